From an optimization exercise on the open Yosys and OpenROAD flow, aimed at small area, a short achievable clock period and few clock cycles; shortcuts taken in it are not production practice. In this exercise RTL edits were held to simulation tests only and were not proved equivalent to the original. The runs stand in the order in which they began. Some may have run side by side, so a run need not build on the results above it, and the first need not be the original design. Not every run is shown, and edits may drop behaviour that the tests do not exercise. The flow treats the clock pin as an ideal source, which a real chip does not have.

`config.mk`:
```
export PLATFORM = sky130hd
export DESIGN_NAME = sillage_gen
export DESIGN_NICKNAME = sillage_gen
export VERILOG_FILES = /design/flow/design.v
export SDC_FILE = /design/flow/constraint.sdc
export NUM_CORES = 4
export LEC_CHECK = 0
export CAP_MARGIN = 20
export CORE_MARGIN = 2
export CORE_UTILIZATION = 40
export SETUP_SLACK_MARGIN = 0.8
export SLEW_MARGIN = 20
```
`constraint.sdc`:
```
create_clock -name core_clock -period 10.0 [get_ports {clk}]
set_input_delay 2.0000 -clock core_clock [delete_from_list [all_inputs] [get_ports {clk}]]
set_output_delay 2.0000 -clock core_clock [all_outputs]
set_load 0.01 [all_outputs]
```
`design.v`:
```
module sillage_gen (
    input  wire         clk,
    input  wire         rst,           
    input  wire         req_valid,
    output wire         req_ready,
    input  wire [1:0]   req_op,        
    input  wire [47:0]  req_step,
    input  wire [15:0]  req_stream,
    input  wire [63:0]  req_gei,
    input  wire [127:0] req_seed,
    output wire         resp_valid,
    input  wire         resp_ready,
    output wire [31:0]  resp_data
);
    localparam [1:0] OP_WORD = 2'd0, OP_UNI = 2'd1, OP_ATM = 2'd2, OP_SEED = 2'd3;
    localparam [2:0] S_IDLE  = 3'd0,
                     S_ROUND = 3'd1,
                     S_POST  = 3'd2,
                     S_LFSR  = 3'd3,
                     S_RESP  = 3'd4;
    localparam [31:0] RK_STEP = 32'h6A5D_39E1;
    localparam [31:0] KD0 = 32'h8F3B_2C61, KD1 = 32'h1D9E_47A5,
                      KD2 = 32'hC26A_F019, KD3 = 32'h7B04_D3E8;
    localparam [63:0] LFSR_MASK = 64'hD800_0000_0000_0000;
    localparam [63:0] S_ZERO_SUB = 64'hC3A5_C85C_97CB_3127;
    function [31:0] rotl;
        input [31:0] v;
        input [4:0]  n;
        begin
            rotl = (v << n) | (v >> (6'd32 - {1'b0, n}));
        end
    endfunction
    reg [2:0]   state;
    reg [1:0]   op;
    reg [3:0]   rnd;           
    reg [31:0]  k0, k1, k2, k3;    
    reg [31:0]  m0, m1, m2, m3;    
    reg [31:0]  x0, x1, x2, x3;    
    reg [1:0]   sel;           
    reg [5:0]   pos;           
    reg [63:0]  lfsr;
    reg [31:0]  resp_q;
    assign req_ready  = (state == S_IDLE);
    assign resp_valid = (state == S_RESP);
    assign resp_data  = resp_q;
    function [127:0] round_key;
        input [1:0]  i;
        input [31:0] a0, a1, a2, a3;
        reg   [31:0] w0, w1, w2, w3;
        reg   [31:0] add;
        begin
            case (i)
                2'd0: begin w0 = a0; w1 = a1; w2 = a2; w3 = a3; end
                2'd1: begin w0 = a1; w1 = a2; w2 = a3; w3 = a0; end
                2'd2: begin w0 = a2; w1 = a3; w2 = a0; w3 = a1; end
                default: begin w0 = a3; w1 = a0; w2 = a1; w3 = a2; end
            endcase
            case (i)
                2'd0: add = 32'h0000_0000;
                2'd1: add = RK_STEP;
                2'd2: add = RK_STEP + RK_STEP;
                default: add = RK_STEP + RK_STEP + RK_STEP;
            endcase
            round_key = { rotl(w3, {i, 3'b000}) + add,
                          rotl(w2, {i, 3'b000}) + add,
                          rotl(w1, {i, 3'b000}) + add,
                          rotl(w0, {i, 3'b000}) + add };
        end
    endfunction
    wire        is_seed = (req_op == OP_SEED);
    wire [31:0] nk0 = is_seed ? KD0 : k0;
    wire [31:0] nk1 = is_seed ? KD1 : k1;
    wire [31:0] nk2 = is_seed ? KD2 : k2;
    wire [31:0] nk3 = is_seed ? KD3 : k3;
    wire [63:0] grp = (req_op == OP_ATM) ? {2'b00, req_gei[63:6], 4'b0000}
                                         : {2'b00, req_gei[63:2]};
    wire [31:0] c0 = is_seed ? req_seed[31:0]   : grp[31:0];
    wire [31:0] c1 = is_seed ? req_seed[63:32]  : grp[63:32];
    wire [31:0] c2 = is_seed ? req_seed[95:64]  : {req_step[15:0], req_stream};
    wire [31:0] c3 = is_seed ? req_seed[127:96] : req_step[47:16];
    wire [127:0] ks0 = round_key(2'd0, nk0, nk1, nk2, nk3);
    reg  [4:0]  ra, rb;
    always @(*) begin
        case (rnd[1:0])
            2'd0: begin ra = 5'd7;  rb = 5'd11; end
            2'd1: begin ra = 5'd19; rb = 5'd3;  end
            2'd2: begin ra = 5'd13; rb = 5'd29; end
            default: begin ra = 5'd25; rb = 5'd17; end
        endcase
    end
    wire [31:0] a0 = x0 + rotl(x3, ra);
    wire [31:0] a2 = x2 ^ a0;
    wire [31:0] a1 = x1 + rotl(a2, rb);
    wire [31:0] a3 = x3 ^ a1;
    wire         inject = (rnd[1:0] == 2'd3);
    wire [127:0] ksi    = round_key(rnd[3:2] + 2'd1, m0, m1, m2, m3);
    wire [31:0] r0 = inject ? (a1 ^ ksi[31:0])   : a1;
    wire [31:0] r1 = inject ? (a2 ^ ksi[63:32])  : a2;
    wire [31:0] r2 = inject ? (a3 ^ ksi[95:64])  : a3;
    wire [31:0] r3 = inject ? (a0 ^ ksi[127:96]) : a0;
    reg [31:0] y_sel;
    always @(*) begin
        case (sel)
            2'd0: y_sel = x0;
            2'd1: y_sel = x1;
            2'd2: y_sel = x2;
            default: y_sel = x3;
        endcase
    end
    wire [23:0] uni_m = y_sel[31:8];
    reg  [4:0]  uni_lead;
    integer     b;
    always @(*) begin
        uni_lead = 5'd0;
        for (b = 0; b < 24; b = b + 1)
            if (uni_m[b]) uni_lead = b[4:0];
    end
    wire [23:0] uni_norm = uni_m << (5'd23 - uni_lead);
    wire [7:0]  uni_exp  = 8'd103 + {3'b000, uni_lead};
    wire [31:0] uni_val  = (uni_m == 24'd0) ? 32'd0 : {1'b0, uni_exp, uni_norm[22:0]};
    wire [63:0] seg_seed = ({x1, x0} == 64'd0) ? S_ZERO_SUB : {x1, x0};
    reg [63:0] lfsr_nx;
    reg [7:0]  lfsr_byte;
    integer    n;
    always @(*) begin
        lfsr_nx = lfsr;
        lfsr_byte = 8'd0;
        for (n = 0; n < 8; n = n + 1) begin
            lfsr_byte[7 - n] = lfsr_nx[0];
            if (lfsr_nx[0])
                lfsr_nx = (lfsr_nx >> 1) ^ LFSR_MASK;
            else
                lfsr_nx = lfsr_nx >> 1;
        end
    end
    always @(posedge clk) begin
        if (rst) begin
            state <= S_IDLE;
            k0 <= 32'd0; k1 <= 32'd0; k2 <= 32'd0; k3 <= 32'd0;
        end else begin
            case (state)
                S_IDLE: if (req_valid) begin
                    op  <= req_op;
                    sel <= req_gei[1:0];
                    pos <= req_gei[5:0];
                    rnd <= 4'd0;
                    m0 <= nk0; m1 <= nk1; m2 <= nk2; m3 <= nk3;
                    x0 <= c0 + ks0[31:0];
                    x1 <= c1 + ks0[63:32];
                    x2 <= c2 + ks0[95:64];
                    x3 <= c3 + ks0[127:96];
                    state <= S_ROUND;
                end
                S_ROUND: begin
                    x0 <= r0; x1 <= r1; x2 <= r2; x3 <= r3;
                    rnd <= rnd + 4'd1;
                    if (rnd == 4'd11)
                        state <= S_POST;
                end
                S_POST: begin
                    case (op)
                        OP_WORD: begin resp_q <= y_sel;   state <= S_RESP; end
                        OP_UNI:  begin resp_q <= uni_val; state <= S_RESP; end
                        OP_SEED: begin
                            k0 <= x0; k1 <= x1; k2 <= x2; k3 <= x3;
                            resp_q <= x0;
                            state <= S_RESP;
                        end
                        default: begin lfsr <= seg_seed; state <= S_LFSR; end
                    endcase
                end
                S_LFSR: begin
                    lfsr <= lfsr_nx;
                    pos  <= pos - 6'd1;
                    if (pos == 6'd0) begin
                        resp_q <= {24'd0, lfsr_byte};
                        state  <= S_RESP;
                    end
                end
                S_RESP: if (resp_ready)
                    state <= S_IDLE;
                default: state <= S_IDLE;
            endcase
        end
    end
endmodule
```
`run.sh`:
```
#!/bin/bash
# synth_recipe.tcl (not shown) runs the flow's synth.tcl, then flattens the netlist and writes it again
# the make line also repeats each setting of config.mk as NAME=value (left out here)
make -C /OpenROAD-flow-scripts/flow DESIGN_CONFIG=/design/flow/config.mk WORK_HOME=/design/flow/orfs CLKGATE_MAP_FILE= SYNTH_SCRIPT=/design/flow/synth_recipe.tcl finish
```
==> flow_summary.yaml, run 1 <==
outcome:
  outcome: "timing/DRC/antenna clean"
final_layout:
  area_delta_synth_final_pct: 17.2
  fill_cells: 12250
  final_area_mm2: 0.0584
  fin_nets: 7092
  multiInputGateArea_mm2: 0.0347
  drive_above_1_share_pct: 9.92
  regArea_mm2: 0.0136
logic_synthesis:
  synth_seq_area_share_pct: 27.3
  synth_warnings: 1
  synth_cell_types: 104
  synth-seq-cells: 497
  avgSynthCellArea_um2: 7.98
  yosys.area.top_type: "edfxtp_1"
  synth_fp_nets: 6833
  synth.cell_area_mm2: 0.0498
  synth_edf_count: 366
  synth_top_cell_area_share_pct: 22.1
  syn_inst: 6242
  synthTopCellsByArea: "edfxtp_1 22%, nand2_1 9.2%, ha_1 8.0%"
  synth_ff_type: "edfxtp_1"
  async_flop_share_pct: 0
setup_path:
  cpPeakStageDelay_ps: 580
  r2r_cells: 38
  worst-setup-path-type: "reg2reg"
  crit_arrival_ps: 9880
  required_ps: 10450
  cp_slowest_cell: "o211ai_1"
  r2r-start: "rnd[1]"
  worst-path-max-fanout: 8
  crit_start: "rnd[1]"
  critPathCaptureType: "flip-flop"
  start_kind: "flip-flop"
floorplan:
  dieArea_mm2: 0.127
  initial_utilization_pct: 40.3
  die_x_um: 357
  rows: 129
  pin_count: 296
  die_h_um: 357
  core_mm2: 0.124
cts:
  clk_pin_slew_ps: 70
  clkLatencyLatePin_ps: 710
  root_buffer: "clkbuf_16"
  cts_buffers: 60
  clock-sinks: 497
  cts_tree: "done"
  cts_buffer_depth: 3
  cts_htree_levels: 2
global_route:
  grt_pass1_vias: 47409
  use_met2_pct: 55.6
  grt_overflow: 0
  grt.busiest_layer: "met2"
  globalRouteMet3Util_pct: 12.2
  gr-usage-all-layers_pct: 40.3
  grt_pass1_wl_mm: 363
  grt_max_degree: 133
  antenna_found_initial: 25
  use_met1_pct: 52.4
routing:
  viasPerCell: 6.47
  drc: 0
  vias: 53088
  totalWireLength_mm: 266
  wire_per_inst_um: 32.4
  ant_nets: 0
  drtIter0Drc: 8862
  dr.pass1.iters: 17
timing:
  drv_slew: 0
  hold_violations: 0
  grt_setup_unrepaired: "yes"
  tightestPinTransition_ps: 1270
  relSlewSlack_pct: 14.2
  setup-violations-final: 0
  fin_skew_ps: 37.3
  fin_ws_ps: 573
  hold_ws_ps: 447
  final.period_utilization_pct: 94.3
  fin_crit_ps: 9430
  tns_ps: 0
  max_freq_ghz: 0.106
place:
  hpwl_mm: 209
  post-place-ws_ps: 277
  placed_cell_area_mm2: 0.0554
  routabilityCongestion: 1.13
  portBuffers: 295
worst_hold_path:
  hold_depth: 2
  holdCritPathClass: "reg2reg"
  hp-start: "k0[7]"
job:
  drv_cap: 0
routing by layer:
| metal | vias to the layer above | part of all wire (%) |
|---|---|---|
| met2 | 3496 | 39 |
| met4 | 20 | 9.2 |
| met5 | - | 0.056 |
| met1 | 25518 | 38 |
| met3 | 752 | 13 |
| li1 | 23302 | - |
final cells by class:
cell class / count / area share, %
clock inverters: 36 / 0.834
multi-input cells: 5231 / 59.5
clock buffers: 78 / 2.84
flip-flops and latches: 497 / 23.3
repair buffers: 583 / 9.08
inverters: 128 / 0.840
well taps: 1637 / 3.51
diodes: 19 / 0.0814
kinds of logic after synthesis:
kind of cell,share of synthesized area (%)
AO/OA/AOI/OAI,24.6
XOR/XNOR,8.71
adder cells (fa/ha/maj),8.41
buffers and inverters,4.10
flip-flops,27.3
multiplexers,6.81
AND/OR/NAND/NOR,20.1
cells in the final DEF (no fill, tap or decap), drive strengths merged, types with 132 or more instances in the layout:
cell type / n
nand2: 1222
a21oi: 584
nor2: 463
o21ai: 406
edfxtp: 366
ha: 319
xnor2: 300
clkdlybuf4s50: 294
buf: 287
mux2i: 196
xor2: 152
a21o: 150
inv: 132
sequential cells by signal, summed over array words and instances (netlist names), 32 cells and up:
| signal | count |
|---|---|
| lfsr | 64 |
| k0 | 32 |
| k1 | 32 |
| k2 | 32 |
| k3 | 32 |
| m0 | 32 |
| m1 | 32 |
| m2 | 32 |
| m3 | 32 |
| resp_q | 32 |
| x0 | 32 |
| x1 | 32 |
| x2 | 32 |
| x3 | 32 |
stage by stage:
stage,std cells,util [%]
after floorplan,6242,-
after detailed placement,8035,44.8
after global routing,8190,47.2
final,8209,47.2
after global placement,8035,44.8
after CTS,8162,46.7
Yosys cell counts, types with 122 or more instances:
master,number
nand2_1,1222
a21oi_1,579
nor2_1,461
o21ai_0,390
edfxtp_1,366
ha_1,319
xnor2_1,300
clkbuf_1,291
mux2i_1,196
xor2_1,152
a21o_1,150
dfxtp_1,131
inv_1,124
a222oi_1,122
worst max-delay path: cells and delay by family, from the launching register on:
family,cells,cell delay (ps)
XOR/XNOR,4,1470
adder cells (fa/ha/maj),3,800
AND/OR/NAND/NOR,5,630
buffers and inverters,5,1000
multiplexers,3,880
flip-flops,1,530
AO/OA/AOI/OAI,18,3810
worst paths after layout:
path | end | slack (ps)
hold reg to reg | k0[7] | 450
setup / recovery | x2[30] | 570
setup reg to reg | x2[30] | 570
hold / removal | k0[7] | 450
repair_timing:
action	CTS	global route
gates cloned	1	1
pin swaps	12	37
resized for setup	32	82
setup buffers	12	26
hold buffers	0	0
endpoints found under the setup margin	18	29
Testbench counts, summed over its fixed seeds: cycles 127,658.
Power of run 1 is left out: the tool's default activity adds up to more than one toggle a clock period on the data nets, which glitch-free logic cannot reach.
==> run 2: changes to the inputs <==
==> design.v (replaced) <==
module sillage_gen (
    input  wire         clk,
    input  wire         rst,           
    input  wire         req_valid,
    output wire         req_ready,
    input  wire [1:0]   req_op,        
    input  wire [47:0]  req_step,
    input  wire [15:0]  req_stream,
    input  wire [63:0]  req_gei,
    input  wire [127:0] req_seed,
    output wire         resp_valid,
    input  wire         resp_ready,
    output wire [31:0]  resp_data
);
    localparam integer NS = 8;         
    localparam integer DL = 24;        
    localparam [1:0] OP_WORD = 2'd0, OP_UNI = 2'd1, OP_ATM = 2'd2, OP_SEED = 2'd3;
    localparam [2:0] C_NONE = 3'b011;  
    localparam [31:0]  RK_STEP = 32'h6A5D_39E1;
    localparam [127:0] KD = {32'h7B04_D3E8, 32'hC26A_F019, 32'h1D9E_47A5, 32'h8F3B_2C61};
    localparam [63:0]  S_ZERO_SUB = 64'hC3A5_C85C_97CB_3127;
    function [31:0] rotl;
        input [31:0] v;
        input integer n;
        begin
            rotl = (n == 0) ? v : ((v << n) | (v >> (32 - n)));
        end
    endfunction
    function [31:0] add32;
        input [31:0] a, b;
        reg   [31:0] g, p, gn, pn;
        integer      l, i, d;
        begin
            g = a & b;
            p = a ^ b;
            for (l = 0; l < 5; l = l + 1) begin
                d  = 1 << l;
                gn = g;
                pn = p;
                for (i = 0; i < 32; i = i + 1)
                    if ((i / d) % 2 == 1) begin
                        gn[i] = g[i] | (p[i] & g[(i / d) * d - 1]);
                        pn[i] = p[i] & p[(i / d) * d - 1];
                    end
                g = gn;
                p = pn;
            end
            add32 = (a ^ b) ^ {g[30:0], 1'b0};
        end
    endfunction
    function [127:0] round_key;
        input integer     i;
        input [127:0]     key;
        integer           j;
        reg   [31:0]      w;
        begin
            round_key = 128'd0;
            for (j = 0; j < 4; j = j + 1) begin
                w = key[32 * ((i + j) % 4) +: 32];
                round_key[32 * j +: 32] = add32(rotl(w, 8 * i), i * RK_STEP);
            end
        end
    endfunction
    reg  [127:0]    k;                 
    reg             tag_v;             
    reg             sp;                
    reg             ir_v, ir_miss;
    reg  [1:0]      ir_op;
    reg  [5:0]      ir_pos;
    reg  [127:0]    ir_c;              
    reg  [128*NS-1:0] rr;              
    reg  [3*DL+2:0] dc;                
    reg  [6*DL+5:0] dp;                
    reg  [127:0]    y;                 
    reg  [2:0]      b_c;               
    reg  [5:0]      b_pos;
    reg             b2_v, b2_uni;      
    reg  [31:0]     b2_d;
    reg  [63:0]     w;                 
    reg  [2:0]      wpos;
    reg             wval;
    reg             q0_v, q1_v;        
    reg  [31:0]     q0, q1;
    reg             rdy;
    assign resp_valid = q0_v;
    assign resp_data  = q0;
    assign req_ready  = rdy;
    function dm;                       
        input integer i;
        begin
            dm = dc[3 * i + 2];
        end
    endfunction
    function ds;                       
        input integer i;
        begin
            ds = (dc[3 * i +: 3] == 3'b111);
        end
    endfunction
    wire       b_v   = (b_c != C_NONE);
    wire [1:0] b_op  = b_c[1:0];
    wire [2:0] ph    = b_pos[5:3];
    wire [2:0] pl    = b_pos[2:0];
    wire       a_reinit = !wval || (ph < wpos);
    wire [2:0] a_cpos   = a_reinit ? 3'd0 : wpos;
    wire       a_ready  = (a_cpos == ph);
    wire       b_atm    = b_v && (b_op == OP_ATM);
    wire       be_hold  = b_atm && !a_ready;
    reg        mv;                     
    wire       move     = mv;
    wire collision = dm(8) | dm(16);
    wire ir_go   = ir_v && (!ir_miss || (!collision && !sp));
    wire launch  = move && ir_go && ir_miss;
    wire accept  = req_valid && rdy;
    wire        in_seed = (req_op == OP_SEED);
    wire [61:0] in_grp  = (req_op == OP_ATM) ? {req_gei[63:6], 4'b0000} : req_gei[63:2];
    wire [127:0] in_ctr = {req_step[47:16], req_step[15:0], req_stream, 2'b00, in_grp};
    wire [127:0] in_c   = in_seed ? req_seed : in_ctr;
    wire        eq_td   = ({req_step, req_stream} == ir_c[127:64]);
    wire        eq_ga   = ({2'b00, req_gei[63:6], 4'b0000} == ir_c[63:0]);
    wire        eq_gw   = ({2'b00, req_gei[63:2]} == ir_c[63:0]);
    wire        in_miss = in_seed || !tag_v || !eq_td || !((req_op == OP_ATM) ? eq_ga : eq_gw);
    wire [127:0] ksk1 = round_key(1, k);
    wire [127:0] ksk2 = round_key(2, k);
    wire [127:0] ksk3 = round_key(3, k);
    wire [127:0] inj  = (dm(8)  ? (ds(8)  ? round_key(1, KD) : ksk1) : 128'd0)
                      | (dm(16) ? (ds(16) ? round_key(2, KD) : ksk2) : 128'd0)
                      | (dm(24) ? (ds(24) ? round_key(3, KD) : ksk3) : 128'd0);
    wire [128*NS-1:0] ro;              
    genvar gs;
    generate
        for (gs = 0; gs < NS; gs = gs + 1) begin : stg
            wire [127:0] xin = rr[128 * gs +: 128];
            wire [31:0] x0 = xin[31:0], x1 = xin[63:32], x2 = xin[95:64], x3 = xin[127:96];
            if (gs % 2 == 0) begin : ha
                localparam integer RA = (gs / 2 == 0) ? 7 : (gs / 2 == 1) ? 19 : (gs / 2 == 2) ? 13 : 25;
                wire [31:0] a0 = add32(x0, rotl(x3, RA));
                wire [31:0] a2 = x2 ^ a0;
                assign ro[128 * gs +: 128] = {x3, a2, x1, a0};
            end else begin : hb
                localparam integer RB = (gs / 2 == 0) ? 11 : (gs / 2 == 1) ? 3 : (gs / 2 == 2) ? 29 : 17;
                wire [31:0] a1 = add32(x1, rotl(x2, RB));
                wire [31:0] a3 = x3 ^ a1;
                if (gs == NS - 1) begin : inj_s
                    assign ro[128 * gs +: 128] = {x0, a3, x2, a1} ^ inj;
                end else begin : plain
                    assign ro[128 * gs +: 128] = {x0, a3, x2, a1};
                end
            end
        end
    endgenerate
    wire [127:0] ring_out = ro[128 * (NS - 1) +: 128];
    wire [127:0] key0     = (ir_op == OP_SEED) ? KD : k;
    wire [127:0] x_init   = {add32(ir_c[127:96], key0[127:96]), add32(ir_c[95:64], key0[95:64]),
                             add32(ir_c[63:32],  key0[63:32]),  add32(ir_c[31:0],  key0[31:0])};
    reg [31:0] yw;
    always @(*) begin
        case (b_pos[1:0])
            2'd0: yw = y[31:0];
            2'd1: yw = y[63:32];
            2'd2: yw = y[95:64];
            default: yw = y[127:96];
        endcase
    end
    wire [23:0] um = yw[31:8];
    reg  [4:0]  ulz;
    integer     ub;
    always @(*) begin
        ulz = 5'd0;
        for (ub = 0; ub < 24; ub = ub + 1)
            if (um[ub]) ulz = 5'd23 - ub[4:0];
    end
    wire [63:0] sseed = (y[63:0] == 64'd0) ? S_ZERO_SUB : y[63:0];
    wire [63:0] winit = {sseed[63] ^ sseed[3] ^ sseed[2] ^ sseed[0],
                         sseed[62] ^ sseed[2] ^ sseed[1],
                         sseed[61] ^ sseed[1] ^ sseed[0],
                         sseed[60] ^ sseed[0],
                         sseed[59:0]};
    wire [63:0] wcur = a_reinit ? winit : w;
    reg  [127:0] wext;
    integer      wi;
    always @(*) begin
        wext = {64'd0, wcur};
        for (wi = 64; wi < 128; wi = wi + 1)
            wext[wi] = wext[wi - 60] ^ wext[wi - 61] ^ wext[wi - 63] ^ wext[wi - 64];
    end
    wire [63:0] wadv = wext[127:64];
    wire [7:0]  wbyte_r = wcur[8 * pl +: 8];
    wire [7:0]  wbyte = {wbyte_r[0], wbyte_r[1], wbyte_r[2], wbyte_r[3],
                         wbyte_r[4], wbyte_r[5], wbyte_r[6], wbyte_r[7]};
    reg [31:0] b_res;
    always @(*) begin
        case (b_op)
            OP_WORD: b_res = yw;
            OP_UNI:  b_res = {3'b000, ulz, um};
            OP_ATM:  b_res = {24'd0, wbyte};
            default: b_res = y[31:0];
        endcase
    end
    reg  [63:0] w_n;
    reg  [2:0]  wpos_n;
    reg         wval_n;
    always @(*) begin
        w_n = w; wpos_n = wpos; wval_n = wval;
        if (b_atm) begin
            if (!a_ready) begin
                w_n = wadv; wpos_n = a_cpos + 3'd1; wval_n = 1'b1;
            end else if (move) begin
                wval_n = 1'b1;
                if (pl == 3'd7 && ph != 3'd7) begin
                    w_n = wadv; wpos_n = ph + 3'd1;
                end else begin
                    w_n = wcur; wpos_n = a_cpos;
                end
            end
        end
        if (move && dm(DL))
            wval_n = 1'b0;
    end
    wire [23:0] b2_um   = b2_d[23:0];
    wire [4:0]  b2_lz   = b2_d[28:24];
    wire [23:0] b2_norm = b2_um << b2_lz;
    wire [31:0] b2_out  = !b2_uni ? b2_d :
                          (b2_um == 24'd0) ? 32'd0 : {1'b0, 8'd126 - {3'b000, b2_lz}, b2_norm[22:0]};
    wire enq = move && b2_v;
    wire deq = q0_v && resp_ready;
    wire q0_v_n = deq ? (q1_v || enq) : (q0_v || enq);
    wire q1_v_n = deq ? 1'b0 : (q1_v || (q0_v && enq));
    wire       ir_v_n    = move ? (accept || (ir_v && !ir_go)) : ir_v;
    wire       ir_miss_n = accept ? in_miss : ir_miss;
    wire [2:0] b_c_n     = move ? dc[3 * DL +: 3] : b_c;
    wire [5:0] b_pos_n   = move ? dp[6 * DL +: 6] : b_pos;
    wire       coll_n    = move ? (dm(7) | dm(15)) : collision;
    wire       sp_n      = (launch && ir_op == OP_SEED) ? 1'b1 :
                           (move && ds(DL))            ? 1'b0 : sp;
    wire       nb_atm    = (b_c_n != C_NONE) && (b_c_n[1:0] == OP_ATM);
    wire       nreinit   = !wval_n || (b_pos_n[5:3] < wpos_n);
    wire       nready    = (nreinit ? 3'd0 : wpos_n) == b_pos_n[5:3];
    wire       nmove     = !q1_v_n && !(nb_atm && !nready);
    wire       rdy_n     = nmove && (!ir_v_n || !ir_miss_n || (!coll_n && !sp_n));
    always @(posedge clk) begin
        if (rst) begin
            k     <= 128'd0;
            tag_v <= 1'b0;
            sp    <= 1'b0;
            ir_v  <= 1'b0;
            dc    <= {(DL + 1){C_NONE}};
            b_c   <= C_NONE;
            b2_v  <= 1'b0;
            wval  <= 1'b0;
            q0_v  <= 1'b0;
            q1_v  <= 1'b0;
            rdy   <= 1'b1;
            mv    <= 1'b1;
        end else begin
            mv   <= nmove;
            q0_v <= q0_v_n;
            q1_v <= q1_v_n;
            ir_v <= ir_v_n;
            sp   <= sp_n;
            rdy  <= rdy_n;
            wval <= wval_n;
            if (accept)
                tag_v <= !in_seed;
            if (move) begin
                dc[5:3] <= ir_go ? {ir_miss, ir_op} : C_NONE;
                dc[3 * DL + 2:6] <= dc[3 * DL - 1:3];
                b_c  <= dc[3 * DL +: 3];
                b2_v <= b_v;
                if (ds(DL))
                    k <= ring_out;
            end
        end
    end
    integer di;
    always @(posedge clk) begin
        w    <= w_n;
        wpos <= wpos_n;
        if (deq) begin
            if (q1_v)
                q0 <= q1;
            else if (enq)
                q0 <= b2_out;
        end else if (enq) begin
            if (q0_v)
                q1 <= b2_out;
            else
                q0 <= b2_out;
        end
        if (accept) begin
            ir_miss <= in_miss;
            ir_op   <= req_op;
            ir_pos  <= req_gei[5:0];
            ir_c    <= in_c;
        end
        if (move) begin
            rr[127:0] <= launch ? x_init : ring_out;
            for (di = 1; di < NS; di = di + 1)
                rr[128 * di +: 128] <= ro[128 * (di - 1) +: 128];
            dp[11:6] <= ir_pos;
            for (di = 2; di <= DL; di = di + 1)
                dp[6 * di +: 6] <= dp[6 * (di - 1) +: 6];
            b_pos <= dp[6 * DL +: 6];
            if (dm(DL))
                y <= ring_out;
            b2_uni <= (b_op == OP_UNI);
            b2_d   <= b_res;
        end
    end
endmodule
==> flow/run.sh (new file) <==
#!/bin/bash
set -euo pipefail
bash standard.sh SETUP_SLACK_MARGIN=6.5 "BUFFER_PORTS_ARGS=-buffer_cell sky130_fd_sc_hd__buf_2" finish > run_standard.log 2>&1
==> standard.sh (new file) <==
#!/bin/bash
# synth_recipe.tcl (not shown) runs the flow's synth.tcl, then flattens the netlist and writes it again
# the make line also repeats each setting of config.mk as NAME=value (left out here)
make -C /OpenROAD-flow-scripts/flow DESIGN_CONFIG=/design/flow/config.mk WORK_HOME=/design/flow/orfs CLKGATE_MAP_FILE= SYNTH_SCRIPT=/design/flow/synth_recipe.tcl "${@:-finish}"
--- a/config.mk
+++ b/config.mk
@@ -8,5 +8,4 @@
 export CAP_MARGIN = 20
 export CORE_MARGIN = 2
-export CORE_UTILIZATION = 40
-export SETUP_SLACK_MARGIN = 0.8
+export CORE_UTILIZATION = 55
 export SLEW_MARGIN = 20
removed: run.sh
==> run 2 against run 1 <==
  * Wire length rose by 49%
  * Global-route usage rose by 3.9 points
  * First-iteration DRC count rose by 25%
  * Register-to-register slack improved by 5200 ps
  * Critical endpoint is now rr[59]
  * Highest routed layer unchanged
==> flow_summary.yaml, run 2 <==
outcome:
  outcome: "timing/DRC/antenna clean"
cts:
  cts_buffer_depth: 3
  root_buffer: "clkbuf_16"
  cts_tree: "done"
  clk_pin_slew_ps: 70
  clock-sinks: 1815
  clkLatencyLatePin_ps: 860
  cts_buffers: 186
  ctsHoldBuffers: 0
  cts_htree_levels: 4
final_layout:
  reg.largest.list: "rr x1024, dp x144"
  largest_reg_flops: 1024
  final_cell_mix: "1596 x edfxtp_1, 952 x nand2_1, 539 x buf_4"
  area_delta_synth_final_pct: 25.0
  drive_above_1_share_pct: 27.1
  fin_nets: 9558
  fill_cells: 11907
  final_util_pct: 69.2
  top_register: "rr"
  regArea_mm2: 0.0525
  multiInputGateArea_mm2: 0.0465
  layout_commonest_cell: "edfxtp_1"
global_route:
  grt_pass1_wl_mm: 528
  antenna_found_initial: 55
  grt_max_degree: 206
  grt_pass1_vias: 66048
  grt_overflow: 0
  gr-usage-all-layers_pct: 44.2
timing:
  hold_violations: 0
  relSlewSlack_pct: 7.71
  fin_ws_ps: 5730
  fin_skew_ps: 48.6
  drv_slew: 0
  grt_setup_unrepaired: "yes"
  final.period_utilization_pct: 42.7
  setup-violations-final: 0
  fin_crit_ps: 4270
  tightestPinTransition_ps: 1380
  max_freq_ghz: 0.234
logic_synthesis:
  synth_edf_count: 1596
  synth_seq_area_share_pct: 55.6
  synth.cell_area_mm2: 0.0940
  synth_ff_type: "edfxtp_1"
  yosys.area.top_type: "edfxtp_1"
  synth-seq-cells: 1815
  synthTopCellsByArea: "edfxtp_1 51%, xnor2_1 6.0%, ha_1 5.8%"
  synth_warnings: 1
  synth_cell_types: 94
  synth_commonest_cells: "1596 x edfxtp_1, 987 x nand2_1, 645 x xnor2_1, 549 x xor2_1, 437 x ha_1"
  synth.most_common_cell: "edfxtp_1"
  synth_top_cell_area_share_pct: 51.0
  avgSynthCellArea_um2: 11.8
  synth_fp_nets: 8716
  syn_inst: 7957
  async_flop_share_pct: 0
routing:
  ant_nets: 0
  dr.pass1.iters: 7
  drc: 0
  totalWireLength_mm: 397
  wire_per_inst_um: 35.5
  vias: 72177
  drtIter0Drc: 11085
  viasPerCell: 6.45
floorplan:
  die_h_um: 417
  dieArea_mm2: 0.174
  rows: 151
  die_x_um: 417
  core_mm2: 0.170
  pin_count: 296
  initial_utilization_pct: 55.4
job:
  drv_cap: 0
setup_path:
  start_kind: "flip-flop"
  crit_arrival_ps: 4830
  worst-setup-path-type: "reg2reg"
  critPathCaptureType: "flip-flop"
  required_ps: 10550
  worst-path-max-fanout: 3
worst_hold_path:
  holdCritPathClass: "reg2reg"
place:
  portBuffers: 295
  post-place-ws_ps: 4420
  routabilityCongestion: 1.09
  hpwl_mm: 293
==> run 2: changes by cell type after synthesis, sizes merged, moves of 70 or more <==
cell    previous run  this run
a21oi            584       362
a222oi           122        22
dfxtp            131       219
edfxtp           366      1596
ha               319       437
inv              126       274
mux2i            196        52
nand2           1222       987
nor3              58       128
xnor2            300       645
xor2             152       549
==> run 2: critical path, cell delays in order (launching register included) <==
cell      delay (ps)
dfxtp_2          310
buf_6            110
or4_4            550
o211ai_1         360
nand3b_4         170
o41ai_4          340
a21oi_2          110
a31oi_1          180
xor2_1            90
a222oi_1        1050
buf_4            300
xnor2_2           70
buf_6            170
nand2_4           80
o21ai_4          100
==> run 2: metal layers <==
metal,vias up,track usage (%),wire [um]
met3,1018,17.1,57900
met1,35569,59.0,148000
met5,-,0,139
met2,5191,60.3,160000
li1,30379,-,-
met4,20,27.5,31200
==> run 2: worst paths after layout <==
path | startpoint | endpoint | slack [ps] | cells past startpoint
max | k[93] | rr[59] | 5730 | 14
min | rr[305] | rr[433] | 400 | 0
max reg2reg | k[93] | rr[59] | 5730 | 14
min reg2reg | rr[305] | rr[433] | 400 | 0
==> run 2: kinds of logic after synthesis <==
family | share of synthesized area (%)
adder cells (fa/ha/maj) | 7.09
buffers and inverters | 2.65
AND/OR/NAND/NOR | 10.5
multiplexers | 2.53
AO/OA/AOI/OAI | 10.4
flip-flops | 55.6
XOR/XNOR | 11.2
==> run 2: stage by stage <==
step	instance area, um^2	TNS (ps)	instances	hold WS, ps
3_5_place_dp	98300	0	10252	405
5_1_grt	117000	0	11174	409
2_1_floorplan	94000	-319210	7957	400
4_1_cts	112000	0	10913	406
6_report	117000	0	11183	404
3_3_place_gp	98200	0	10251	400
==> run 2: layout make-up <==
| class | count | area share, % |
|---|---|---|
| sequential | 1815 | 44.7 |
| clock buffer | 220 | 4.16 |
| timing repair buffer | 1020 | 7.06 |
| inverter | 277 | 0.934 |
| tap | 2218 | 2.36 |
| antenna | 9 | 0.0192 |
| clock inverter | 125 | 1.22 |
| multi-input combinational | 5499 | 39.6 |
==> run 2: repair_timing <==
item	in CTS	in global routing
pin swaps	281	381
setup buffers	302	257
setup endpoints to repair	866	511
cloned	14	3
hold endpoints to repair	0	0
resized for setup	903	644
Testbench counts for the RTL of run 2, summed over its fixed seeds: cycles 6,884.
Power of run 2 is not shown: the default activity estimate is doubtful for this run.
==> run 3: changes to the inputs <==
--- a/design.v
+++ b/design.v
@@ -49,17 +49,4 @@
         end
     endfunction
-    function [127:0] round_key;
-        input integer     i;
-        input [127:0]     key;
-        integer           j;
-        reg   [31:0]      w;
-        begin
-            round_key = 128'd0;
-            for (j = 0; j < 4; j = j + 1) begin
-                w = key[32 * ((i + j) % 4) +: 32];
-                round_key[32 * j +: 32] = add32(rotl(w, 8 * i), i * RK_STEP);
-            end
-        end
-    endfunction
     reg  [127:0]    k;                 
     reg             tag_v;             
@@ -86,16 +73,12 @@
     assign resp_data  = q0;
     assign req_ready  = rdy;
-    function dm;                       
-        input integer i;
-        begin
-            dm = dc[3 * i + 2];
-        end
-    endfunction
-    function ds;                       
-        input integer i;
-        begin
-            ds = (dc[3 * i +: 3] == 3'b111);
+    wire [DL:1] dmv, dsv;
+    genvar gi;
+    generate
+        for (gi = 1; gi <= DL; gi = gi + 1) begin : dlf
+            assign dmv[gi] = dc[3 * gi + 2];
+            assign dsv[gi] = (dc[3 * gi +: 3] == 3'b111);
         end
-    endfunction
+    endgenerate
     wire       b_v   = (b_c != C_NONE);
     wire [1:0] b_op  = b_c[1:0];
@@ -109,5 +92,5 @@
     reg        mv;                     
     wire       move     = mv;
-    wire collision = dm(8) | dm(16);
+    wire collision = dmv[8] | dmv[16];
     wire ir_go   = ir_v && (!ir_miss || (!collision && !sp));
     wire launch  = move && ir_go && ir_miss;
@@ -121,10 +104,37 @@
     wire        eq_gw   = ({2'b00, req_gei[63:2]} == ir_c[63:0]);
     wire        in_miss = in_seed || !tag_v || !eq_td || !((req_op == OP_ATM) ? eq_ga : eq_gw);
-    wire [127:0] ksk1 = round_key(1, k);
-    wire [127:0] ksk2 = round_key(2, k);
-    wire [127:0] ksk3 = round_key(3, k);
-    wire [127:0] inj  = (dm(8)  ? (ds(8)  ? round_key(1, KD) : ksk1) : 128'd0)
-                      | (dm(16) ? (ds(16) ? round_key(2, KD) : ksk2) : 128'd0)
-                      | (dm(24) ? (ds(24) ? round_key(3, KD) : ksk3) : 128'd0);
+    reg  [127:0] inj;
+    reg  [1:0]   nlap;
+    reg          nseed;
+    always @(*) begin
+        nlap  = 2'd0;
+        nseed = dsv[7];
+        if (dmv[15]) begin nlap = 2'd1; nseed = dsv[15]; end
+        if (dmv[23]) begin nlap = 2'd2; nseed = dsv[23]; end
+    end
+    wire [127:0] nkey = nseed ? KD : k;
+    reg  [127:0] nkr;
+    reg  [31:0]  nkc;
+    always @(*) begin
+        case (nlap)
+            2'd0: begin
+                nkr = {rotl(nkey[31:0], 8),   rotl(nkey[127:96], 8),
+                       rotl(nkey[95:64], 8),  rotl(nkey[63:32], 8)};
+                nkc = RK_STEP;
+            end
+            2'd1: begin
+                nkr = {rotl(nkey[63:32], 16), rotl(nkey[31:0], 16),
+                       rotl(nkey[127:96], 16), rotl(nkey[95:64], 16)};
+                nkc = RK_STEP + RK_STEP;
+            end
+            default: begin
+                nkr = {rotl(nkey[95:64], 24), rotl(nkey[63:32], 24),
+                       rotl(nkey[31:0], 24),  rotl(nkey[127:96], 24)};
+                nkc = RK_STEP + RK_STEP + RK_STEP;
+            end
+        endcase
+    end
+    wire [127:0] inj_n = {add32(nkr[127:96], nkc), add32(nkr[95:64], nkc),
+                          add32(nkr[63:32], nkc),  add32(nkr[31:0], nkc)};
     wire [128*NS-1:0] ro;              
     genvar gs;
@@ -215,5 +225,5 @@
             end
         end
-        if (move && dm(DL))
+        if (move && dmv[DL])
             wval_n = 1'b0;
     end
@@ -231,7 +241,7 @@
     wire [2:0] b_c_n     = move ? dc[3 * DL +: 3] : b_c;
     wire [5:0] b_pos_n   = move ? dp[6 * DL +: 6] : b_pos;
-    wire       coll_n    = move ? (dm(7) | dm(15)) : collision;
+    wire       coll_n    = move ? (dmv[7] | dmv[15]) : collision;
     wire       sp_n      = (launch && ir_op == OP_SEED) ? 1'b1 :
-                           (move && ds(DL))            ? 1'b0 : sp;
+                           (move && dsv[DL])            ? 1'b0 : sp;
     wire       nb_atm    = (b_c_n != C_NONE) && (b_c_n[1:0] == OP_ATM);
     wire       nreinit   = !wval_n || (b_pos_n[5:3] < wpos_n);
@@ -268,5 +278,5 @@
                 b_c  <= dc[3 * DL +: 3];
                 b2_v <= b_v;
-                if (ds(DL))
+                if (dsv[DL])
                     k <= ring_out;
             end
@@ -302,8 +312,9 @@
                 dp[6 * di +: 6] <= dp[6 * (di - 1) +: 6];
             b_pos <= dp[6 * DL +: 6];
-            if (dm(DL))
+            if (dmv[DL])
                 y <= ring_out;
             b2_uni <= (b_op == OP_UNI);
             b2_d   <= b_res;
+            inj    <= inj_n;
         end
     end
==> flow/run.sh (replaced) <==
#!/bin/bash
set -euo pipefail
bash standard.sh SETUP_SLACK_MARGIN=6.2 "BUFFER_PORTS_ARGS=-buffer_cell sky130_fd_sc_hd__buf_2" finish > run_standard.log 2>&1
==> run 3 against run 2 <==
  * Still clean on timing, DRC and antenna
  * Final area is 0.52% higher
  * Utilization is 2.0 points lower
  * Setup slack worse by 88 ps
  * Critical path depth is 7 higher
  * Clock skew is 26 ps higher
  * Via count is 3.5% lower
  * Final cell count is 0.42% lower
  * Synthesized area is 3.2% higher
  * Maximum frequency is 2.0% lower
  * Hold slack worse by 12 ps
  * Clock-buffer cell count is 29 higher
  * Highest routed layer unchanged
==> flow_summary.yaml, run 3 <==
routing:
  vias: 69637
  wire_per_inst_um: 33.2
  drc: 0
  dr.pass1.iters: 6
  ant_nets: 0
  viasPerCell: 6.25
  totalWireLength_mm: 370
  drtIter0Drc: 9556
logic_synthesis:
  synth_edf_count: 1724
  synth_seq_area_share_pct: 57.9
  async_flop_share_pct: 0
  synth_cell_types: 112
  synth_fp_nets: 8582
  yosys.area.top_type: "edfxtp_1"
  synth_ff_type: "edfxtp_1"
  synth_warnings: 1
  synth_top_cell_area_share_pct: 53.4
  syn_inst: 7792
  synth-seq-cells: 1943
  synthTopCellsByArea: "edfxtp_1 53%, ha_1 5.9%, xnor2_1 5.3%"
  synth.most_common_cell: "edfxtp_1"
  avgSynthCellArea_um2: 12.4
  synth_commonest_cells: "1724 x edfxtp_1, 756 x nand2_1, 628 x nor2_1, 591 x xnor2_1, 500 x xor2_1"
  synth.cell_area_mm2: 0.0970
floorplan:
  core_mm2: 0.176
  die_x_um: 424
  dieArea_mm2: 0.180
  die_h_um: 424
  pin_count: 296
  rows: 154
  initial_utilization_pct: 55.2
setup_path:
  path_buf_inv: 5
  worst-path-max-fanout: 5
  worstPathCellList: "nand3b_1 > a221oi_4 > buf_4 > buf_12 > buf_12 > nor2_4 > a22oi_2 > o22a_1 > ha_2 > inv_2 > fa_2 > a21o_1 > o31ai_4 > o31ai_4 > a211oi_2 > buf_4 > a31oi_4 > a21oi_2 > o21ai_2 > a21oi_1 > a31oi_1"
  crit_start: "dc[47]"
  cp_slowest_cell: "o31ai_4"
  r2r-start: "dc[47]"
  required_ps: 10590
  r2r_end: "inj[31]"
  cp_top_family: "compound AO/OA/AOI/OAI gates"
  reg2reg_setup_slack_ps: 5640
  start_kind: "flip-flop"
  r2r_cells: 21
  worst-setup-path-type: "reg2reg"
  critPathCaptureType: "flip-flop"
  crit_arrival_ps: 4950
  cpPeakStageDelay_ps: 410
timing:
  setup-violations-final: 0
  final.period_utilization_pct: 43.6
  relSlewSlack_pct: 13.4
  max_freq_ghz: 0.229
  fin_skew_ps: 74.6
  fin_crit_ps: 4360
  drv_slew: 0
  tightestPinTransition_ps: 1300
  grt_setup_unrepaired: "yes"
  hold_violations: 0
cts:
  cts_buffers: 202
  cts_buffer_depth: 3
  clk_pin_slew_ps: 60
  clock-sinks: 1943
  ctsHoldBuffers: 0
  cts_htree_levels: 4
  cts_tree: "done"
  root_buffer: "clkbuf_16"
  clkLatencyLatePin_ps: 890
place:
  routabilityCongestion: 1.05
  portBuffers: 295
  hpwl_mm: 278
final_layout:
  final_cell_mix: "1724 x edfxtp_1, 724 x nand2_1, 568 x nor2_1"
  area_delta_synth_final_pct: 21.8
  drive_above_1_share_pct: 23.2
  largest_reg_flops: 1024
  fin_nets: 9386
  layout_commonest_cell: "edfxtp_1"
  reg.largest.list: "rr x1024, dp x144"
  final_util_pct: 67.2
  top_register: "rr"
job:
  drv_cap: 0
worst_hold_path:
  hold_depth: 0
  holdCritPathClass: "reg2reg"
  hp-start: "rr[571]"
  holdPathEnd: "rr[699]"
global_route:
  grt_pass1_vias: 64087
  grt_overflow: 0
  grt_max_degree: 200
  antenna_found_initial: 46
  grt_pass1_wl_mm: 496
  gr-usage-all-layers_pct: 40.1
outcome:
  outcome: "timing/DRC/antenna clean"
-- run 3: cell types whose count changed after synthesis, sizes merged, moves of 22 or more --
cell    previous run  this run
nand3             83        54
xnor2            645       592
edfxtp          1596      1724
o211ai            38        11
a21oi            362       397
o21ai            356       249
ha               437       460
mux2i             52       138
nand2            987       756
a22oi             47        13
nor2             399       628
or3               38        16
clkbuf           312       203
xor2             549       500
-- run 3: per-layer routing --
layer | share of wire [%] | vias to the layer above | global-route usage, %
met3 | 12 | 926 | 11.6
met2 | 42 | 4383 | 56.7
met4 | 7.6 | 10 | 24.7
met5 | 0.018 | - | 0
met1 | 38 | 34384 | 54.5
li1 | - | 29934 | -
-- run 3: worst max-delay path by stage --
stage / depth (start not counted) / endpoint / slack (ps)
floorplan: 8 / rdy / -2230
global placement: 18 / inj[62] / 3820
detailed placement: 18 / inj[62] / 3850
CTS: 21 / inj[31] / 5770
global route: 21 / inj[94] / 5530
finish: 21 / inj[31] / 5640
-- run 3: kinds of logic after synthesis --
group,Yosys count,share of synthesized area [%]
xor gates and xnor gates,1092,9.87
and+or+nand+nor,2094,9.91
AOI/OAI and AO/OA,1351,9.36
adders and majority gates,528,7.34
DFF,1943,57.9
buffers and inverters,527,2.11
muxes,257,3.51
-- run 3: final cells by class --
cell class	count	area [um^2]
Fill cell	12764	57600
Sequential cell	1943	56200
Multi-Input combinational cell	5324	43600
Timing Repair Buffer	864	7440
Clock buffer	249	5290
Tap cell	2340	2930
Clock inverter	130	1580
Inverter	261	995
Antenna cell	25	62.6
-- run 3: timing repair --
action / in CTS / in global routing
gates resized for setup: 565 / 499
cloned: 20 / 5
pin swaps: 239 / 289
endpoints found under the setup margin: 889 / 787
setup buffers: 225 / 186
-- run 3: per-stage QoR --
| stage | instances | hold slack (ps) | setup TNS [ps] | setup slack, ps | instance area [um^2] |
|---|---|---|---|---|---|
| after global placement | 10294 | 400 | 0 | 3820 | 102000 |
| after detailed placement | 10296 | 405 | 0 | 3850 | 102000 |
| after CTS | 10920 | 393 | 0 | 5770 | 114000 |
| after floorplan | 7792 | 400 | -850820 | -2230 | 97200 |
| final | 11136 | 392 | 0 | 5640 | 118000 |
| after global routing | 11112 | 400 | 0 | 5530 | 118000 |
Testbench counts for the RTL of run 3, summed over its fixed seeds: cycles 6,884.
Power of run 3 is not shown: the default activity estimate is doubtful for this run.
==> run 4: changes to the inputs <==
--- a/design.v
+++ b/design.v
@@ -107,9 +107,11 @@
     reg  [1:0]   nlap;
     reg          nseed;
+    reg  [1:0]   nlap_n;
+    reg          nseed_n;
     always @(*) begin
-        nlap  = 2'd0;
-        nseed = dsv[7];
-        if (dmv[15]) begin nlap = 2'd1; nseed = dsv[15]; end
-        if (dmv[23]) begin nlap = 2'd2; nseed = dsv[23]; end
+        nlap_n  = 2'd0;
+        nseed_n = dsv[6];
+        if (dmv[14]) begin nlap_n = 2'd1; nseed_n = dsv[14]; end
+        if (dmv[22]) begin nlap_n = 2'd2; nseed_n = dsv[22]; end
     end
     wire [127:0] nkey = nseed ? KD : k;
@@ -317,4 +319,6 @@
             b2_d   <= b_res;
             inj    <= inj_n;
+            nlap   <= nlap_n;
+            nseed  <= nseed_n;
         end
     end
--- a/config.mk
+++ b/config.mk
@@ -6,6 +6,6 @@
 export NUM_CORES = 4
 export LEC_CHECK = 0
-export CAP_MARGIN = 20
+export CAP_MARGIN = 40
 export CORE_MARGIN = 2
 export CORE_UTILIZATION = 55
-export SLEW_MARGIN = 20
+export SLEW_MARGIN = 30
==> run 4 against run 3 <==
  * Die area down 0.26%
  * Global-route usage about the same
  * Hold slack better by 15 ps
  * Clock-buffer cell count down 2
  * Final cell count down 1.1%
  * Utilization down 1.0 points
  * Wire length down 0.99%
  * Setup slack better by 220 ps
  * Critical path depth down 7
  * Critical endpoint is now rr[607]
==> flow_summary.yaml, run 4 <==
final_layout:
  layout_commonest_cell: "edfxtp_1"
  fin_nets: 9292
  final_cell_mix: "1727 x edfxtp_1, 751 x nand2_1, 547 x nor2_1"
  area_delta_synth_final_pct: 19.3
  final_area_mm2: 0.115
  reg.largest.list: "rr x1024, dp x144"
  largest_reg_flops: 1024
  fill_cells: 12962
  regArea_mm2: 0.0563
  drive_above_1_share_pct: 20.2
  multiInputGateArea_mm2: 0.0419
  top_register: "rr"
timing:
  tns_ps: 0
  max_freq_ghz: 0.242
  fin_skew_ps: 47.5
  hold_violations: 0
  final.period_utilization_pct: 41.4
  tightestPinTransition_ps: 1050
  fin_crit_ps: 4140
  relSlewSlack_pct: 29.5
  grt_setup_unrepaired: "yes"
  drv_slew: 0
  setup-violations-final: 0
logic_synthesis:
  yosys.area.top_type: "edfxtp_1"
  synth_edf_count: 1727
  synth_adder_area_share_pct: 7.36
  synthTopCellsByArea: "edfxtp_1 54%, ha_1 5.9%, xor2_1 4.9%"
  synth_fp_nets: 8547
  synth_seq_area_share_pct: 58.1
  synth_top_cell_area_share_pct: 53.6
  synth.cell_area_mm2: 0.0967
  synth-xor-area-share_pct: 9.79
  synth-simple-area-share_pct: 9.60
  synth_ff_type: "edfxtp_1"
  synth_commonest_cells: "1727 x edfxtp_1, 763 x nand2_1, 563 x nor2_1, 546 x xor2_1, 491 x xnor2_1"
  muxShareOfSynthArea_pct: 3.49
  synth-seq-cells: 1946
  synth_warnings: 1
  avgSynthCellArea_um2: 12.5
  async_flop_share_pct: 0
  synth_cell_types: 93
  synth_compound_area_share_pct: 9.49
  syn_inst: 7757
  synth_comb_area_leader: "XOR/XNOR gates"
  synth.most_common_cell: "edfxtp_1"
global_route:
  antenna_found_initial: 31
  grt_pass1_vias: 64181
  grt_overflow: 0
  gr-usage-all-layers_pct: 40.1
  grt_pass1_wl_mm: 496
  grt_max_degree: 139
cts:
  clkLatencyLatePin_ps: 870
  cts_buffer_depth: 3
  cts_buffers: 201
  clk_pin_slew_ps: 60
  cts_tree: "done"
  ctsHoldBuffers: 0
  cts_htree_levels: 4
  root_buffer: "clkbuf_16"
  clock-sinks: 1946
routing:
  drtIter0Drc: 9454
  totalWireLength_mm: 366
  dr.pass1.iters: 9
  drc: 0
  viasPerCell: 6.28
  wire_per_inst_um: 33.2
  vias: 69210
  ant_nets: 0
setup_path:
  cpMostUsedCell: "a21oi_4"
  critPathCaptureType: "flip-flop"
  start_kind: "flip-flop"
  cpPeakStageDelay_ps: 410
  worstPathCellList: "ha_2 > fa_2 > a21o_1 > a21oi_4 > o21ai_2 > o211ai_1 > nand2_1 > buf_4 > o311a_4 > o311a_1 > or3_4 > a21o_4 > a21oi_4 > xnor3_1"
  cp_slowest_cell: "o311a_4"
  required_ps: 10600
  crit_start: "rr[477]"
  crit_arrival_ps: 4740
  r2r-start: "rr[477]"
  worst-setup-path-type: "reg2reg"
  worst-path-max-fanout: 2
  reg2reg_setup_slack_ps: 5860
place:
  placed_cell_area_mm2: 0.102
  portBuffers: 295
  routabilityCongestion: 1.06
  hpwl_mm: 274
floorplan:
  pin_count: 296
  dieArea_mm2: 0.179
  rows: 153
  die_x_um: 423
  core_mm2: 0.174
  die_h_um: 423
  initial_utilization_pct: 55.5
outcome:
  outcome: "timing/DRC/antenna clean"
worst_hold_path:
  hp-start: "dp[26]"
  holdCritPathClass: "reg2reg"
job:
  drv_cap: 0
## run 4: per-stage QoR
stage	worst slack [ps]	util [%]	hold slack (ps)	std cells
after floorplan	-2270	-	400	7757
after global placement	4380	58.1	400	10234
after detailed placement	4590	58.4	405	10274
after CTS	6010	64.5	406	10841
after global routing	5800	66.2	411	11006
final	5860	66.2	407	11016
## run 4: worst paths after layout
| check | cells after the start | to |
|---|---|---|
| worst max-delay path | 14 | rr[607] |
| worst min register to register | 0 | dp[32] |
| worst max register to register | 14 | rr[607] |
| worst min-delay path | 0 | dp[32] |
## run 4: repair_timing
item	CTS	global route
resized for setup	380	324
endpoints found under the setup margin	856	511
setup buffers	159	142
pin swaps	151	203
gates cloned	29	4
## run 4: layout make-up
cell class | count | share of cell area [%]
timing repair buffer | 797 | 5.68
timing repair inverter | 1 | 0.00759
multi-input combinational | 5282 | 36.3
tap | 2325 | 2.52
clock buffer | 247 | 4.63
clock inverter | 132 | 1.16
sequential | 1946 | 48.7
inverter | 273 | 0.938
antenna | 13 | 0.0282
## run 4: cell families (layout without fill, tap and decap cells)
family	Yosys count	in the layout
multiplexers	257	257
XOR/XNOR	1054	1054
flip-flops	1946	1946
adder cells (fa/ha/maj)	528	528
buffers and inverters	537	1450
AND/OR/NAND/NOR	2040	2048
AO/OA/AOI/OAI	1395	1395
other	0	13
## run 4: worst max-delay path, delay by kind of cell (launching register included)
kind | cells | cell delay, ps
AO/OA/AOI/OAI | 8 | 1910
adder cells (fa/ha/maj) | 2 | 550
XOR/XNOR | 1 | 240
flip-flops | 1 | 400
AND/OR/NAND/NOR | 2 | 570
buffers and inverters | 1 | 190
## run 4: layer usage
metal  vias to the layer above  share of wire, %  global-route usage (%)  routed length (um)
met1                     34261                38                    53.6              139000
met5                         -             0.054                       0                 197
met2                      4254                42                    57.2              153000
met4                         8               8.0                    25.4               29400
met3                       934                12                    12.0               44200
li1                      29753                 -                       -                   -
Testbench counts for the RTL of run 4, summed over its fixed seeds: cycles 6,884.
Power of run 4 is not shown: the default activity estimate is doubtful for this run.
==> run 5: changes to the inputs <==
--- a/config.mk
+++ b/config.mk
@@ -6,4 +6,5 @@
 export NUM_CORES = 4
 export LEC_CHECK = 0
+export ABC_AREA = 1
 export CAP_MARGIN = 40
 export CORE_MARGIN = 2
==> run 5 against run 4 <==
  * Still clean on timing, DRC and antenna
  * Wire length shrank 3.2%
  * Final area grew 0.59%
  * Synthesized area grew 1.3%
  * Via count grew 4.4%
  * Flip-flop and latch count is the same
  * Sequential share of layout area shrank 0.30 points
  * Critical endpoint is now inj[79]
  * Highest routed layer unchanged
==> flow_summary.yaml, run 5 <==
final_layout:
  fin_nets: 10488
  fill_cells: 13403
  largest_reg_flops: 1024
  area_delta_synth_final_pct: 18.4
  top_register: "rr"
  fin_cells: 12223
  drive_above_1_share_pct: 18.8
  layout_commonest_cell: "edfxtp_1"
  reg.largest.list: "rr x1024, dp x144"
  final_cell_mix: "1727 x edfxtp_1, 1326 x nand2_1, 1088 x inv_1"
global_route:
  use_met1_pct: 54.1
  use_met2_pct: 53.5
  grt_pass1_wl_mm: 483
  grt_pass1_vias: 65816
  globalRouteMet3Util_pct: 9.80
  antenna_found_initial: 35
  grt_max_degree: 195
  grt.busiest_layer: "met1"
  grt_overflow: 0
  gr-usage-all-layers_pct: 38.1
timing:
  max_freq_ghz: 0.252
  fin_skew_ps: 49.1
  tightestPinTransition_ps: 1100
  drv_slew: 0
  relSlewSlack_pct: 26.5
  hold_violations: 0
  grt_setup_unrepaired: "yes"
  setup-violations-final: 0
  final.period_utilization_pct: 39.6
  fin_ws_ps: 6040
  fin_crit_ps: 3960
floorplan:
  die_h_um: 426
  core_mm2: 0.177
  die_x_um: 426
  dieArea_mm2: 0.182
  rows: 154
  pin_count: 296
  initial_utilization_pct: 55.5
setup_path:
  crit_arrival_ps: 4540
  critPathCaptureType: "flip-flop"
  worst-setup-path-type: "reg2reg"
  worst-path-max-fanout: 5
  required_ps: 10580
  start_kind: "flip-flop"
cts:
  cts_buffer_depth: 3
  root_buffer: "clkbuf_16"
  clock-sinks: 1946
  clk_pin_slew_ps: 60
  cts_htree_levels: 4
  cts_buffers: 203
  cts_tree: "done"
  clkLatencyLatePin_ps: 870
routing:
  drc: 0
  ant_nets: 0
  totalWireLength_mm: 354
  viasPerCell: 5.91
  dr.pass1.iters: 6
  drtIter0Drc: 10369
  wire_per_inst_um: 29.0
  vias: 72232
logic_synthesis:
  synth_seq_area_share_pct: 57.4
  synth.most_common_cell: "edfxtp_1"
  avgSynthCellArea_um2: 10.9
  synth.cell_area_mm2: 0.0980
  synth_edf_count: 1727
  synth_commonest_cells: "1727 x edfxtp_1, 1389 x nand2_1, 1129 x inv_1, 641 x nor2_1, 556 x xor2_1"
  synth_ff_type: "edfxtp_1"
  syn_inst: 9019
  synth_top_cell_area_share_pct: 52.9
  synth_warnings: 1
  synthTopCellsByArea: "edfxtp_1 53%, ha_1 5.9%, nand2_1 5.3%"
  synth_cell_types: 75
  synth-seq-cells: 1946
  async_flop_share_pct: 0
  yosys.area.top_type: "edfxtp_1"
  synth_fp_nets: 9809
outcome:
  outcome: "timing/DRC/antenna clean"
worst_hold_path:
  holdCritPathClass: "reg2reg"
place:
  routabilityCongestion: 1.05
  post-place-ws_ps: 4550
  portBuffers: 295
  dp_cells: 11511
  hpwl_mm: 270
job:
  drv_cap: 0
run 5: path summary, 6_finish.rpt:
check | start | endpoint | slack, ps | cells past startpoint
max | nseed | inj[79] | 6040 | 27
min | dp[38] | dp[44] | 410 | 0
max reg2reg | nseed | inj[79] | 6040 | 27
min reg2reg | dp[38] | dp[44] | 410 | 0
run 5: layout make-up:
cell class,count,area (um^2),area share [%]
multi-input cells,5665,39400,33.9
repair inverters,4,35.0,0.0302
inverters,1141,4360,3.75
repair buffers,737,6310,5.44
flip-flops and latches,1946,56200,48.4
clock inverters,144,1580,1.36
well taps,2340,2930,2.52
clock buffers,236,5230,4.50
diodes,10,25.0,0.0216
run 5: logic make-up (layout without fill, tap and decap cells):
| kind of cell | Yosys count | in the layout | share of synthesized area, % |
|---|---|---|---|
| compound gates | 1446 | 1449 | 8.52 |
| xor+xnor | 913 | 913 | 8.19 |
| fa+ha+maj | 528 | 528 | 7.26 |
| buf+inv | 1412 | 2262 | 5.58 |
| flops | 1946 | 1946 | 57.4 |
| mux | 137 | 137 | 1.56 |
| other cells | 0 | 10 | 0 |
| simple gates | 2637 | 2638 | 11.5 |
run 5: layer usage:
metal | vias up | wire length [um]
li1 | 32204 | -
met1 | 35102 | 141000
met2 | 4167 | 147000
met3 | 747 | 42700
met4 | 12 | 23900
met5 | - | 89
run 5: metrics by stage:
stage | instance area [um^2] | setup TNS, ps | hold WS (ps) | util, %
2_1_floorplan | 98300 | -797940 | 400 | -
3_3_place_gp | 102000 | 0 | 400 | 57.8
3_5_place_dp | 103000 | 0 | 405 | 58.1
4_1_cts | 113000 | 0 | 412 | 63.9
5_1_grt | 116000 | 0 | 417 | 65.7
6_report | 116000 | 0 | 413 | 65.7
run 5: critical path, cell delays in order, from the launching register on:
cell and delay, ps:
edfxtp_1 440, buf_12 180, buf_12 130, buf_12 120
buf_16 140, buf_4 150, nor2_4 110, nand2_1 60
o211ai_1 130, fa_2 300, nor3_4 50, nand2_1 70
nand2_1 70, nand2_1 80, nand2_2 90, nor2_4 140
o21ai_2 70, nand2_1 70, nand2_2 70, a21oi_4 170
o21ai_2 80, buf_4 130, buf_4 120, buf_4 120
buf_4 120, buf_4 120, buf_4 130, xor2_2 170
run 5: repair_timing:
item	CTS	global route
pin swaps	81	199
gates resized for setup	330	381
hold buffers	0	0
setup buffers	151	121
cloned	21	7
endpoints found under the hold margin	0	0
endpoints found under the setup margin	505	434
Power of run 5 is not shown: the default activity estimate is doubtful for this run.
==> run 6: changes to the inputs <==
==> flow/run.sh (replaced) <==
#!/bin/bash
set -euo pipefail
bash standard.sh SETUP_SLACK_MARGIN=6.2 \
    "BUFFER_PORTS_ARGS=-buffer_cell sky130_fd_sc_hd__buf_2" \
    "CTS_ARGS=-sink_clustering_enable -repair_clock_nets -dont_use_dummy_load" \
    finish > run_standard.log 2>&1
--- a/config.mk
+++ b/config.mk
@@ -6,5 +6,4 @@
 export NUM_CORES = 4
 export LEC_CHECK = 0
-export ABC_AREA = 1
 export CAP_MARGIN = 40
 export CORE_MARGIN = 2
==> run 6 against run 5 <==
  * Setup slack worse by 170 ps
  * Utilization hardly changed
  * Flip-flop and latch count stayed put
  * Critical endpoint is now rr[607]
  * Maximum frequency is 4.2% lower
  * Highest routed layer unchanged
  * Wire length is 3.3% higher
  * Non-clock buffer count is 108 higher
  * Via count is 4.7% lower
  * Clock skew is 45 ps higher
  * Synthesized area is 1.3% lower
  * First-iteration DRC count is 7.0% lower
  * Hold slack worse by 18 ps
  * Register-to-register slack worse by 170 ps
==> flow_summary.yaml, run 6 <==
outcome:
  outcome: "timing/DRC/antenna clean"
setup_path:
  worst-setup-path-type: "reg2reg"
  worst-path-max-fanout: 2
  required_ps: 10580
  crit_arrival_ps: 4710
  critPathCaptureType: "flip-flop"
  start_kind: "flip-flop"
routing:
  ant_nets: 0
  drtIter0Drc: 9643
  viasPerCell: 6.33
  vias: 68830
  totalWireLength_mm: 366
  drc: 0
  dr.pass1.iters: 6
  wire_per_inst_um: 33.7
final_layout:
  layout_commonest_cell: "edfxtp_1"
  fin_nets: 9338
  final_cell_mix: "1727 x edfxtp_1, 752 x nand2_1, 542 x nor2_1"
  fill_cells: 12984
  largest_reg_flops: 1024
  drive_above_1_share_pct: 20.2
  final_area_mm2: 0.115
  final_util_pct: 65.7
  regArea_mm2: 0.0563
  top_register: "rr"
  area_delta_synth_final_pct: 18.4
  reg.largest.list: "rr x1024, dp x144"
  multiInputGateArea_mm2: 0.0421
timing:
  hold_violations: 0
  fin_ws_ps: 5860
  grt_setup_unrepaired: "yes"
  fin_crit_ps: 4140
  relSlewSlack_pct: 26.0
  final.period_utilization_pct: 41.4
  fin_skew_ps: 94.4
  setup-violations-final: 0
  max_freq_ghz: 0.242
  tightestPinTransition_ps: 1110
  drv_slew: 0
logic_synthesis:
  avgSynthCellArea_um2: 12.5
  synth.most_common_cell: "edfxtp_1"
  synth_fp_nets: 8547
  synth_warnings: 1
  synth_seq_area_share_pct: 58.1
  yosys.area.top_type: "edfxtp_1"
  synth-simple-area-share_pct: 9.60
  synth-seq-cells: 1946
  synth_cell_types: 93
  synthTopCellsByArea: "edfxtp_1 54%, ha_1 5.9%, xor2_1 4.9%"
  muxShareOfSynthArea_pct: 3.49
  synth_commonest_cells: "1727 x edfxtp_1, 763 x nand2_1, 563 x nor2_1, 546 x xor2_1, 491 x xnor2_1"
  synth-xor-area-share_pct: 9.79
  synth_adder_area_share_pct: 7.36
  synth_top_cell_area_share_pct: 53.6
  synth_ff_type: "edfxtp_1"
  syn_inst: 7757
  synth_edf_count: 1727
  synth.cell_area_mm2: 0.0967
  async_flop_share_pct: 0
  synth_comb_area_leader: "XOR/XNOR gates"
  synth_compound_area_share_pct: 9.49
global_route:
  gr-usage-all-layers_pct: 40.1
  grt_overflow: 0
  grt_max_degree: 139
  grt_pass1_wl_mm: 495
  antenna_found_initial: 31
  grt_pass1_vias: 64055
place:
  portBuffers: 295
  hpwl_mm: 274
  routabilityCongestion: 1.06
  post-place-ws_ps: 4590
  placed_cell_area_mm2: 0.102
floorplan:
  dieArea_mm2: 0.179
  pin_count: 296
  core_mm2: 0.174
  rows: 153
  die_x_um: 423
  die_h_um: 423
  initial_utilization_pct: 55.5
cts:
  clk_pin_slew_ps: 60
  cts_buffer_depth: 3
  cts_htree_levels: 4
  root_buffer: "clkbuf_16"
  clkLatencyLatePin_ps: 860
  cts_buffers: 201
  cts_tree: "done"
  ctsHoldBuffers: 0
  clock-sinks: 1946
job:
  drv_cap: 0
worst_hold_path:
  holdCritPathClass: "reg2reg"
## run 6: cell types whose count changed in the layout (fill, tap and decap cells not counted), sizes merged, moves of 79 or more
cell	previous run	this run
nand2b	0	111
o21ai	583	277
nand3	300	49
a21oi	487	370
clkinv	111	3
nor2	666	563
buf	710	810
xnor2	355	491
mux2i	10	148
o21a	6	85
inv	1143	268
nand2	1423	767
a21o	15	128
and2	0	123
## run 6: cell families (layout without fill, tap and decap cells)
logic type,count (synthesis),after routing
xor+xnor,1054,1054
buf+inv,537,1319
simple gates,2040,2047
compound gates,1395,1395
mux,257,257
fa+ha+maj,528,528
flops,1946,1946
other cells,0,7
## run 6: per-stage QoR
step | std cells | TNS, ps | hold slack (ps)
6_report | 10878 | 0 | 395
5_1_grt | 10871 | 0 | 391
4_1_cts | 10699 | 0 | 392
3_5_place_dp | 10274 | 0 | 405
3_3_place_gp | 10234 | 0 | 400
2_1_floorplan | 7757 | -824590 | 400
## run 6: routing by layer
metal	track usage, %	vias up	part of all wire (%)
met5	0	-	0.028
met4	25.6	16	8.3
met3	12.2	967	13
met2	57.1	4277	42
met1	53.4	33919	38
li1	-	29651	-
## run 6: path summary, 6_finish.rpt
kind / slack (ps) / cells past startpoint / from / to
worst min register to register: 390 / 0 / dp[28] / dp[34]
worst max-delay path: 5860 / 14 / rr[477] / rr[607]
worst max register to register: 5860 / 14 / rr[477] / rr[607]
worst min-delay path: 390 / 0 / dp[28] / dp[34]
## run 6: cell type report
| class | count | area share, % |
|---|---|---|
| clock buffer | 201 | 4.39 |
| tap | 2325 | 2.54 |
| multi-input combinational | 5281 | 36.7 |
| inverter | 273 | 0.952 |
| antenna | 7 | 0.0153 |
| timing repair buffer | 845 | 6.23 |
| sequential | 1946 | 49.1 |
## run 6: timing repair
action / CTS / global route
gates cloned: 29 / 4
gates resized for setup: 425 / 355
setup endpoints to repair: 854 / 498
setup buffers: 195 / 151
pin swaps: 173 / 224
## run 6: worst max-delay path, cell delays in order (launching register included)
cell and delay (ps):
edfxtp_1 390, ha_2 190, fa_2 350, a21o_1 190, a21oi_4 230, o21ai_2 100, o211ai_1 280, nand2_1 180
buf_4 190, o311a_4 410, o311a_1 320, or3_4 390, a21o_4 240, a21oi_4 160, xnor3_1 230
Power of run 6 is not shown: the default activity estimate is doubtful for this run.
==> run 7: changes to the inputs <==
--- a/config.mk
+++ b/config.mk
@@ -6,4 +6,5 @@
 export NUM_CORES = 4
 export LEC_CHECK = 0
+export ABC_AREA = 1
 export CAP_MARGIN = 40
 export CORE_MARGIN = 2
==> run 7 against run 6 <==
  * Register-to-register slack better by 170 ps
  * Synthesized area is 1.3% higher
  * Hold slack got worse by 28 ps
  * Clock skew is 4.4 ps lower
  * Maximum frequency rose by 4.3%
  * Utilization fell by 1.3 points
  * Final cell count grew 10%
  * Die area up 1.3%
  * Critical path depth rose by 8
  * Critical endpoint is now inj[80]
==> flow_summary.yaml, run 7 <==
setup_path:
  crit_arrival_ps: 4570
  worst-path-max-fanout: 30
  required_ps: 10610
  critPathCaptureType: "flip-flop"
  cpMostUsedCell: "nand2_1"
  cp_slowest_cell: "fa_2"
  worst-setup-path-type: "reg2reg"
  start_kind: "flip-flop"
  cpPeakStageDelay_ps: 540
  worstPathCellList: "buf_6 > buf_16 > a221oi_2 > ha_2 > inv_2 > fa_2 > nor3_4 > nand2_1 > nand2_1 > nand2_1 > nand2_2 > nor2_4 > o21ai_2 > nand2_1 > nand2_2 > a21oi_4 > o21ai_2 > nand2_2 > nand2_4 > inv_2 > fa_2 > inv_2"
logic_synthesis:
  synth_fp_nets: 9809
  syn_inst: 9019
  synthTopCellsByArea: "edfxtp_1 53%, ha_1 5.9%, nand2_1 5.3%"
  synth_ff_type: "edfxtp_1"
  async_flop_share_pct: 0
  synth_cell_types: 75
  synth_seq_area_share_pct: 57.4
  yosys.area.top_type: "edfxtp_1"
  synth_top_cell_area_share_pct: 52.9
  synth_edf_count: 1727
  synth_warnings: 1
  synth-seq-cells: 1946
  synth_commonest_cells: "1727 x edfxtp_1, 1389 x nand2_1, 1129 x inv_1, 641 x nor2_1, 556 x xor2_1"
  synth.cell_area_mm2: 0.0980
  synth.most_common_cell: "edfxtp_1"
  avgSynthCellArea_um2: 10.9
cts:
  clkLatencyLatePin_ps: 870
  cts_tree: "done"
  cts_htree_levels: 4
  root_buffer: "clkbuf_16"
  ctsHoldBuffers: 0
  cts_buffer_depth: 3
  cts_buffers: 203
  clock-sinks: 1946
  clk_pin_slew_ps: 60
place:
  hpwl_mm: 270
  placed_cell_area_mm2: 0.103
  dp_cells: 11511
  routabilityCongestion: 1.05
  post-place-ws_ps: 4550
  portBuffers: 295
floorplan:
  core_mm2: 0.177
  die_h_um: 426
  rows: 154
  dieArea_mm2: 0.182
  initial_utilization_pct: 55.5
  pin_count: 296
  die_x_um: 426
timing:
  drv_slew: 0
  fin_ws_ps: 6030
  setup-violations-final: 0
  fin_crit_ps: 3970
  relSlewSlack_pct: 27.3
  tightestPinTransition_ps: 1090
  final.period_utilization_pct: 39.7
  hold_ws_ps: 367
  grt_setup_unrepaired: "yes"
  hold_violations: 0
  fin_skew_ps: 90.0
  max_freq_ghz: 0.252
routing:
  totalWireLength_mm: 351
  drtIter0Drc: 10464
  vias: 71794
  viasPerCell: 5.98
  wire_per_inst_um: 29.3
  drc: 0
  dr.pass1.iters: 8
  ant_nets: 0
global_route:
  gr-usage-all-layers_pct: 37.8
  grt_pass1_vias: 65235
  grt_max_degree: 195
  grt_overflow: 0
  grt_pass1_wl_mm: 479
  antenna_found_initial: 30
final_layout:
  reg.largest.list: "rr x1024, dp x144"
  fill_cells: 13691
  regArea_mm2: 0.0562
  largest_reg_flops: 1024
  fin_cells: 12003
  multiInputGateArea_mm2: 0.0390
  drive_above_1_share_pct: 17.2
  final_area_mm2: 0.114
  layout_commonest_cell: "edfxtp_1"
  area_delta_synth_final_pct: 15.9
  fin_nets: 10444
  top_register: "rr"
  final_cell_mix: "1727 x edfxtp_1, 1324 x nand2_1, 1093 x inv_1"
job:
  drv_cap: 0
worst_hold_path:
  holdCritPathClass: "reg2reg"
outcome:
  outcome: "timing/DRC/antenna clean"
run 7: cell types whose count changed after synthesis, moves of 123 or more:
cell,previous run,this run
and2_1,123,0
inv_1,268,1129
mux2i_1,148,10
nand2_1,763,1389
nand3_1,49,272
o21ai_0,237,553
xnor2_1,491,354
run 7: kinds of logic (layout without fill, tap and decap cells):
kind of cell | after synthesis | in the layout | share of synthesized area, %
buf+inv | 1412 | 2041 | 5.58
other cells | 0 | 11 | 0
xor+xnor | 913 | 913 | 8.19
simple gates | 2637 | 2638 | 11.5
mux | 137 | 137 | 1.56
flops | 1946 | 1946 | 57.4
compound gates | 1446 | 1449 | 8.52
fa+ha+maj | 528 | 528 | 7.26
run 7: final timing paths:
check | from | endpoint | slack [ps] | depth (start not counted)
min | rr[817] | rr[945] | 370 | 0
max | nlap[1] | inj[80] | 6030 | 22
max reg2reg | nlap[1] | inj[80] | 6030 | 22
min reg2reg | rr[817] | rr[945] | 370 | 0
run 7: worst max-delay path: cells and delay by family (launching register included):
kind | cells | cell delay (ps)
buf+inv | 5 | 490
fa+ha+maj | 3 | 1140
compound gates | 4 | 660
flops | 1 | 500
simple gates | 10 | 990
run 7: cell type report:
type / instances / area share [%]
clock buffer: 203 / 4.47
timing repair buffer: 693 / 5.22
tap: 2340 / 2.58
sequential: 1946 / 49.5
inverter: 1141 / 3.85
timing repair inverter: 4 / 0.0308
antenna: 11 / 0.0242
multi-input combinational: 5665 / 34.3
run 7: metrics by stage:
step / util [%] / setup TNS (ps)
2_1_floorplan: - / -797940
3_3_place_gp: 57.8 / 0
3_5_place_dp: 58.1 / 0
4_1_cts: 62.9 / 0
5_1_grt: 64.3 / 0
6_report: 64.3 / 0
run 7: metal layers:
| layer | track usage [%] | part of all wire (%) |
|---|---|---|
| met5 | 0 | 0.052 |
| met2 | 53.8 | 42 |
| met3 | 9.63 | 12 |
| met4 | 18.8 | 6.2 |
| met1 | 53.9 | 40 |
run 7: what timing repair did:
action                                  CTS  global route
pin swaps                                68           150
setup buffers                           132            97
hold endpoints to repair                  0             0
gates cloned                             21             6
gates resized for setup                 317           307
endpoints found under the setup margin  502           515
Power of run 7 is not shown: the default activity estimate is doubtful for this run.
==> run 8: changes to the inputs <==
==> flow/run.sh (replaced) <==
#!/bin/bash
set -euo pipefail
bash standard.sh SETUP_SLACK_MARGIN=6.4 \
    "BUFFER_PORTS_ARGS=-buffer_cell sky130_fd_sc_hd__buf_2" \
    "CTS_ARGS=-sink_clustering_enable -repair_clock_nets -dont_use_dummy_load" \
    finish > run_standard.log 2>&1
==> run 8 against run 7 <==
  * Still clean
  * Clock-buffer cell count is the same
  * Critical path depth up 6
  * Final cell count increased by 1.3%
  * Synthesized area stayed put
  * Synthesized cell count stayed put
  * Clock skew down 3.1 ps
  * Maximum frequency decreased by 0.65%
  * Setup slack lost 26 ps
==> flow_summary.yaml, run 8 <==
global_route:
  grt_max_degree: 195
  antenna_found_initial: 38
  grt_pass1_vias: 66266
  grt_pass1_wl_mm: 484
  grt_overflow: 0
  gr-usage-all-layers_pct: 38.3
setup_path:
  crit_arrival_ps: 4570
  cpMostUsedCell: "buf_6"
  start_kind: "flip-flop"
  critPathCaptureType: "flip-flop"
  crit_start: "nlap[1]"
  cpPeakStageDelay_ps: 500
  worst-path-max-fanout: 6
  cp_slowest_cell: "edfxtp_1"
  required_ps: 10580
  worst-setup-path-type: "reg2reg"
  r2r-start: "nlap[1]"
timing:
  fin_crit_ps: 3990
  final.period_utilization_pct: 39.9
  setup-violations-final: 0
  tns_ps: 0
  hold_ws_ps: 369
  relSlewSlack_pct: 22.4
  fin_ws_ps: 6010
  tightestPinTransition_ps: 1160
  max_freq_ghz: 0.251
  hold_violations: 0
  fin_skew_ps: 86.9
  grt_setup_unrepaired: "yes"
  drv_slew: 0
routing:
  dr.pass1.iters: 7
  totalWireLength_mm: 357
  drtIter0Drc: 10731
  viasPerCell: 5.98
  vias: 72743
  wire_per_inst_um: 29.4
  drc: 0
  ant_nets: 0
cts:
  clkLatencyLatePin_ps: 870
  clk_pin_slew_ps: 60
  cts_tree: "done"
  cts_buffers: 203
  cts_htree_levels: 4
  cts_buffer_depth: 3
  root_buffer: "clkbuf_16"
  clock-sinks: 1946
final_layout:
  final_cell_mix: "1727 x edfxtp_1, 1265 x nand2_1, 1062 x inv_1"
  reg.largest.list: "rr x1024, dp x144"
  largest_reg_flops: 1024
  drive_above_1_share_pct: 21.1
  top_register: "rr"
  final_util_pct: 66.1
  area_delta_synth_final_pct: 19.2
  fin_nets: 10599
  layout_commonest_cell: "edfxtp_1"
logic_synthesis:
  synth_fp_nets: 9809
  synth.cell_area_mm2: 0.0980
  avgSynthCellArea_um2: 10.9
  yosys.area.top_type: "edfxtp_1"
  syn_inst: 9019
  synth_commonest_cells: "1727 x edfxtp_1, 1389 x nand2_1, 1129 x inv_1, 641 x nor2_1, 556 x xor2_1"
  synth.most_common_cell: "edfxtp_1"
  synth_cell_types: 75
  synth_ff_type: "edfxtp_1"
  async_flop_share_pct: 0
  synth_warnings: 1
  synth_seq_area_share_pct: 57.4
  synth-seq-cells: 1946
  synth_top_cell_area_share_pct: 52.9
  synth_edf_count: 1727
  synthTopCellsByArea: "edfxtp_1 53%, ha_1 5.9%, nand2_1 5.3%"
place:
  hpwl_mm: 270
  portBuffers: 295
  routabilityCongestion: 1.05
  post-place-ws_ps: 4550
outcome:
  outcome: "timing/DRC/antenna clean"
floorplan:
  dieArea_mm2: 0.182
  die_x_um: 426
  rows: 154
  die_h_um: 426
  pin_count: 296
  core_mm2: 0.177
  initial_utilization_pct: 55.5
worst_hold_path:
  hp-start: "rr[817]"
  holdCritPathClass: "reg2reg"
job:
  drv_cap: 0
==> run 8: critical path: cells and delay by family (launching register included) <==
family	cells	cell delay, ps
AOI/OAI and AO/OA	2	160
xor gates and xnor gates	1	140
adders and majority gates	2	410
buffers and inverters	20	2220
DFF	1	500
and+or+nand+nor	3	330
==> run 8: area by class of cell <==
type	count	area [um^2]
Timing Repair Buffer	847	7500
Antenna cell	8	20.0
Tap cell	2340	2930
Sequential cell	1946	56300
Fill cell	13280	59800
Inverter	1141	4400
Clock buffer	203	5080
Multi-Input combinational cell	5666	40600
Timing Repair inverter	4	35.0
==> run 8: repair_timing <==
item / CTS / global route
pin swaps: 170 / 258
hold buffers: 0 / 0
cloned: 23 / 7
resized for setup: 616 / 517
endpoints found under the setup margin: 700 / 548
setup buffers: 230 / 151
==> run 8: path summary, 6_finish.rpt <==
| check | slack (ps) | cells after the start | end |
|---|---|---|---|
| hold reg to reg | 370 | 0 | rr[945] |
| setup / recovery | 6010 | 28 | inj[38] |
| hold / removal | 370 | 0 | rr[945] |
| setup reg to reg | 6010 | 28 | inj[38] |
==> run 8: logic make-up after synthesis <==
group / synth area share [%]
buffers and inverters: 5.58
flip-flops: 57.4
AND/OR/NAND/NOR: 11.5
adder cells (fa/ha/maj): 7.26
multiplexers: 1.56
AO/OA/AOI/OAI: 8.52
XOR/XNOR: 8.19
==> run 8: stage by stage <==
stage | instances | instance area, um^2
finish | 12155 | 117000
global route | 12148 | 117000
CTS | 11967 | 113000
detailed placement | 11511 | 103000
global placement | 11463 | 102000
floorplan | 9019 | 98300
==> run 8: layer usage <==
| metal | share of wire, % | vias to the layer above | global-route usage (%) |
|---|---|---|---|
| li1 | - | 32255 | - |
| met2 | 42 | 4244 | 54.3 |
| met4 | 6.5 | 8 | 19.8 |
| met5 | 0.013 | - | 0 |
| met1 | 40 | 35438 | 53.9 |
| met3 | 12 | 798 | 10.4 |
Power of run 8 is not shown: the default activity estimate is doubtful for this run.
==> run 9: changes to the inputs <==
==> flow/run.sh (replaced) <==
#!/bin/bash
set -euo pipefail
bash standard.sh SETUP_SLACK_MARGIN=6.0 \
    "BUFFER_PORTS_ARGS=-buffer_cell sky130_fd_sc_hd__buf_2" \
    "CTS_ARGS=-sink_clustering_enable -repair_clock_nets -dont_use_dummy_load" \
    finish > run_standard.log 2>&1
==> run 9 against run 8 <==
  * Setup slack worse by 6.6 ps
  * Sequential share of layout area is 2.3 points higher
  * Synthesized cell count stayed put
  * First-iteration DRC count is 2.7% lower
  * Via count is 2.3% lower
  * Final cell count is 2.2% lower
  * Clock-buffer cell count stayed put
  * Register-to-register slack hardly changed
==> flow_summary.yaml, run 9 <==
final_layout:
  final_cell_mix: "1727 x edfxtp_1, 1358 x nand2_1, 1106 x inv_1"
  area_delta_synth_final_pct: 13.8
  reg.largest.list: "rr x1024, dp x144"
  drive_above_1_share_pct: 14.7
  fin_cells: 11889
  fin_nets: 10328
  layout_commonest_cell: "edfxtp_1"
  final_util_pct: 63.2
  top_register: "rr"
  fill_cells: 13886
  largest_reg_flops: 1024
routing:
  drtIter0Drc: 10438
  wire_per_inst_um: 29.2
  totalWireLength_mm: 347
  viasPerCell: 5.98
  vias: 71064
  ant_nets: 0
  dr.pass1.iters: 6
  drc: 0
logic_synthesis:
  synth.cell_area_mm2: 0.0980
  async_flop_share_pct: 0
  avgSynthCellArea_um2: 10.9
  yosys.area.top_type: "edfxtp_1"
  synthTopCellsByArea: "edfxtp_1 53%, ha_1 5.9%, nand2_1 5.3%"
  synth_cell_types: 75
  synth_edf_count: 1727
  synth.most_common_cell: "edfxtp_1"
  synth_ff_type: "edfxtp_1"
  synth_commonest_cells: "1727 x edfxtp_1, 1389 x nand2_1, 1129 x inv_1, 641 x nor2_1, 556 x xor2_1"
  synth_warnings: 1
  synth_fp_nets: 9809
  synth_top_cell_area_share_pct: 52.9
  synth-seq-cells: 1946
  syn_inst: 9019
  synth_seq_area_share_pct: 57.4
floorplan:
  core_mm2: 0.177
  rows: 154
  dieArea_mm2: 0.182
  initial_utilization_pct: 55.5
  pin_count: 296
  die_x_um: 426
  die_h_um: 426
setup_path:
  worst-setup-path-type: "reg2reg"
  worst-path-max-fanout: 7
  critPathCaptureType: "flip-flop"
  required_ps: 10590
  start_kind: "flip-flop"
  crit_arrival_ps: 4590
cts:
  cts_buffer_depth: 3
  cts_buffers: 203
  cts_tree: "done"
  ctsHoldBuffers: 0
  root_buffer: "clkbuf_16"
  clk_pin_slew_ps: 60
  clock-sinks: 1946
  clkLatencyLatePin_ps: 870
  cts_htree_levels: 4
timing:
  hold_violations: 0
  tightestPinTransition_ps: 1120
  max_freq_ghz: 0.250
  fin_crit_ps: 4000
  hold_ws_ps: 365
  grt_setup_unrepaired: "yes"
  setup-violations-final: 0
  tns_ps: 0
  final.period_utilization_pct: 40.0
  drv_slew: 0
  relSlewSlack_pct: 25.4
  fin_skew_ps: 87.7
place:
  dp_cells: 11511
  hpwl_mm: 270
  routabilityCongestion: 1.05
  portBuffers: 295
global_route:
  gr-usage-all-layers_pct: 37.3
  grt_overflow: 0
  grt_max_degree: 195
  grt_pass1_wl_mm: 472
  grt_pass1_vias: 64222
  antenna_found_initial: 34
outcome:
  outcome: "timing/DRC/antenna clean"
job:
  drv_cap: 0
worst_hold_path:
  holdCritPathClass: "reg2reg"
-- run 9: kinds of logic (layout without fill, tap and decap cells) --
group                      after synthesis  after routing  share of synthesized area, %
xor gates and xnor gates               913            913                          8.19
muxes                                  137            137                          1.56
other                                    0             13                             0
adders and majority gates              528            528                          7.26
DFF                                   1946           1946                          57.4
AOI/OAI and AO/OA                     1446           1449                          8.52
buffers and inverters                 1412           1925                          5.58
and+or+nand+nor                       2637           2638                          11.5
-- run 9: what timing repair did --
action | 4_1_cts | 5_1_grt
gates resized for setup | 164 | 232
setup buffers | 42 | 78
cloned | 13 | 7
pin swaps | 18 | 61
hold endpoints to repair | 0 | 0
endpoints found under the setup margin | 378 | 291
-- run 9: final timing paths --
check | startpoint | to | slack [ps] | depth (start not counted)
max | nseed | inj[112] | 6000 | 24
min | rr[817] | rr[945] | 370 | 0
min reg2reg | rr[817] | rr[945] | 370 | 0
max reg2reg | nseed | inj[112] | 6000 | 24
-- run 9: stage by stage --
stage | setup slack (ps) | cell area, um^2
after floorplan | -2230 | 98300
after global placement | 4530 | 102000
after detailed placement | 4550 | 103000
after CTS | 5780 | 109000
after global routing | 5860 | 112000
final | 6000 | 112000
-- run 9: metal layers --
layer | track usage [%] | routed length, um | share of wire (%)
met5 | 0 | 178 | 0.051
met4 | 17.7 | 20200 | 5.8
met3 | 8.82 | 39000 | 11
met2 | 53.2 | 145000 | 42
met1 | 53.9 | 142000 | 41
-- run 9: worst max-delay path, cell delays in order, from the launching register on --
cell	delay (ps)
edfxtp_1	440
buf_12	180
clkbuf_16	170
nor2_4	210
o22ai_1	100
a21oi_1	170
ha_2	210
inv_2	40
fa_2	360
nor3_4	200
nand3_2	100
nand2_2	90
nand2_2	50
nand2_2	90
nor2_4	50
o21ai_2	140
nand2_1	80
nand2_2	120
nand2_2	70
nand2_4	80
nand2_4	70
nand2_8	80
a21oi_4	70
fa_2	560
inv_1	40
-- run 9: area by class of cell --
cell class | count | area [um^2] | area share [%]
Timing Repair Buffer | 579 | 4730 | 4.24
Tap cell | 2340 | 2930 | 2.62
Multi-Input combinational cell | 5665 | 38200 | 34.2
Antenna cell | 13 | 32.5 | 0.0292
Sequential cell | 1946 | 56200 | 50.4
Inverter | 1141 | 4360 | 3.91
Clock buffer | 203 | 5080 | 4.55
Timing Repair inverter | 2 | 20.0 | 0.0179
Power of run 9 is not shown: the default activity estimate is doubtful for this run.
==> run 10: changes to the inputs <==
==> flow/run.sh (replaced) <==
#!/bin/bash
set -euo pipefail
bash standard.sh SETUP_SLACK_MARGIN=6.2 \
    "BUFFER_PORTS_ARGS=-buffer_cell sky130_fd_sc_hd__buf_2" \
    "CTS_ARGS=-sink_clustering_enable -repair_clock_nets -dont_use_dummy_load" \
    finish > run_standard.log 2>&1
--- a/config.mk
+++ b/config.mk
@@ -9,4 +9,4 @@
 export CAP_MARGIN = 40
 export CORE_MARGIN = 2
-export CORE_UTILIZATION = 55
+export CORE_UTILIZATION = 60
 export SLEW_MARGIN = 30
==> run 10 against run 9 <==
  * Clock-buffer cell count fell by 5
  * Utilization increased by 6.1 points
  * Global-route usage rose by 4.0 points
  * Critical path type unchanged
  * Final area increased by 0.97%
  * Die area is 8.3% lower
  * Clock skew is 34 ps higher
  * Non-clock buffer count is 69 higher
  * Flip-flop and latch count did not move
  * Synthesized area is the same
  * Hold slack improved by 35 ps
  * Critical path depth grew 1
==> flow_summary.yaml, run 10 <==
final_layout:
  final_util_pct: 69.3
  top_register: "rr"
  final_cell_mix: "1727 x edfxtp_1, 1329 x nand2_1, 1097 x inv_1"
  layout_commonest_cell: "edfxtp_1"
  drive_above_1_share_pct: 16.5
  largest_reg_flops: 1024
  reg.largest.list: "rr x1024, dp x144"
  final_area_mm2: 0.113
  fin_nets: 10396
  area_delta_synth_final_pct: 14.9
place:
  post-place-ws_ps: 4590
  placed_cell_area_mm2: 0.102
  hpwl_mm: 269
  routabilityCongestion: 1.05
  portBuffers: 295
global_route:
  grt_max_degree: 172
  grt_pass1_wl_mm: 482
  grt_pass1_vias: 66440
  antenna_found_initial: 37
  gr-usage-all-layers_pct: 41.4
  grt_overflow: 0
setup_path:
  cpPeakStageDelay_ps: 550
  required_ps: 10590
  crit_arrival_ps: 4490
  critPathCaptureType: "flip-flop"
  cp_slowest_cell: "fa_2"
  start_kind: "flip-flop"
  worst-path-max-fanout: 8
  worst-setup-path-type: "reg2reg"
routing:
  wire_per_inst_um: 30.0
  drtIter0Drc: 11097
  dr.pass1.iters: 6
  viasPerCell: 6.13
  totalWireLength_mm: 353
  vias: 72304
  ant_nets: 0
  drc: 0
timing:
  fin_skew_ps: 122
  relSlewSlack_pct: 22.7
  fin_crit_ps: 3890
  drv_slew: 0
  hold_violations: 0
  final.period_utilization_pct: 38.9
  tightestPinTransition_ps: 1160
  grt_setup_unrepaired: "yes"
  setup-violations-final: 0
  max_freq_ghz: 0.257
  fin_ws_ps: 6110
  tns_ps: 0
logic_synthesis:
  synth.most_common_cell: "edfxtp_1"
  synth_ff_type: "edfxtp_1"
  avgSynthCellArea_um2: 10.9
  synth_top_cell_area_share_pct: 52.9
  yosys.area.top_type: "edfxtp_1"
  synth_commonest_cells: "1727 x edfxtp_1, 1389 x nand2_1, 1129 x inv_1, 641 x nor2_1, 556 x xor2_1"
  synth.cell_area_mm2: 0.0980
  synth_cell_types: 75
  synth_warnings: 1
  synth_edf_count: 1727
  syn_inst: 9019
  async_flop_share_pct: 0
  synthTopCellsByArea: "edfxtp_1 53%, ha_1 5.9%, nand2_1 5.3%"
  synth_fp_nets: 9809
  synth_seq_area_share_pct: 57.4
  synth-seq-cells: 1946
cts:
  cts_buffer_depth: 3
  cts_tree: "done"
  cts_htree_levels: 4
  cts_buffers: 198
  clkLatencyLatePin_ps: 920
  clk_pin_slew_ps: 60
  clock-sinks: 1946
  root_buffer: "clkbuf_16"
floorplan:
  rows: 148
  die_h_um: 408
  pin_count: 296
  die_x_um: 408
  dieArea_mm2: 0.167
  core_mm2: 0.163
  initial_utilization_pct: 60.3
worst_hold_path:
  holdCritPathClass: "reg2reg"
outcome:
  outcome: "timing/DRC/antenna clean"
job:
  drv_cap: 0
-- run 10: cell counts after synthesis --
No cell type changed its count.
-- run 10: kinds of logic after synthesis --
family | synth area share [%]
AO/OA/AOI/OAI | 8.52
XOR/XNOR | 8.19
adder cells (fa/ha/maj) | 7.26
buffers and inverters | 5.58
flip-flops | 57.4
multiplexers | 1.56
AND/OR/NAND/NOR | 11.5
-- run 10: path summary, 6_finish.rpt --
kind / cells past startpoint / slack (ps) / start / to
max: 25 / 6110 / nseed / inj[16]
min: 0 / 400 / rr[157] / rr[381]
min reg2reg: 0 / 400 / rr[157] / rr[381]
max reg2reg: 25 / 6110 / nseed / inj[16]
-- run 10: per-stage QoR --
step	hold slack [ps]	cells
finish	400	11791
global route	410	11782
CTS	396	11685
detailed placement	405	11352
global placement	401	11303
floorplan	400	9019
-- run 10: layout make-up --
class | instances | area, um^2
flip-flops and latches | 1946 | 56200
fillers | 11760 | 49900
repair buffers | 648 | 5370
clock buffers | 198 | 4950
inverters | 1141 | 4380
repair inverters | 3 | 31.3
well taps | 2175 | 2720
multi-input cells | 5668 | 38900
diodes | 12 | 30.0
-- run 10: metal layers --
| metal | routed length [um] | share of wire (%) | GRT usage (%) |
|---|---|---|---|
| met1 | 134000 | 38 | 57.3 |
| met2 | 147000 | 42 | 58.7 |
| met3 | 44800 | 13 | 9.71 |
| met4 | 28000 | 7.9 | 26.7 |
| met5 | 133 | 0.038 | 0 |
-- run 10: critical path: cells and delay by family, from the launching register on --
kind,cells,cell delay [ps]
and+or+nand+nor,13,1120
adders and majority gates,2,970
buffers and inverters,7,770
DFF,1,410
AOI/OAI and AO/OA,3,390
-- run 10: what timing repair did --
action / 4_1_cts / 5_1_grt
setup buffers: 111 / 81
hold buffers: 0 / 0
setup endpoints to repair: 909 / 593
gates cloned: 24 / 3
gates resized for setup: 303 / 289
endpoints found under the hold margin: 0 / 0
pin swaps: 58 / 130
Power of run 10 is not shown: the default activity estimate is doubtful for this run.

## separate check: timing with driven ports
The flow's constraints put no driver on any port. The routed layouts listed below were extracted and timed again, unchanged, in two steps. Step 1 (the two cells are an assumption about what drives the block):
set clk [get_ports {clk}]
set_driving_cell -lib_cell sky130_fd_sc_hd__clkbuf_16 $clk
set_driving_cell -lib_cell sky130_fd_sc_hd__buf_2 [delete_from_list [all_inputs] $clk]
Step 2 moves the port delays by t, midway between the first and last clock arrival at a register: inputs arrive t later, outputs are due t later. That takes back most of the time a late clock gives input paths. Three values: ideal ports, drivers, drivers and shift; two values: the first two.
run | t (ns) | slack for setup (ns) | worst slew at a driven data input, ns
run 1 | 0.775 | 0.573 / 0.573 / 0.573 | 0.07
run 2 | 0.914 | 5.726 / 5.726 / 5.239 | 0.07
run 3 | 0.950 | 5.638 / 5.638 / 5.280 | 0.10
run 4 | 0.937 | 5.860 / 5.860 / 5.234 | 0.07
run 5 | 0.951 | 6.036 / 6.036 / 5.507 | 0.13
run 6 | 0.902 | 5.863 / 5.863 / 5.360 | 0.07
run 7 | 0.928 | 6.034 / 6.034 / 5.485 | 0.11
run 8 | 0.923 | 6.008 / 6.008 / 5.655 | 0.10
run 9 | 0.924 | 6.002 / 6.002 / 5.554 | 0.13
run 10 | 0.958 | 6.107 / 6.107 / 5.382 | 0.10
After both steps every run listed still meets setup and hold. The setup slack of run 10, which loses most, moves by 0.000 ns with the drivers and by -0.725 ns with both steps.
